Context: an optimization exercise on an open-source flow, tuned for small area, a short achievable clock period and few clock cycles. The choices shown serve that exercise and are no tape-out recipe.
Function was checked by simulation only, so behaviour that the tests miss may differ from the original.
Runs are listed by start time; runs that overlapped did not see each other's results, and the first one shown may already differ from the original design.
The series may have gaps, and a smaller design here may also do less where the tests do not look.

===== flow/run.sh =====
#!/bin/bash
# synth_recipe.tcl (not shown) runs the flow's synth.tcl, then flattens the netlist and writes it again
# the make line also repeats each setting of config.mk as NAME=value (left out here)
make -C /OpenROAD-flow-scripts/flow DESIGN_CONFIG=/design/flow/config.mk WORK_HOME=/design/flow/orfs CLKGATE_MAP_FILE= SYNTH_SCRIPT=/design/flow/synth_recipe.tcl finish

===== flow/config.mk =====
export PLATFORM = sky130hd
export DESIGN_NAME = kzdec
export DESIGN_NICKNAME = kzdec
export VERILOG_FILES = /design/flow/design.v
export SDC_FILE = /design/flow/constraint.sdc
export NUM_CORES = 4
export LEC_CHECK = 0
export CAP_MARGIN = 20
export CORE_MARGIN = 2
export CORE_UTILIZATION = 40
export SLEW_MARGIN = 20

===== flow/constraint.sdc =====
create_clock -name core_clock -period 14.0 [get_ports {clk}]
set_input_delay 2.8000 -clock core_clock [delete_from_list [all_inputs] [get_ports {clk}]]
set_output_delay 2.8000 -clock core_clock [all_outputs]
set_load 0.01 [all_outputs]

===== flow/design.v =====
module kzdec (
    input  wire        clk,
    input  wire        rst,
    input  wire        start,
    input  wire        cfg_first,      
    input  wire [1:0]  cfg_order,      
    input  wire [4:0]  cfg_k0,         
    input  wire [3:0]  cfg_stride,     
    input  wire [2:0]  cfg_lane0,      
    input  wire [14:0] cfg_words,      
    input  wire [1:0]  cfg_tail,       
    input  wire [16:0] cfg_coded_len,  
    output wire        busy,
    input  wire        in_valid,
    input  wire [31:0] in_data,
    output wire        in_ready,
    output wire        out_valid,
    output wire [31:0] out_data,
    output wire        out_tail,
    input  wire        out_ready,
    output wire        done,
    output reg         err,
    output wire [31:0] crc
);
    localparam [3:0] S_IDLE  = 4'd0,
                     S_KIND  = 4'd1,
                     S_UNARY = 4'd2,
                     S_REM   = 4'd3,
                     S_FLAG  = 4'd4,
                     S_EMIT  = 4'd5,
                     S_EGPRE = 4'd6,
                     S_EGVAL = 4'd7,
                     S_DIST  = 4'd8,
                     S_COPY  = 4'd9,
                     S_PAD   = 4'd10,
                     S_TAIL  = 4'd11,
                     S_DRAIN = 4'd12,
                     S_DONE  = 4'd13;
    reg [3:0]  state;
    reg [1:0]  order;
    reg [3:0]  stride;
    reg [14:0] words_left;
    reg [1:0]  tail_n;
    reg [14:0] beats_left;
    reg [19:0] bits_left;      
    reg [2:0]  lane;
    reg [63:0] bbuf;
    reg [6:0]  bcnt;
    reg [23:0] x1 [0:7];
    reg [23:0] x2 [0:7];
    reg [23:0] x3 [0:7];
    reg [24:0] acc [0:7];
    reg [7:0]  flg [0:7];
    reg [1:0]  cnt [0:7];      
    reg [4:0]  q;
    reg        esc;
    reg [23:0] u;
    reg [7:0]  f;
    reg [3:0]  egn;
    reg [14:0] mlen;
    reg [5:0]  mdist;
    reg [255:0] hist;
    reg [5:0]   produced;     
    reg [31:0]  crc_r;        
    assign crc = crc_r ^ 32'hFFFF_FFFF;
    wire [23:0] lx1 = x1[lane];
    wire [23:0] lx2 = x2[lane];
    wire [23:0] lx3 = x3[lane];
    wire [24:0] lacc = acc[lane];
    wire [7:0]  lflg = flg[lane];
    wire [1:0]  lcnt = cnt[lane];
    wire [1:0] ord_eff = (order < lcnt) ? order : lcnt;
    reg [23:0] pred;
    always @* begin
        case (ord_eff)
            2'd0: pred = 24'd0;
            2'd1: pred = lx1;
            2'd2: pred = (lx1 << 1) - lx2;
            default: pred = (lx1 << 1) + lx1 - ((lx2 << 1) + lx2) + lx3;
        endcase
    end
    reg [4:0] kpar;
    integer ki;
    always @* begin
        kpar = 5'd0;
        for (ki = 0; ki < 25; ki = ki + 1)
            if (lacc[ki]) kpar = ki[4:0];
        if (kpar > 5'd23) kpar = 5'd23;
    end
    wire [23:0] resid = u[0] ? ~{1'b0, u[23:1]} : {1'b0, u[23:1]};
    wire [23:0] xs    = pred + resid;
    wire [31:0] sample_word = {xs, f};
    reg [31:0] match_word;
    integer mi;
    reg [5:0] midx;
    always @* begin
        for (mi = 0; mi < 4; mi = mi + 1) begin
            if (mdist == 6'd1)
                midx = 6'd0;
            else if (mdist == 6'd2)
                midx = (mi[0]) ? 6'd0 : 6'd1;
            else if (mdist == 6'd3)
                midx = (mi == 3) ? 6'd2 : 6'd2 - mi[5:0];
            else
                midx = mdist - 6'd1 - mi[5:0];
            match_word[8*mi +: 8] = hist[8*midx +: 8];
        end
    end
    reg [31:0] tail_word;
    always @* begin
        tail_word = 32'd0;
        if (tail_n >= 2'd1) tail_word[7:0]   = bbuf[63:56];
        if (tail_n >= 2'd2) tail_word[15:8]  = bbuf[55:48];
        if (tail_n >= 2'd3) tail_word[23:16] = bbuf[47:40];
    end
    wire tail_ready = ({1'b0, bcnt} >= {3'd0, tail_n, 3'd0});
    assign out_valid = (state == S_EMIT) || (state == S_COPY) ||
                       (state == S_TAIL && tail_ready);
    assign out_data  = (state == S_EMIT) ? sample_word :
                       (state == S_COPY) ? match_word  :
                       (state == S_TAIL) ? tail_word   : 32'd0;
    assign out_tail  = (state == S_TAIL);
    wire out_fire = out_valid && out_ready;
    wire word_fire = out_fire && (state == S_EMIT || state == S_COPY);
    wire tail_fire = out_fire && (state == S_TAIL);
    reg [31:0] crc_next;
    reg [2:0]  nb;
    integer cb, ci;
    always @* begin
        nb = (state == S_TAIL) ? {1'b0, tail_n} : 3'd4;
        crc_next = crc_r;
        for (cb = 0; cb < 4; cb = cb + 1) begin
            if (cb < nb) begin
                crc_next = crc_next ^ {24'd0, out_data[8*cb +: 8]};
                for (ci = 0; ci < 8; ci = ci + 1)
                    crc_next = crc_next[0] ? ((crc_next >> 1) ^ 32'h82F63B78)
                                           : (crc_next >> 1);
            end
        end
    end
    reg [4:0] lead1;
    integer li;
    always @* begin
        lead1 = 5'd24;
        for (li = 23; li >= 0; li = li - 1)
            if (!bbuf[63-li]) lead1 = li[4:0];
    end
    reg [3:0] lead0;
    always @* begin
        lead0 = 4'd14;
        for (li = 13; li >= 0; li = li - 1)
            if (bbuf[63-li]) lead0 = li[3:0];
    end
    wire [23:0] peek24 = bbuf[63:40];
    reg  [4:0]  need;         
    reg         fail;         
    reg         ready_bits;   
    wire [19:0] avail_all = bits_left;
    reg [23:0] rval;
    always @* begin
        need = 5'd0;
        fail = 1'b0;
        ready_bits = 1'b0;
        rval = 24'd0;
        case (state)
            S_KIND: begin
                need = 5'd1;
            end
            S_UNARY: begin
                if (lead1 == 5'd24) need = 5'd24;
                else need = lead1 + 5'd1;
            end
            S_REM: begin
                need = esc ? 5'd24 : kpar;
            end
            S_FLAG: begin
                need = bbuf[63] ? 5'd9 : 5'd1;
            end
            S_EGPRE: begin
                need = {1'b0, lead0} + 5'd1;
            end
            S_EGVAL: begin
                need = {1'b0, egn} + 5'd1;
            end
            S_DIST: begin
                need = 5'd16;
            end
            S_PAD: begin
                need = {2'd0, bits_left[2:0]};
            end
            default: need = 5'd0;
        endcase
        if ({15'd0, need} > avail_all) begin
            fail = (state != S_EGPRE) || ({3'd0, lead0} < bcnt) ||
                   ({13'd0, bcnt} >= bits_left);
        end else if ({2'd0, need} <= bcnt) begin
            ready_bits = 1'b1;
        end
        rval = (need == 5'd0) ? 24'd0 : (peek24 >> (5'd24 - need));
    end
    wire eg_too_long = (state == S_EGPRE) && (lead0 == 4'd14) &&
                       (bcnt >= 7'd14 || {13'd0, bcnt} >= bits_left);
    wire loading = (state != S_IDLE) && (state != S_DONE) && (state != S_DRAIN) &&
                   (beats_left != 15'd0) && (bcnt <= 7'd32);
    wire draining = (state == S_DRAIN) && (beats_left != 15'd0);
    assign in_ready = loading || draining;
    wire in_fire = in_valid && in_ready;
    assign busy = (state != S_IDLE);
    assign done = (state == S_DONE);
    reg [3:0]  nstate;
    reg [4:0]  use_bits;
    reg        set_err;
    always @* begin
        nstate   = state;
        use_bits = 5'd0;
        set_err  = 1'b0;
        case (state)
            S_IDLE: ;
            S_KIND: begin
                if (words_left == 15'd0) begin
                    nstate = S_PAD;
                end else if (fail) begin
                    set_err = 1'b1;
                end else if (ready_bits) begin
                    use_bits = 5'd1;
                    nstate = bbuf[63] ? S_EGPRE : S_UNARY;
                end
            end
            S_UNARY, S_REM, S_EGVAL, S_DIST: begin
                if (fail) begin
                    set_err = 1'b1;
                end else if (ready_bits) begin
                    use_bits = need;
                    case (state)
                        S_UNARY: nstate = S_REM;
                        S_REM: begin
                            if (!esc && ({43'd0, q} << kpar) + {24'd0, rval} > 48'hFF_FFFF)
                                set_err = 1'b1;
                            else
                                nstate = S_FLAG;
                        end
                        S_EGVAL: begin
                            if ({1'b0, rval[14:0]} + 16'd1 > {1'b0, words_left})
                                set_err = 1'b1;
                            else
                                nstate = S_DIST;
                        end
                        default: begin   
                            if (rval[15:0] >= 16'd32 || rval[5:0] >= produced)
                                set_err = 1'b1;
                            else
                                nstate = S_COPY;
                        end
                    endcase
                end
            end
            S_FLAG: begin
                if (fail) begin
                    set_err = 1'b1;
                end else if (ready_bits) begin
                    use_bits = need;
                    nstate = S_EMIT;
                end
            end
            S_EGPRE: begin
                if (eg_too_long || fail) begin
                    set_err = 1'b1;
                end else if (ready_bits) begin
                    use_bits = {1'b0, lead0};
                    nstate = S_EGVAL;
                end
            end
            S_EMIT: begin
                if (out_ready) nstate = S_KIND;
            end
            S_COPY: begin
                if (out_ready && mlen == 15'd1) nstate = S_KIND;
            end
            S_PAD: begin
                if (bits_left > 20'd7) begin
                    set_err = 1'b1;
                end else if (ready_bits) begin
                    use_bits = need;
                    if (rval != 24'd0)
                        set_err = 1'b1;
                    else
                        nstate = (tail_n == 2'd0) ? S_DRAIN : S_TAIL;
                end
            end
            S_TAIL: begin
                if (out_ready && tail_ready) nstate = S_DRAIN;
            end
            S_DRAIN: begin
                if (beats_left == 15'd0 || (beats_left == 15'd1 && in_fire))
                    nstate = S_DONE;
            end
            S_DONE: nstate = S_IDLE;
            default: nstate = S_IDLE;
        endcase
        if (set_err) begin
            nstate = S_DRAIN;
            use_bits = 5'd0;
        end
    end
    wire [63:0] bbuf_used = bbuf << use_bits;
    wire [6:0]  bcnt_used = bcnt - {2'd0, use_bits};
    wire [31:0] beat_bits = {in_data[7:0], in_data[15:8], in_data[23:16], in_data[31:24]};
    wire [63:0] beat_pos  = {beat_bits, 32'd0} >> bcnt_used;
    wire [31:0] word_out = out_data;
    integer j;
    always @(posedge clk) begin
        if (rst) begin
            state      <= S_IDLE;
            err        <= 1'b0;
            crc_r      <= 32'd0;
            bcnt       <= 7'd0;
            bbuf       <= 64'd0;
            beats_left <= 15'd0;
            produced   <= 6'd0;
        end else begin
            state <= nstate;
            if (set_err) err <= 1'b1;
            if (state == S_IDLE) begin
                if (start) begin
                    order      <= cfg_order;
                    stride     <= cfg_stride;
                    words_left <= cfg_words;
                    tail_n     <= cfg_tail;
                    lane       <= cfg_lane0;
                    beats_left <= cfg_coded_len[16:2] + {14'd0, |cfg_coded_len[1:0]};
                    bits_left  <= {cfg_coded_len, 3'd0} - {15'd0, cfg_tail, 3'd0};
                    bbuf       <= 64'd0;
                    bcnt       <= 7'd0;
                    err        <= (cfg_coded_len < {15'd0, cfg_tail});
                    crc_r      <= 32'hFFFF_FFFF;
                    if (cfg_first) produced <= 6'd0;
                    for (j = 0; j < 8; j = j + 1) begin
                        acc[j] <= 25'd1 << cfg_k0;
                        flg[j] <= 8'd0;
                        cnt[j] <= 2'd0;
                    end
                    state <= (cfg_coded_len < {15'd0, cfg_tail}) ? S_DRAIN : S_KIND;
                end
            end else begin
                if (in_fire && loading) begin
                    bbuf <= bbuf_used | beat_pos;
                    bcnt <= bcnt_used + 7'd32;
                end else begin
                    bbuf <= bbuf_used;
                    bcnt <= bcnt_used;
                end
                if (in_fire) beats_left <= beats_left - 15'd1;
                bits_left <= bits_left - {15'd0, use_bits};
                case (state)
                    S_UNARY: if (ready_bits && !fail) begin
                        q   <= lead1;
                        esc <= (lead1 == 5'd24);
                    end
                    S_REM: if (ready_bits && !fail) begin
                        if (esc) u <= rval;
                        else     u <= ({19'd0, q} << kpar) | rval;
                    end
                    S_FLAG: if (ready_bits && !fail) begin
                        f <= bbuf[63] ? bbuf[62:55] : lflg;
                    end
                    S_EGPRE: if (ready_bits && !fail) egn <= lead0;
                    S_EGVAL: if (ready_bits && !fail) mlen <= rval[14:0] + 15'd1;
                    S_DIST:  if (ready_bits && !fail) mdist <= rval[5:0] + 6'd1;
                    default: ;
                endcase
                if (word_fire) begin
                    x1[lane]  <= word_out[31:8];
                    x2[lane]  <= lx1;
                    x3[lane]  <= lx2;
                    flg[lane] <= word_out[7:0];
                    if (lcnt != 2'd3) cnt[lane] <= lcnt + 2'd1;
                    if (state == S_EMIT)
                        acc[lane] <= (lacc + {1'b0, u} + 25'd1) >> 1;
                    lane <= (lane == stride[2:0] - 3'd1) ? 3'd0 : lane + 3'd1;
                    words_left <= words_left - 15'd1;
                    if (state == S_COPY) mlen <= mlen - 15'd1;
                    hist <= {hist[223:0], word_out[7:0], word_out[15:8],
                             word_out[23:16], word_out[31:24]};
                    produced <= (produced >= 6'd28) ? 6'd32 : produced + 6'd4;
                    crc_r <= crc_next;
                end
                if (tail_fire) begin
                    case (tail_n)
                        2'd1: hist <= {hist[247:0], word_out[7:0]};
                        2'd2: hist <= {hist[239:0], word_out[7:0], word_out[15:8]};
                        default: hist <= {hist[231:0], word_out[7:0], word_out[15:8],
                                          word_out[23:16]};
                    endcase
                    produced <= (produced + {4'd0, tail_n} >= 6'd32) ? 6'd32
                                : produced + {4'd0, tail_n};
                    crc_r <= crc_next;
                end
            end
        end
    end
endmodule

==> results of run 1 <==
## layout make-up
cell class / instances / area [sq um] / area share [%]
timing repair buffer: 448 / 3900 / 3.71
tap: 3150 / 3940 / 3.75
sequential: 1352 / 39200 / 37.3
antenna: 4 / 10.0 / 0.00952
clock buffer: 195 / 4160 / 3.96
inverter: 331 / 1270 / 1.21
multi-input combinational: 6799 / 51600 / 49.1
clock inverter: 95 / 1050 / 1.00
## path summary, 6_finish.rpt
path | start | to | slack, ns | depth (start not counted)
setup / recovery | flop | out_data[30] | 0.73 | 35
hold / removal | acc[2][24]$_SDFFE_PP0P_ | acc[2][24]$_SDFFE_PP0P_ | 0.48 | 1
setup reg to reg | bbuf[50]$_SDFFE_PP0N_ | bbuf[29]$_SDFFE_PP0N_ | 0.76 | 54
hold reg to reg | acc[2][24]$_SDFFE_PP0P_ | acc[2][24]$_SDFFE_PP0P_ | 0.48 | 1
## worst register-to-register path: cells and delay by family (launching register included)
family	cells	cell delay, ns
AOI/OAI and AO/OA	24	4.85
xor gates and xnor gates	2	0.32
adders and majority gates	5	1.74
buffers and inverters	6	1.30
DFF	1	0.82
muxes	3	1.21
and+or+nand+nor	14	2.93
## metrics by stage
step | worst slack (ns) | hold WS (ns) | instances | TNS [ns]
final | 0.734 | 0.483 | 12400 | 0
after detailed placement | 0.624 | 0.471 | 12100 | 0
after CTS | 0.0717 | 0.484 | 12400 | 0
after global placement | 0.710 | 0.462 | 12100 | 0
after global routing | -0.0109 | 0.501 | 12400 | -0.0109
after floorplan | 0.0557 | 0.451 | 9317 | 0
## sequential cells by signal, summed over array words and instances, names as in the netlist, 4 cells and up, named ones only
signal / count
egn: 4
words_left: 15
crc_r: 32
hist: 256
bcnt: 7
x2: 192
x1: 192
flg: 64
bits_left: 20
beats_left: 15
cnt: 16
u: 24
f: 8
mlen: 15
x3: 192
bbuf: 64
mdist: 6
state: 4
acc: 200
produced: 6
q: 5
## synth_stat cells, types with 51 or more instances
master    number  area (sq um)
inv_1        323          1210
mux4_2       329          7410
o21ai_0      584          2920
o21bai_1      51           383
nand3_1      186           931
nor3_1       159           796
a221oi_1     257          2250
o31ai_1      235          1760
mux2_2       110          1240
xnor2_1      321          2810
xor2_1       123          1080
buf_1         94           353
a31oi_1       97           607
mux2i_1      321          3210
a311oi_1      67           587
dfxtp_1      140          2800
o22ai_1       87           544
and3_1       135           845
edfxtp_1    1212         36400
clkbuf_1     677          2540
ha_1         225          2820
nor2_1       691          2590
a21oi_1      400          2000
a22oi_1       68           510
fa_1          74          1480
a21o_1        60           450
o211ai_1     111           833
nand2_1     1179          4430
a211oi_1     163          1220
## logic make-up (layout without fill, tap and decap cells)
group                    after synthesis  count (layout)  synth area share, %
multiplexers                         766             766                 12.6
AND/OR/NAND/NOR                     2648            2648                 12.3
other                                  0               4                    0
adder cells (fa/ha/maj)              300             300                 4.54
XOR/XNOR                             520             520                 5.88
AO/OA/AOI/OAI                       2565            2565                 18.5
flip-flops                          1352            1352                 41.3
buffers and inverters               1166            1069                 4.80
## timing repair
item | in CTS | in global routing
gates resized for setup | 2 | 25
gates cloned | 0 | 1
endpoints found under the setup margin | 3 | 58
setup buffers | 0 | 7
## metal layers
layer  up-vias  track usage (%)  part of all wire, %  wire [um]
met5         -                0               0.0034         12
met4         2             16.4                  6.6      23000
met3       915             5.04                  9.3      32400
met2      4496             42.4                   44     155000
met1     39400             37.7                   40     140000
li1      34800                -                    -          -
==> results by group, run 1 <==
Run status
  • Status: timing/DRC/antenna clean

CTS
  • CTS tree: done
  • Sinks on Clock Net: 1,352
  • Clk pin slew, worst setup/hold paths: 0.06 ns
  • CTS H-tree depth: 4
  • Cts hold-fix bufs: 0
  • Root Buffer: clkbuf_16
  • Maximum root-to-sink buffer count: 3
  • Clock Latency Late Sink: 0.87 ns
  • CTS buffer count: 157

Run
  • Max Cap Violations: 0

Logic synthesis
  • Synth cell types: 125
  • Synthesized flop and latch total: 1,352
  • Ys async rst share: 0%
  • Mapped Avg Cell Area: 10.2 sq um
  • Synth Net Count: 9,702
  • Post-synth top flop: edfxtp_1
  • Synthesized cell area: 94,800 sq um
  • Post-synth EDFFs: 1,212
  • Post-synthesis sequential area ratio: 41.3%
  • Syn Inst Count: 9,317
  • Yosys warning count: 1

Final layout
  • Fin area: 105,000 sq um
  • Layout Utilization: 44.7%
  • Fillers: 22,000
  • Commonest non-fill, non-tap cells in the layout: edfxtp_1 (1,212), nand2_1 (1,166), nor2_1 (679)
  • Final nets: 9,474
  • Commonest non-fill, non-tap cell in the layout: edfxtp_1
  • Area Overhead vs Synth: 10.9%
  • Share of cells above drive strength 1: 13.0%

Place
  • Placed Instance Area: 99,600 sq um
  • DPL Wire Length: 240,000 um
  • Port Buffer Count: 154
  • Placer congestion estimate: 0.997

Critical path
  • Critical path class: flop to primary output
  • Critical path launch point type: flop
  • Crit path max-delay family: compound AO/OA/AOI/OAI gates
  • Most Frequent Cell on Critical Path: o21ai_0
  • Crit-path max cell delay: 0.72 ns
  • CP required: 11.20 ns
  • Buf/Inv on CP: 5
  • Crit path max fanout: 18
  • Worst Setup End Kind: primary output
  • Arr. time, crit path: 10.47 ns
  • CP max stage cell: clkdlybuf4s50_1

Drt
  • DRC violations left: 0
  • Routed Antenna Nets: 0
  • Wire per inst: 28.3 um
  • Overall via count from detail_route: 79,600
  • Vias/cell: 6.43
  • Drt initial violations: 10,300
  • Final WL: 350,000 um
  • DR pass1 iterations: 7

Floorplan
  • Row count: 178
  • Initial Util: 40.3%
  • Die ar.: 241,000 sq um
  • I/O pins: 156
  • Die H: 491 um
  • Core area: 235,000 sq um
  • Die W: 491 um

Global routing
  • Vias in the first global route: 76,300
  • Gr usage total: 28.0%
  • Total grt overflow: 0
  • First-pass GRT wire length: 514,000 um
  • Pin count of the biggest net entering global routing: 233
  • Initial antenna violation count: 8

STA
  • Fin. max-slew vios: 0
  • Slew margin rel.: 14.7%
  • FMAX: 0.0754 GHz
  • Fin. Hold Viols: 0
  • Clock Skews: 0.0691 ns
  • Worst-Margin Slew: 1.28 ns
  • Setup Viol. Count Final: 0
  • Share of the clock period used by the worst path: 94.8%
  • Crit path time final: 13.27 ns

Min path
  • Hold Path Class: flop to flop
Testbench counts, summed over its fixed seeds: cycles 201,289.
Power of run 1 is left out: the tool's default activity adds up to more than one toggle a clock period on the data nets, which glitch-free logic cannot reach.
==> inputs of run 2 (changes only) <==
==> flow/design.v (replaced) <==
module kzdec (
    input  wire        clk,
    input  wire        rst,
    input  wire        start,
    input  wire        cfg_first,      
    input  wire [1:0]  cfg_order,      
    input  wire [4:0]  cfg_k0,         
    input  wire [3:0]  cfg_stride,     
    input  wire [2:0]  cfg_lane0,      
    input  wire [14:0] cfg_words,      
    input  wire [1:0]  cfg_tail,       
    input  wire [16:0] cfg_coded_len,  
    output wire        busy,
    input  wire        in_valid,
    input  wire [31:0] in_data,
    output wire        in_ready,
    output wire        out_valid,
    output wire [31:0] out_data,
    output wire        out_tail,
    input  wire        out_ready,
    output wire        done,
    output reg         err,
    output wire [31:0] crc
);
    localparam [1:0] K_SAMPLE = 2'd0,
                     K_MATCH  = 2'd1,
                     K_TAIL   = 2'd2;
    reg        busy_r;
    reg        run;            
    reg [1:0]  order;
    reg [3:0]  stride;
    reg [1:0]  tail_n;
    reg [14:0] words_left;     
    reg [14:0] beats_left;     
    reg [19:0] bits_left;      
    reg [5:0]  produced;       
    reg [31:0] stg;
    reg        stg_v;
    reg        inr;
    reg [95:0] bbuf;
    reg [6:0]  bcnt;
    reg        p_v;
    reg [1:0]  p_kind;
    reg [23:0] p_u;            
    reg        p_fn;           
    reg [7:0]  p_fv;           
    reg [14:0] p_len;          
    reg [4:0]  p_dist;         
    reg [2:0]   lane2;         
    reg [4:0]   widx;          
    reg [767:0] hist;          
    reg         out_v;
    reg [31:0]  out_d;
    reg         out_t;
    reg [31:0]  crc_r;
    reg [23:0] acc [0:7];
    assign busy     = busy_r;
    assign in_ready = inr;
    assign out_valid = out_v;
    assign out_data  = out_d;
    assign out_tail  = out_t;
    assign crc = ~crc_r;
    wire adv2 = !out_v || out_ready;
    wire p_last = (p_kind != K_MATCH) || (p_len == 15'd1);
    wire p_consume = p_v && adv2 && p_last;
    wire p_free = !p_v || (adv2 && p_last);
    wire fin_ok = busy_r && !run && (beats_left == 15'd0) && !p_v && !out_v;
    assign done = fin_ok;
    wire        merge = stg_v && (bcnt <= 7'd64);
    wire [95:0] mbuf  = bbuf | ({merge ? stg : 32'd0, 64'd0} >> bcnt);
    wire [6:0]  avail = bcnt + (merge ? 7'd32 : 7'd0);
    wire [2:0] lane1 = p_v ? ((lane2 == stride[2:0] - 3'd1) ? 3'd0 : lane2 + 3'd1) : lane2;
    wire [23:0] acur = acc[lane1];
    reg [4:0] kpar;
    integer ki;
    always @* begin
        kpar = 5'd0;
        for (ki = 0; ki < 24; ki = ki + 1)
            if (acur[ki]) kpar = ki[4:0];
    end
    reg [4:0] q;
    integer li;
    always @* begin
        q = 5'd24;
        for (li = 23; li >= 0; li = li - 1)
            if (!mbuf[94-li]) q = li[4:0];
    end
    reg [3:0] nz;
    always @* begin
        nz = 4'd14;
        for (li = 13; li >= 0; li = li - 1)
            if (mbuf[94-li]) nz = li[3:0];
    end
    wire        kind = mbuf[95];
    wire        esc  = (q == 5'd24);
    wire [6:0]  ls   = esc ? 7'd49 : ({2'd0, q} + {2'd0, kpar} + 7'd2);
    wire [6:0]  lm   = {2'd0, nz, 1'b0} + 7'd18;
    wire [6:0]  sh   = kind ? lm : ls;
    wire [95:0] s1   = mbuf << sh;
    wire        fb   = s1[95];
    wire [7:0]  fv   = s1[94:87];
    wire [6:0]  use_tok = kind ? lm : (ls + (fb ? 7'd9 : 7'd1));
    wire [95:0] s2   = kind ? s1 : (fb ? {s1[86:0], 9'd0} : {s1[94:0], 1'b0});
    wire [6:0]  need = kind ? lm : (ls + 7'd9);
    wire        fits = ({1'b0, need} <= {1'b0, avail}) || (bits_left <= {13'd0, avail});
    wire [47:0] ymid = mbuf[93:46] << q;
    wire [28:0] u29  = {q, ymid[47:24]} >> (5'd24 - kpar);
    wire [23:0] u    = esc ? mbuf[70:47] : u29[23:0];
    wire        u_ovf = !esc && (u29[28:24] != 5'd0);
    wire [24:0] asum = {1'b0, acur} + {1'b0, u} + 25'd1;
    wire [43:0] zb    = mbuf[94:51];
    wire [43:0] zv    = zb >> (6'd43 - {1'b0, nz, 1'b0});
    wire [43:0] zd    = zb << ({1'b0, nz, 1'b0} + 6'd1);
    wire [14:0] mlen  = zv[14:0] + 15'd1;
    wire [15:0] dm1   = zd[43:28];
    wire tok_phase = run && (words_left != 15'd0);
    wire go = tok_phase && fits && p_free;
    wire tok_err = ({13'd0, use_tok} > bits_left) ||
                   (kind ? ((nz == 4'd14) || (mlen > words_left) ||
                            (dm1 >= 16'd32) || ({1'b0, dm1[4:0]} >= produced))
                         : u_ovf);
    wire pad_phase = run && (words_left == 15'd0);
    wire pad_long  = bits_left > 20'd7;
    wire [6:0] pad_need = {4'd0, bits_left[2:0]} + {2'd0, tail_n, 3'd0};
    wire pad_have  = (pad_need <= avail);
    wire [6:0] padbits = mbuf[95:89] >> (3'd7 - bits_left[2:0]);
    wire [95:0] tb_sh = mbuf << bits_left[2:0];
    wire pad_go    = pad_phase && !pad_long && pad_have && (p_free || tail_n == 2'd0);
    wire pad_bad   = padbits != 7'd0;
    reg [23:0] tail_w;
    always @* begin
        tail_w = 24'd0;
        if (tail_n >= 2'd1) tail_w[7:0]   = tb_sh[95:88];
        if (tail_n >= 2'd2) tail_w[15:8]  = tb_sh[87:80];
        if (tail_n >= 2'd3) tail_w[23:16] = tb_sh[79:72];
    end
    wire [3:0] s_m1 = stride - 4'd1;
    wire [4:0] s2x  = {stride, 1'b0};
    wire [5:0] s3x  = {1'b0, stride, 1'b0} + {2'd0, stride};
    wire ge1 = {1'b0, widx} >= {2'd0, stride};
    wire ge2 = widx >= s2x;
    wire ge3 = {1'b0, widx} >= s3x;
    wire [1:0] nl = ge3 ? 2'd3 : ge2 ? 2'd2 : ge1 ? 2'd1 : 2'd0;
    wire [1:0] oe = (order < nl) ? order : nl;
    function [31:0] hword;
        input [767:0] h;
        input [4:0]   j;
        begin
            hword = {h[32*j +: 8], h[32*j+8 +: 8], h[32*j+16 +: 8], h[32*j+24 +: 8]};
        end
    endfunction
    reg [31:0] w1;
    reg [23:0] x2, x3;
    always @* begin
        w1 = hword(hist, {2'd0, s_m1[2:0]});
        x2 = hword(hist, {1'b0, s_m1[2:0], 1'b1}) >> 8;
        x3 = hword(hist, {2'd0, s_m1[2:0]} + {1'b0, s_m1[2:0], 1'b0} + 5'd2) >> 8;
    end
    wire [23:0] x1 = w1[31:8];
    wire [7:0]  fl = ge1 ? w1[7:0] : 8'd0;
    reg [23:0] pred;
    always @* begin
        case (oe)
            2'd0: pred = 24'd0;
            2'd1: pred = x1;
            2'd2: pred = (x1 << 1) - x2;
            default: pred = (x1 << 1) + x1 - ((x2 << 1) + x2) + x3;
        endcase
    end
    wire [23:0] resid = p_u[0] ? ~{1'b0, p_u[23:1]} : {1'b0, p_u[23:1]};
    wire [23:0] xs    = pred + resid;
    wire [31:0] sample_word = {xs, p_fn ? p_fv : fl};
    reg [31:0] match_word;
    integer mi;
    reg [5:0] midx;
    always @* begin
        for (mi = 0; mi < 4; mi = mi + 1) begin
            if (p_dist == 5'd0)
                midx = 6'd0;
            else if (p_dist == 5'd1)
                midx = (mi[0]) ? 6'd0 : 6'd1;
            else if (p_dist == 5'd2)
                midx = (mi == 3) ? 6'd2 : 6'd2 - mi[5:0];
            else
                midx = {1'b0, p_dist} - mi[5:0];
            match_word[8*mi +: 8] = hist[8*midx +: 8];
        end
    end
    wire [31:0] bword = (p_kind == K_SAMPLE) ? sample_word :
                        (p_kind == K_MATCH)  ? match_word  : {8'd0, p_u};
    wire build = p_v && adv2;
    reg [31:0] crc_next;
    reg [2:0]  nb;
    integer cb, ci;
    always @* begin
        nb = out_t ? {1'b0, tail_n} : 3'd4;
        crc_next = crc_r;
        for (cb = 0; cb < 4; cb = cb + 1) begin
            if (cb < nb) begin
                crc_next = crc_next ^ {24'd0, out_d[8*cb +: 8]};
                for (ci = 0; ci < 8; ci = ci + 1)
                    crc_next = crc_next[0] ? ((crc_next >> 1) ^ 32'h82F63B78)
                                           : (crc_next >> 1);
            end
        end
    end
    wire in_fire = in_valid && inr;
    wire [14:0] beats_next = beats_left - {14'd0, in_fire};
    integer j;
    reg        run_n;
    reg        stg_v_n;
    reg [6:0]  bcnt_n;
    always @* begin
        run_n = run;
        if (tok_phase && go && tok_err) run_n = 1'b0;
        if (pad_phase && (pad_long || (pad_go))) run_n = 1'b0;
        stg_v_n = (stg_v && !merge) || in_fire;
        bcnt_n = (go && !tok_err) ? avail - use_tok : avail;
    end
    always @(posedge clk) begin
        if (rst) begin
            busy_r   <= 1'b0;
            run      <= 1'b0;
            inr      <= 1'b0;
            stg_v    <= 1'b0;
            p_v      <= 1'b0;
            out_v    <= 1'b0;
            err      <= 1'b0;
            produced <= 6'd0;
        end else if (!busy_r) begin
            if (start) begin
                busy_r     <= 1'b1;
                order      <= cfg_order;
                stride     <= cfg_stride;
                tail_n     <= cfg_tail;
                words_left <= cfg_words;
                lane2      <= cfg_lane0;
                widx       <= 5'd0;
                beats_left <= cfg_coded_len[16:2] + {14'd0, |cfg_coded_len[1:0]};
                inr        <= (cfg_coded_len != 17'd0);
                bits_left  <= {cfg_coded_len, 3'd0} - {15'd0, cfg_tail, 3'd0};
                bbuf       <= 96'd0;
                bcnt       <= 7'd0;
                stg_v      <= 1'b0;
                err        <= (cfg_coded_len < {15'd0, cfg_tail});
                run        <= !(cfg_coded_len < {15'd0, cfg_tail});
                crc_r      <= 32'hFFFF_FFFF;
                if (cfg_first) produced <= 6'd0;
                for (j = 0; j < 8; j = j + 1)
                    acc[j] <= 24'd1 << cfg_k0;
            end
        end else begin
            beats_left <= beats_next;
            if (in_fire) stg <= {in_data[7:0], in_data[15:8], in_data[23:16], in_data[31:24]};
            if (run) begin
                stg_v <= stg_v_n;
                inr   <= (beats_next != 15'd0) && (run_n ? (!stg_v_n || bcnt_n <= 7'd64) : 1'b1);
                bcnt  <= bcnt_n;
                bbuf  <= (go && !tok_err) ? s2 : mbuf;
            end else begin
                stg_v <= 1'b0;
                inr   <= (beats_next != 15'd0);
            end
            run <= run_n;
            if (go) begin
                if (tok_err) begin
                    err <= 1'b1;
                end else begin
                    bits_left <= bits_left - {13'd0, use_tok};
                    if (kind) begin
                        words_left <= words_left - mlen;
                        produced <= (mlen >= 15'd8 || produced + {mlen[3:0], 2'd0} >= 6'd32)
                                    ? 6'd32 : produced + {mlen[3:0], 2'd0};
                    end else begin
                        words_left <= words_left - 15'd1;
                        produced <= (produced >= 6'd28) ? 6'd32 : produced + 6'd4;
                        acc[lane1] <= asum[24:1];
                    end
                end
            end
            if (pad_phase) begin
                if (pad_long || (pad_go && pad_bad)) err <= 1'b1;
                if (pad_go) produced <= (produced + {4'd0, tail_n} >= 6'd32) ? 6'd32
                                        : produced + {4'd0, tail_n};
            end
            if (go && !tok_err) begin
                p_v    <= 1'b1;
                p_kind <= kind ? K_MATCH : K_SAMPLE;
                p_u    <= u;
                p_fn   <= fb;
                p_fv   <= fv;
                p_len  <= mlen;
                p_dist <= dm1[4:0];
            end else if (pad_go && !pad_bad && tail_n != 2'd0) begin
                p_v    <= 1'b1;
                p_kind <= K_TAIL;
                p_u    <= tail_w;
            end else if (p_consume) begin
                p_v <= 1'b0;
            end else if (build) begin
                p_len <= p_len - 15'd1;
            end
            if (build) begin
                out_d <= bword;
                out_t <= (p_kind == K_TAIL);
                if (p_kind != K_TAIL) begin
                    lane2 <= (lane2 == stride[2:0] - 3'd1) ? 3'd0 : lane2 + 3'd1;
                    if (widx != 5'd24) widx <= widx + 5'd1;
                    hist <= {hist[735:0], bword[7:0], bword[15:8], bword[23:16], bword[31:24]};
                end else begin
                    case (tail_n)
                        2'd1: hist[255:0] <= {hist[247:0], p_u[7:0]};
                        2'd2: hist[255:0] <= {hist[239:0], p_u[7:0], p_u[15:8]};
                        default: hist[255:0] <= {hist[231:0], p_u[7:0], p_u[15:8], p_u[23:16]};
                    endcase
                end
            end
            if (build) out_v <= 1'b1;
            else if (out_ready) out_v <= 1'b0;
            if (out_v && out_ready) crc_r <= crc_next;
            if (fin_ok) busy_r <= 1'b0;
        end
    end
endmodule
==> run 2 against run 1 <==
Compared with the run above:
- via count grew 34%
- register-to-register slack lost 0.06 ns
- final area rose by 17%
- flip-flop and latch count fell by 122
- non-clock buffer count increased by 97
- synthesized area rose by 19%
- die area grew 19%
- final cell count is 28% higher
- fmax decreased by 0.29%
- hold slack got worse by 0.053 ns
- highest routed layer unchanged
==> results by group, run 2 <==
CTS
  • CTS buffer count: 160 (+1.9%)
  • Clock Latency Late Sink: 0.87 ns (about the same)
  • Post CTS Setup Buffer Count: 0 (unchanged)
  • Clk pin slew, worst setup/hold paths: 0.06 ns (about the same)
  • Root Buffer: clkbuf_16
  • Maximum root-to-sink buffer count: 4 (+1)
  • Cts hold-fix bufs: 0 (unchanged)
  • CTS tree: done
  • Post_cts resized: 0 (-2)
  • Sinks on Clock Net: 1,230 (-9.0%)
  • CTS H-tree depth: 4 (unchanged)

Critical path
  • Crit-path max cell delay: 0.68 ns (-0.04 ns)
  • CP required: 14.52 ns (+3.32 ns)
  • CP max stage cell: nor3_1
  • Critical path class: flop to flop
  • Crit path max fanout: 25 (+7)
  • Worst Setup End Kind: flop
  • Arr. time, crit path: 13.83 ns (+3.36 ns)
  • Critical path launch point type: flop

Floorplan
  • Initial Util: 40.3% (about the same)
  • Core area: 280,000 sq um (+19%)
  • Die H: 535 um (+8.9%)
  • Die W: 535 um (+8.9%)
  • Row count: 194 (+9.0%)
  • Die ar.: 286,000 sq um (+19%)
  • I/O pins: 156 (unchanged)

Logic synthesis
  • Ys async rst share: 0% (unchanged)
  • Syn Inst Count: 12,500 (+35%)
  • Post-synth EDFFs: 1,217 (+0.41%)
  • Post-synth top flop: edfxtp_1
  • Synthesized cell area: 113,000 sq um (+19%)
  • Synth Net Count: 12,900 (+33%)
  • Yosys top cell area share: 32.5% (-5.9 points)
  • Synthesized flop and latch total: 1,230 (-9.0%)
  • Synth cell types: 108 (-14%)
  • Top cells by count, synth: nand2_1 (2,150), edfxtp_1 (1,217), o21ai_0 (1,061)
  • Top post-synthesis cells by area: edfxtp_1 (32%), mux4_2 (10%), nand2_1 (7.2%)
  • Synth area leader: edfxtp_1
  • Yosys warning count: 1 (unchanged)
  • Mapped Avg Cell Area: 8.98 sq um (-12%)
  • Post-synthesis sequential area ratio: 32.7% (-8.7 points)
  • Count leader, synth: nand2_1

Drt
  • DR pass1 iterations: 10 (+3)
  • Routed Antenna Nets: 0 (unchanged)
  • Wire per inst: 31.3 um (+11%)
  • Vias/cell: 6.73 (+4.6%)
  • DRC violations left: 0 (unchanged)
  • Final WL: 495,000 um (+41%)
  • Overall via count from detail_route: 106,000 (+34%)
  • Drt initial violations: 16,800 (+63%)

Final layout
  • Layout Utilization: 44.0% (-0.63 points)
  • Commonest non-fill, non-tap cell in the layout: nand2_1
  • Final nets: 12,300 (+30%)
  • Number of flip-flops in the largest register: 704 (+180%)
  • Share of cells above drive strength 1: 11.9% (-1.1 points)
  • Commonest non-fill, non-tap cells in the layout: nand2_1 (2,140), edfxtp_1 (1,217), o21ai_0 (1,053)
  • Area Overhead vs Synth: 9.33%
  • Biggest regs: hist x704, acc x192, bbuf x96
  • Biggest register: hist

Run status
  • Status: timing/DRC/antenna clean

STA
  • Setup TNS: 0 ns (unchanged)
  • FMAX: 0.0752 GHz (-0.29%)
  • PnR worst setup slack: 0.695 ns (-0.0389 ns)
  • Crit path time final: 13.30 ns (+0.0389 ns)
  • Clock Skews: 0.0983 ns (+0.0292 ns)
  • Share of the clock period used by the worst path: 95.0% (+0.28 points)
  • Slew margin rel.: 13.7% (-0.98 points)
  • Worst-Margin Slew: 1.29 ns (+0.0122 ns)
  • Setup Viol. Count Final: 0 (unchanged)
  • RSZ-0062 raised after global routing: no
  • Fin. max-slew vios: 0 (unchanged)
  • Fin. Hold Viols: 0 (unchanged)

Global routing
  • Gr usage total: 33.4% (+5.4 points)
  • Vias in the first global route: 99,300 (+30%)
  • First-pass GRT wire length: 713,000 um (+39%)
  • Initial antenna violation count: 17 (+9)
  • Total grt overflow: 0 (unchanged)
  • Pin count of the biggest net entering global routing: 259 (+11%)

Min path
  • Hold Path Class: flop to flop

Place
  • Placer congestion estimate: 1.02 (+2.0%)
  • DPL Wire Length: 352,000 um (+47%)
  • Pre-CTS WS: 0.901 ns (+0.277 ns)
  • Port Buffer Count: 155 (+0.65%)

Run
  • Max Cap Violations: 0 (unchanged)
-- run 2: per-layer routing --
metal / global-route usage [%] / wire (um)
met5: 0 / 160
met3: 6.93 / 53500
met1: 44.0 / 190000
met2: 51.3 / 219000
met4: 18.3 / 32600
-- run 2: critical path: cells and delay by family, from the launching register on --
family / cells / cell delay [ns]
xor gates and xnor gates: 2 / 0.54
buffers and inverters: 6 / 1.09
adders and majority gates: 5 / 1.59
muxes: 1 / 0.38
and+or+nand+nor: 17 / 4.57
DFF: 1 / 0.44
AOI/OAI and AO/OA: 18 / 4.36
-- run 2: layout make-up --
class | count | area (sq um)
well taps | 3724 | 4660
multi-input cells | 9710 | 70400
inverters | 315 | 1190
clock buffers | 188 | 4150
repair buffers | 545 | 4900
clock inverters | 90 | 1010
flip-flops and latches | 1230 | 36800
fillers | 27000 | 157000
diodes | 14 | 35.0
-- run 2: through the flow --
step	cell area (sq um)	hold slack (ns)	cells
CTS	123000	0.430	15800
global placement	118000	0.425	15500
floorplan	113000	0.421	12500
detailed placement	118000	0.428	15500
global route	123000	0.450	15800
finish	123000	0.430	15800
-- run 2: worst paths after layout --
kind	slack [ns]	endpoint	cells past startpoint	start
max	0.70	acc[7][12]$_DFFE_PP_	49	stride[0]$_DFFE_PP_
max reg2reg	0.70	acc[7][12]$_DFFE_PP_	49	stride[0]$_DFFE_PP_
min reg2reg	0.43	hist[622]$_DFFE_PP_	0	hist[590]$_DFFE_PP_
min	0.43	hist[622]$_DFFE_PP_	0	hist[590]$_DFFE_PP_
-- run 2: logic make-up after synthesis --
kind of cell               share of synthesized area [%]
and+or+nand+nor                                     14.8
muxes                                               17.9
xor gates and xnor gates                            5.18
DFF                                                 32.7
buffers and inverters                               5.43
adders and majority gates                           3.74
AOI/OAI and AO/OA                                   20.3
Testbench counts for the RTL of run 2, summed over its fixed seeds: cycles 52,142.
Power of run 2 is left out for the same reason.
==> inputs of run 3 (changes only) <==
==> flow/design.v (replaced) <==
module kzdec (
    input  wire        clk,
    input  wire        rst,
    input  wire        start,
    input  wire        cfg_first,      
    input  wire [1:0]  cfg_order,      
    input  wire [4:0]  cfg_k0,         
    input  wire [3:0]  cfg_stride,     
    input  wire [2:0]  cfg_lane0,      
    input  wire [14:0] cfg_words,      
    input  wire [1:0]  cfg_tail,       
    input  wire [16:0] cfg_coded_len,  
    output wire        busy,
    input  wire        in_valid,
    input  wire [31:0] in_data,
    output wire        in_ready,
    output wire        out_valid,
    output wire [31:0] out_data,
    output wire        out_tail,
    input  wire        out_ready,
    output wire        done,
    output reg         err,
    output wire [31:0] crc
);
    localparam [1:0] K_SAMPLE = 2'd0,
                     K_MATCH  = 2'd1,
                     K_TAIL   = 2'd2;
    reg        busy_r;
    reg        run;            
    reg [1:0]  order;
    reg [3:0]  stride;
    reg [1:0]  tail_n;
    reg [14:0] words_left;     
    reg [14:0] beats_left;     
    reg [19:0] bits_left;      
    reg [5:0]  produced;       
    reg        inr;
    reg [95:0] bbuf;
    reg [6:0]  bcnt;
    reg        p_v;
    reg [1:0]  p_kind;
    reg [23:0] p_u;            
    reg        p_fn;           
    reg [7:0]  p_fv;           
    reg [14:0] p_len;          
    reg [4:0]  p_dist;         
    reg [2:0]   lane2;         
    reg [4:0]   widx;          
    reg [255:0] hb;            
    reg [383:0] hs;            
    reg [1:0]   tsh;           
    reg         out_v;
    reg [31:0]  out_d;
    reg         out_t;
    reg [31:0]  crc_r;
    reg [23:0] acc [0:7];
    reg [2:0]  lane1;          
    reg [23:0] acur;           
    assign busy      = busy_r;
    assign in_ready  = inr;
    assign out_valid = out_v;
    assign out_data  = out_d;
    assign out_tail  = out_t;
    assign crc = ~crc_r;
    wire adv2 = !out_v || out_ready;
    wire p_last = (p_kind != K_MATCH) || (p_len == 15'd1);
    wire p_consume = p_v && adv2 && p_last;
    wire p_free = !p_v || (adv2 && p_last);
    wire build = p_v && adv2;
    wire fin_ok = busy_r && !run && (beats_left == 15'd0) && !p_v && !out_v;
    assign done = fin_ok;
    function [2:0] lane_inc;
        input [2:0] l;
        input [3:0] s;
        begin
            lane_inc = (l == s[2:0] - 3'd1) ? 3'd0 : l + 3'd1;
        end
    endfunction
    wire        merge = in_valid && inr && run;
    wire [31:0] beat  = {in_data[7:0], in_data[15:8], in_data[23:16], in_data[31:24]};
    wire [95:0] mbuf  = bbuf | ({merge ? beat : 32'd0, 64'd0} >> bcnt);
    wire [6:0]  avail = bcnt + (merge ? 7'd32 : 7'd0);
    function [4:0] lzc32;
        input [31:0] x;
        reg   [31:0] v;
        reg   [4:0]  c;
        begin
            v = x;
            c[4] = (v[31:16] == 16'd0);
            if (c[4]) v[31:16] = v[15:0];
            c[3] = (v[31:24] == 8'd0);
            if (c[3]) v[31:24] = v[23:16];
            c[2] = (v[31:28] == 4'd0);
            if (c[2]) v[31:28] = v[27:24];
            c[1] = (v[31:30] == 2'd0);
            if (c[1]) v[31:30] = v[29:28];
            c[0] = !v[31];
            lzc32 = c;
        end
    endfunction
    wire [4:0] q  = lzc32({~bbuf[94:71], 8'hFF});
    wire [4:0] nz5 = lzc32({bbuf[94:81], 18'h3FFFF});
    wire [3:0] nz = nz5[3:0];
    wire [4:0] kpar = 5'd23 - lzc32({acur, 8'hFF});    
    wire        kind = bbuf[95];
    wire        esc  = (q == 5'd24);
    wire [5:0]  qk   = {1'b0, q} + {1'b0, kpar};
    wire [6:0]  ls   = esc ? 7'd49 : ({1'b0, qk} + 7'd2);
    wire [6:0]  lm   = {2'd0, nz, 1'b0} + 7'd18;
    wire [6:0]  sh   = kind ? (lm - 7'd16) : ls;
    wire [95:0] s1   = mbuf << sh;
    wire        fb   = s1[95];
    wire [7:0]  fv   = s1[94:87];
    wire [6:0]  use_tok = kind ? lm : (ls + (fb ? 7'd9 : 7'd1));
    wire [95:0] s2   = kind ? {s1[79:0], 16'd0} : (fb ? {s1[86:0], 9'd0} : {s1[94:0], 1'b0});
    wire [6:0]  need = kind ? lm : esc ? (bbuf[46] ? 7'd58 : 7'd50) : (ls + 7'd9);
    wire        fits = (need <= bcnt) || (bits_left <= {13'd0, bcnt});
    wire [71:0] rsh  = {24'd0, bbuf[93:46]} << qk;
    wire [23:0] r    = rsh[71:48] & ~(24'hFF_FFFF << kpar);
    wire [28:0] qsh  = {24'd0, q} << kpar;
    wire [23:0] u    = esc ? bbuf[70:47] : (qsh[23:0] | r);
    wire        u_ovf = !esc && (qsh[28:24] != 5'd0);
    wire [25:0] asum = {1'b0, acur, 1'b1} + {1'b0, u, 1'b1};
    wire [23:0] anew = asum[25:2];
    wire [43:0] zb    = bbuf[94:51];
    wire [43:0] zv    = zb >> (6'd43 - {1'b0, nz, 1'b0});
    wire [14:0] mlen  = zv[14:0] + 15'd1;
    wire [15:0] dm1   = s1[95:80];
    wire tok_phase = run && (words_left != 15'd0);
    wire go = tok_phase && fits && p_free;
    wire tok_err = ({13'd0, use_tok} > bits_left) ||
                   (kind ? ((nz == 4'd14) || (mlen > words_left) ||
                            (dm1 >= 16'd32) || ({1'b0, dm1[4:0]} >= produced))
                         : u_ovf);
    wire pad_phase = run && (words_left == 15'd0);
    wire pad_long  = bits_left > 20'd7;
    wire [6:0] pad_need = {4'd0, bits_left[2:0]} + {2'd0, tail_n, 3'd0};
    wire pad_have  = (pad_need <= bcnt);
    wire [6:0] padbits = bbuf[95:89] >> (3'd7 - bits_left[2:0]);
    wire [95:0] tb_sh = bbuf << bits_left[2:0];
    wire pad_go    = pad_phase && !pad_long && pad_have && (p_free || tail_n == 2'd0);
    wire pad_bad   = padbits != 7'd0;
    reg [23:0] tail_w;
    always @* begin
        tail_w = 24'd0;
        if (tail_n >= 2'd1) tail_w[7:0]   = tb_sh[95:88];
        if (tail_n >= 2'd2) tail_w[15:8]  = tb_sh[87:80];
        if (tail_n >= 2'd3) tail_w[23:16] = tb_sh[79:72];
    end
    reg  [7:0] sdec;           
    reg  [1:0] oe;             
    reg        ge1;            
    wire [4:0] widx_n = (widx == 5'd24) ? 5'd24 : widx + 5'd1;
    wire [5:0] s3x  = {1'b0, stride, 1'b0} + {2'd0, stride};
    wire ge1_n = {1'b0, widx_n} >= {2'd0, stride};
    wire ge2_n = widx_n >= {stride, 1'b0};
    wire ge3_n = {1'b0, widx_n} >= s3x;
    wire [1:0] nl_n = ge3_n ? 2'd3 : ge2_n ? 2'd2 : ge1_n ? 2'd1 : 2'd0;
    wire [1:0] oe_n = (order < nl_n) ? order : nl_n;
    function [23:0] hsamp;
        input [639:0] h;
        input [4:0]   j;
        reg   [31:0]  w;
        begin
            if (j < 5'd8) begin
                w = h[32*j +: 32];
                hsamp = {w[7:0], w[15:8], w[23:16]};
            end else begin
                hsamp = h[256 + 24*(j-8) +: 24];
            end
        end
    endfunction
    reg [31:0] w1r;
    reg [23:0] x2, x3;
    integer si;
    always @* begin
        w1r = 32'd0;
        x2  = 24'd0;
        x3  = 24'd0;
        for (si = 0; si < 8; si = si + 1) begin
            w1r = w1r | ({32{sdec[si]}} & hb[32*si +: 32]);
            x2  = x2  | ({24{sdec[si]}} & hsamp({hs, hb}, 2*si + 1));
            x3  = x3  | ({24{sdec[si]}} & hsamp({hs, hb}, 3*si + 2));
        end
    end
    wire [23:0] x1  = {w1r[7:0], w1r[15:8], w1r[23:16]};
    wire [7:0]  fl  = ge1 ? w1r[31:24] : 8'd0;
    wire [23:0] resid = p_u[0] ? ~{1'b0, p_u[23:1]} : {1'b0, p_u[23:1]};
    wire [23:0] t1 = oe[0] ? x1 : 24'd0;
    wire [23:0] t2 = oe[1] ? {x1[22:0], 1'b0} : 24'd0;
    wire [23:0] t3 = oe[1] ? x2 : 24'd0;
    wire [23:0] t4 = (oe == 2'd3) ? {x2[22:0], 1'b0} : 24'd0;
    wire [23:0] t5 = (oe == 2'd3) ? x3 : 24'd0;
    wire [23:0] a1 = t2 | 24'd1;
    wire [23:0] a2 = ~t3;
    wire [23:0] a3 = ~t4;
    wire [23:0] cs_sa = t1 ^ a1 ^ a2;
    wire [23:0] cs_ca = (t1 & a1) | (t1 & a2) | (a1 & a2);
    wire [23:0] cs_sb = a3 ^ t5 ^ resid;
    wire [23:0] cs_cb = (a3 & t5) | (a3 & resid) | (t5 & resid);
    wire [23:0] cs_ca1 = {cs_ca[22:0], 1'b0};
    wire [23:0] cs_cb1 = {cs_cb[22:0], 1'b0};
    wire [23:0] cs_sc = cs_sa ^ cs_ca1 ^ cs_sb;
    wire [23:0] cs_cc = (cs_sa & cs_ca1) | (cs_sa & cs_sb) | (cs_ca1 & cs_sb);
    wire [23:0] cs_cc1 = {cs_cc[22:0], 1'b0};
    wire [23:0] cs_sd = cs_sc ^ cs_cc1 ^ cs_cb1;
    wire [23:0] cs_cd = (cs_sc & cs_cc1) | (cs_sc & cs_cb1) | (cs_cc1 & cs_cb1);
    wire [23:0] xs = cs_sd + {cs_cd[22:0], 1'b1};
    wire [31:0] sample_word = {xs, p_fn ? p_fv : fl};
    wire [4:0]  moff = p_dist - 5'd3;
    reg  [63:0] mpair;
    integer mj;
    always @* begin
        mpair = 64'd0;
        for (mj = 0; mj < 8; mj = mj + 1)
            if (moff[4:2] == mj[2:0])
                mpair = (mj == 7) ? {32'd0, hb[255:224]} : hb[32*mj +: 64];
    end
    reg  [31:0] mwin;
    always @* begin
        case (moff[1:0])
            2'd0: mwin = mpair[31:0];
            2'd1: mwin = mpair[39:8];
            2'd2: mwin = mpair[47:16];
            default: mwin = mpair[55:24];
        endcase
    end
    reg  [31:0] match_word;
    always @* begin
        case (p_dist)
            5'd0: match_word = {4{hb[7:0]}};
            5'd1: match_word = {hb[7:0], hb[15:8], hb[7:0], hb[15:8]};
            5'd2: match_word = {hb[23:16], hb[7:0], hb[15:8], hb[23:16]};
            default: match_word = {mwin[7:0], mwin[15:8], mwin[23:16], mwin[31:24]};
        endcase
    end
    wire [31:0] bword = (p_kind == K_SAMPLE) ? sample_word :
                        (p_kind == K_MATCH)  ? match_word  : {8'd0, p_u};
    reg [31:0] crc_next;
    reg [2:0]  nb;
    integer cb, ci;
    always @* begin
        nb = out_t ? {1'b0, tail_n} : 3'd4;
        crc_next = crc_r;
        for (cb = 0; cb < 4; cb = cb + 1) begin
            if (cb < nb) begin
                crc_next = crc_next ^ {24'd0, out_d[8*cb +: 8]};
                for (ci = 0; ci < 8; ci = ci + 1)
                    crc_next = crc_next[0] ? ((crc_next >> 1) ^ 32'h82F63B78)
                                           : (crc_next >> 1);
            end
        end
    end
    wire in_fire = in_valid && inr;
    wire [14:0] beats_next = beats_left - {14'd0, in_fire};
    wire run_n = run && !(go && tok_err) && !(pad_phase && (pad_long || pad_go));
    wire [6:0] bcnt_n = go ? avail - use_tok : avail;
    wire       bword_n = build && (p_kind != K_TAIL);
    wire [2:0] lane2_n = bword_n ? lane_inc(lane2, stride) : lane2;
    wire       p_v_n   = go || (p_v && !p_consume);
    wire [2:0] lane1_n = p_v_n ? lane_inc(lane2_n, stride) : lane2_n;
    wire [2:0] lane1_s = (p_v && !p_consume) ? lane_inc(lane2_n, stride) : lane2_n;
    wire [23:0] acur_n = go ? ((!kind && sdec[0]) ? anew : acc[lane_inc(lane1, stride)])
                            : acc[lane1_s];
    integer j;
    always @(posedge clk) begin
        if (rst) begin
            busy_r   <= 1'b0;
            run      <= 1'b0;
            inr      <= 1'b0;
            p_v      <= 1'b0;
            out_v    <= 1'b0;
            err      <= 1'b0;
            produced <= 6'd0;
            tsh      <= 2'd0;
        end else if (!busy_r) begin
            if (start) begin
                busy_r     <= 1'b1;
                order      <= cfg_order;
                stride     <= cfg_stride;
                tail_n     <= cfg_tail;
                words_left <= cfg_words;
                lane1      <= cfg_lane0;
                acur       <= 24'd1 << cfg_k0;
                lane2      <= cfg_lane0;
                widx       <= 5'd0;
                sdec       <= 8'd1 << (cfg_stride[2:0] - 3'd1);
                oe         <= 2'd0;
                ge1        <= 1'b0;
                beats_left <= cfg_coded_len[16:2] + {14'd0, |cfg_coded_len[1:0]};
                inr        <= (cfg_coded_len != 17'd0);
                bits_left  <= {cfg_coded_len, 3'd0} - {15'd0, cfg_tail, 3'd0};
                bbuf       <= 96'd0;
                bcnt       <= 7'd0;
                err        <= (cfg_coded_len < {15'd0, cfg_tail});
                run        <= !(cfg_coded_len < {15'd0, cfg_tail});
                crc_r      <= 32'hFFFF_FFFF;
                if (cfg_first) produced <= 6'd0;
                for (j = 0; j < 8; j = j + 1) begin
                    acc[j] <= 24'd1 << cfg_k0;
                end
            end
            if (tsh != 2'd0) begin
                hb  <= {hb[247:0], p_u[7:0]};
                p_u <= p_u >> 8;
                tsh <= tsh - 2'd1;
            end
        end else begin
            beats_left <= beats_next;
            if (run) begin
                inr   <= (beats_next != 15'd0) && (!run_n || bcnt_n <= 7'd64);
                bcnt  <= bcnt_n;
                bbuf  <= go ? s2 : mbuf;
            end else begin
                inr   <= (beats_next != 15'd0);
            end
            run <= run_n;
            lane1 <= lane1_n;
            acur  <= acur_n;
            if (go) begin
                if (tok_err) err <= 1'b1;
                bits_left <= bits_left - {13'd0, use_tok};
                if (kind) begin
                    words_left <= words_left - mlen;
                    produced <= (mlen >= 15'd8 || produced + {mlen[3:0], 2'd0} >= 6'd32)
                                ? 6'd32 : produced + {mlen[3:0], 2'd0};
                end else begin
                    words_left <= words_left - 15'd1;
                    produced <= (produced >= 6'd28) ? 6'd32 : produced + 6'd4;
                    acc[lane1] <= anew;
                end
            end
            if (pad_phase) begin
                if (pad_long || (pad_go && pad_bad)) err <= 1'b1;
                if (pad_go) produced <= (produced + {4'd0, tail_n} >= 6'd32) ? 6'd32
                                        : produced + {4'd0, tail_n};
            end
            if (go) begin
                p_v    <= !tok_err;
                p_kind <= kind ? K_MATCH : K_SAMPLE;
                p_u    <= u;
                p_fn   <= fb;
                p_fv   <= fv;
                p_len  <= mlen;
                p_dist <= dm1[4:0];
            end else if (pad_go && !pad_bad && tail_n != 2'd0) begin
                p_v    <= 1'b1;
                p_kind <= K_TAIL;
                p_u    <= tail_w;
            end else if (p_consume) begin
                p_v <= 1'b0;
            end else if (build) begin
                p_len <= p_len - 15'd1;
            end
            if (build) begin
                out_d <= bword;
                out_t <= (p_kind == K_TAIL);
                if (p_kind != K_TAIL) begin
                    lane2 <= lane_inc(lane2, stride);
                    widx <= widx_n;
                    oe   <= oe_n;
                    ge1  <= ge1_n;
                    hb <= {hb[223:0], bword[7:0], bword[15:8], bword[23:16], bword[31:24]};
                    hs <= {hs[359:0], hb[231:224], hb[239:232], hb[247:240]};
                end else begin
                    hb  <= {hb[247:0], p_u[7:0]};
                    p_u <= p_u >> 8;
                    tsh <= tail_n - 2'd1;
                end
            end else if (tsh != 2'd0) begin
                hb  <= {hb[247:0], p_u[7:0]};
                p_u <= p_u >> 8;
                tsh <= tsh - 2'd1;
            end
            if (build) out_v <= 1'b1;
            else if (out_ready) out_v <= 1'b0;
            if (out_v && out_ready) crc_r <= crc_next;
            if (fin_ok) busy_r <= 1'b0;
        end
    end
endmodule
--- a/flow/config.mk
+++ b/flow/config.mk
@@ -7,5 +7,6 @@
 export LEC_CHECK = 0
 export CAP_MARGIN = 20
 export CORE_MARGIN = 2
-export CORE_UTILIZATION = 40
+export CORE_UTILIZATION = 50
+export SETUP_SLACK_MARGIN = 5
 export SLEW_MARGIN = 20
==> run 3 against run 2 <==
Compared with the run above:
- critical endpoint is now bits_left[15]$_DFFE_PP_
- final cell count down 21%
- synthesized cell count shrank 20%
- setup slack gained 4.2 ns
- synthesized area shrank 20%
- flip-flop and latch count shrank 57
- count of clock-buffer cells in the layout decreased by 25
- critical path depth shrank 17
- first-iteration DRC count fell by 3.1%
- still clean
- register-to-register slack improved by 4.3 ns
- sequential share of layout area up 4.1 points
==> results by group, run 3 <==
Final layout
  • Share of cells above drive strength 1: 13.2% (+1.2 points)
  • Layout Cells excl Fill: 12,500 (-21%)
  • Area Overhead vs Synth: 14.2%
  • Biggest regs: hs x384, hb x256, acc x192
  • Number of flip-flops in the largest register: 384 (-45%)
  • Fillers: 15,500 (-43%)
  • Commonest non-fill, non-tap cells in the layout: nor2_1 (1,279), nand2_1 (1,265), edfxtp_1 (1,159)
  • Final nets: 10,300 (-16%)
  • Layout Utilization: 57.6% (+14 points)
  • Biggest register: hs
  • Commonest non-fill, non-tap cell in the layout: nor2_1

Drt
  • DR pass1 iterations: 15 (+5)
  • Wire per inst: 33.3 um (+6.4%)
  • Vias/cell: 7.09 (+5.3%)
  • Drt initial violations: 16,300 (-3.1%)
  • Final WL: 416,000 um (-16%)
  • DRC violations left: 0 (unchanged)
  • Routed Antenna Nets: 0 (unchanged)
  • Overall via count from detail_route: 88,500 (-17%)

STA
  • Fin. Hold Viols: 0 (unchanged)
  • Share of the clock period used by the worst path: 64.8% (-30 points)
  • Crit path time final: 9.07 ns (-4.24 ns)
  • RSZ-0062 raised after global routing: yes
  • Fin. max-slew vios: 0 (unchanged)
  • Worst-Margin Slew: 1.32 ns (+0.0326 ns)
  • Clock Skews: 0.0440 ns (-0.0543 ns)
  • Setup TNS: 0 ns (unchanged)
  • Setup Viol. Count Final: 0 (unchanged)
  • Slew margin rel.: 9.17% (-4.5 points)
  • FMAX: 0.110 GHz (+47%)

Critical path
  • CP max stage cell: mux4_2
  • Crit-path max cell delay: 0.61 ns (-0.07 ns)
  • Critical path class: primary input to flop
  • Crit path max-delay family: multiplexers
  • CP required: 14.56 ns (+0.04 ns)
  • Crit path max fanout: 5 (-80%)
  • Buf/Inv on CP: 2 (-4)
  • Critical path launch point type: primary input
  • Worst Setup End Kind: flop
  • Arr. time, crit path: 9.63 ns (-4.20 ns)

Logic synthesis
  • Post-synth EDFFs: 1,159 (-4.8%)
  • Synth Net Count: 10,400 (-19%)
  • Count leader, synth: nor2_1
  • Post-synthesis sequential area ratio: 38.9% (+6.2 points)
  • Top cells by count, synth: nor2_1 (1,311), nand2_1 (1,282), edfxtp_1 (1,159)
  • Post-synth top flop: edfxtp_1
  • Synthesized flop and latch total: 1,173 (-4.6%)
  • Ys async rst share: 0% (unchanged)
  • Syn Inst Count: 10,100 (-20%)
  • Yosys warning count: 1 (unchanged)
  • Synth area leader: edfxtp_1
  • Synth cell types: 93 (-14%)
  • Top post-synthesis cells by area: edfxtp_1 (39%), nor2_1 (5.5%), nand2_1 (5.3%)
  • Yosys top cell area share: 38.6% (+6.1 points)
  • Synthesized cell area: 90,200 sq um (-20%)
  • Mapped Avg Cell Area: 8.94 sq um (-0.37%)

Global routing
  • Met3 Track Usage GR: 13.4% (+6.5 points)
  • GR Util met2: 62.6% (+11 points)
  • Total grt overflow: 0 (unchanged)
  • Pin count of the biggest net entering global routing: 174 (-33%)
  • Vias in the first global route: 81,200 (-18%)
  • GR Util met1: 58.2% (+14 points)
  • Initial antenna violation count: 34 (+17)
  • Gr usage total: 43.4% (+10 points)
  • Layer with the highest usage: met2
  • First-pass GRT wire length: 588,000 um (-18%)

Floorplan
  • Row count: 155 (-20%)
  • Initial Util: 50.5% (+10 points)
  • Die ar.: 184,000 sq um (-36%)
  • Die H: 429 um (-20%)
  • I/O pins: 156 (unchanged)
  • Die W: 429 um (-20%)
  • Core area: 179,000 sq um (-36%)

CTS
  • CTS tree: done
  • Maximum root-to-sink buffer count: 3 (-1)
  • Cts hold-fix bufs: 0 (unchanged)
  • CTS buffer count: 140 (-13%)
  • Clk pin slew, worst setup/hold paths: 0.06 ns (about the same)
  • Clock Latency Late Sink: 0.84 ns (-0.03 ns)
  • Sinks on Clock Net: 1,173 (-4.6%)
  • Root Buffer: clkbuf_16
  • CTS H-tree depth: 4 (unchanged)

Place
  • DPL Wire Length: 288,000 um (-18%)
  • Dpl cells: 12,000 (-23%)
  • Placer congestion estimate: 1.05 (+3.1%)
  • Port Buffer Count: 155 (unchanged)

Run
  • Max Cap Violations: 0 (unchanged)

Min path
  • Hold Path Class: flop to flop

Run status
  • Status: timing/DRC/antenna clean
run 3: cell count changes in the layout (fill, tap and decap cells not counted), sizes merged, moves of 67 or more:
cell    change
nand2     -869
nor2      +532
mux2i     -419
mux4      -407
o21ai     -403
nand3     -135
a21oi     -118
o22ai     +111
a22oi     +107
a211oi    -103
a31oi      -81
o221ai     -73
a222oi     +67
run 3: worst paths after layout:
path / endpoint / slack, ns / cells after the start / start
min reg2reg: hs[287]$_DFFE_PP_ / 0.41 / 0 / hs[263]$_DFFE_PP_
max: bits_left[15]$_DFFE_PP_ / 4.93 / 32 / in_data[26]
min: hs[287]$_DFFE_PP_ / 0.41 / 0 / hs[263]$_DFFE_PP_
max reg2reg: acur[22]$_DFFE_PP_ / 4.95 / 44 / bbuf[83]$_SDFFCE_PN0P_
run 3: kinds of logic (layout without fill, tap and decap cells):
kind of cell               count (synthesis)  count (layout)  synth area share [%]
DFF                                     1173            1173                  38.9
and+or+nand+nor                         3424            3428                  16.2
AOI/OAI and AO/OA                       3015            3017                  22.2
muxes                                    543             543                  7.60
adders and majority gates                255             255                  4.33
other                                      0              18                     0
buffers and inverters                   1150            1167                  4.82
xor gates and xnor gates                 530             531                  6.05
run 3: routing by layer:
metal | share of wire (%) | vias to the layer above
li1 | - | 37300
met1 | 38 | 42700
met4 | 6.7 | 24
met2 | 42 | 6953
met3 | 14 | 1441
met5 | 0.040 | -
run 3: per-stage QoR:
step	worst slack [ns]	hold slack, ns	instance area [sq um]
floorplan	2.09	0.400	90700
global placement	2.59	0.401	94200
detailed placement	2.51	0.405	94200
CTS	4.96	0.401	102000
global route	4.66	0.416	103000
finish	4.93	0.407	103000
run 3: area by class of cell:
type	instances	area (sq um)	share of cell area (%)
multi-input combinational	7774	53300	51.7
sequential	1173	35100	34.0
timing repair buffer	610	5820	5.64
clock buffer	163	3660	3.55
tap	2355	2950	2.86
inverter	302	1160	1.13
clock inverter	90	1050	1.02
antenna	18	45.0	0.0437
timing repair inverter	2	17.5	0.0170
run 3: what timing repair did:
action / in CTS / in global routing
setup buffers: 136 / 53
pin swaps: 70 / 98
gates resized for setup: 275 / 213
gates cloned: 19 / 3
setup endpoints to repair: 609 / 351
Testbench counts for the RTL of run 3, summed over its fixed seeds: cycles 53,466.
Power of run 3 is left out for the same reason.
==> inputs of run 4 (changes only) <==
--- a/flow/design.v
+++ b/flow/design.v
@@ -53,9 +53,13 @@
     reg [31:0]  out_d;
     reg         out_t;
     reg [31:0]  crc_r;
+    reg [1:0]   tcrc;          
     reg [23:0] acc [0:7];
     reg [2:0]  lane1;          
     reg [23:0] acur;           
+    reg        aw_v;           
+    reg [2:0]  aw_lane;
+    reg [23:0] aw_val;
     assign busy      = busy_r;
     assign in_ready  = inr;
     assign out_valid = out_v;
@@ -67,7 +71,7 @@
     wire p_consume = p_v && adv2 && p_last;
     wire p_free = !p_v || (adv2 && p_last);
     wire build = p_v && adv2;
-    wire fin_ok = busy_r && !run && (beats_left == 15'd0) && !p_v && !out_v;
+    wire fin_ok = busy_r && !run && (beats_left == 15'd0) && !p_v && !out_v && (tcrc == 2'd0);
     assign done = fin_ok;
     function [2:0] lane_inc;
         input [2:0] l;
@@ -82,20 +86,27 @@
     wire [6:0]  avail = bcnt + (merge ? 7'd32 : 7'd0);
     function [4:0] lzc32;
         input [31:0] x;
-        reg   [31:0] v;
-        reg   [4:0]  c;
+        reg [7:0]  v0;
+        reg [15:0] p0;
+        reg [3:0]  v1;
+        reg [11:0] p1;
+        reg [1:0]  v2;
+        reg [7:0]  p2;
+        integer g;
         begin
-            v = x;
-            c[4] = (v[31:16] == 16'd0);
-            if (c[4]) v[31:16] = v[15:0];
-            c[3] = (v[31:24] == 8'd0);
-            if (c[3]) v[31:24] = v[23:16];
-            c[2] = (v[31:28] == 4'd0);
-            if (c[2]) v[31:28] = v[27:24];
-            c[1] = (v[31:30] == 2'd0);
-            if (c[1]) v[31:30] = v[29:28];
-            c[0] = !v[31];
-            lzc32 = c;
+            for (g = 0; g < 8; g = g + 1) begin
+                v0[g] = |x[4*g +: 4];
+                p0[2*g +: 2] = x[4*g+3] ? 2'd0 : x[4*g+2] ? 2'd1 : x[4*g+1] ? 2'd2 : 2'd3;
+            end
+            for (g = 0; g < 4; g = g + 1) begin
+                v1[g] = v0[2*g+1] | v0[2*g];
+                p1[3*g +: 3] = v0[2*g+1] ? {1'b0, p0[4*g+2 +: 2]} : {1'b1, p0[4*g +: 2]};
+            end
+            for (g = 0; g < 2; g = g + 1) begin
+                v2[g] = v1[2*g+1] | v1[2*g];
+                p2[4*g +: 4] = v1[2*g+1] ? {1'b0, p1[6*g+3 +: 3]} : {1'b1, p1[6*g +: 3]};
+            end
+            lzc32 = v2[1] ? {1'b0, p2[7:4]} : {1'b1, p2[3:0]};
         end
     endfunction
     wire [4:0] q  = lzc32({~bbuf[94:71], 8'hFF});
@@ -108,13 +119,17 @@
     wire [6:0]  ls   = esc ? 7'd49 : ({1'b0, qk} + 7'd2);
     wire [6:0]  lm   = {2'd0, nz, 1'b0} + 7'd18;
     wire [6:0]  sh   = kind ? (lm - 7'd16) : ls;
-    wire [95:0] s1   = mbuf << sh;
-    wire        fb   = s1[95];
-    wire [7:0]  fv   = s1[94:87];
+    wire [95:0] s1   = mbuf << sh;      
+    wire [95:0] f1   = bbuf << sh;      
+    wire        fb   = f1[95];
+    wire [7:0]  fv   = f1[94:87];
     wire [6:0]  use_tok = kind ? lm : (ls + (fb ? 7'd9 : 7'd1));
     wire [95:0] s2   = kind ? {s1[79:0], 16'd0} : (fb ? {s1[86:0], 9'd0} : {s1[94:0], 1'b0});
-    wire [6:0]  need = kind ? lm : esc ? (bbuf[46] ? 7'd58 : 7'd50) : (ls + 7'd9);
-    wire        fits = (need <= bcnt) || (bits_left <= {13'd0, bcnt});
+    wire [7:0]  bc11 = {1'b0, bcnt} - 8'd11;
+    wire        fit_s = !bc11[7] && ({2'd0, qk} <= bc11);
+    wire        fit_e = bcnt >= (bbuf[46] ? 7'd58 : 7'd50);
+    wire        fit_m = lm <= bcnt;
+    wire        fits = (kind ? fit_m : esc ? fit_e : fit_s) || (bits_left <= {13'd0, bcnt});
     wire [71:0] rsh  = {24'd0, bbuf[93:46]} << qk;
     wire [23:0] r    = rsh[71:48] & ~(24'hFF_FFFF << kpar);
     wire [28:0] qsh  = {24'd0, q} << kpar;
@@ -125,7 +140,7 @@
     wire [43:0] zb    = bbuf[94:51];
     wire [43:0] zv    = zb >> (6'd43 - {1'b0, nz, 1'b0});
     wire [14:0] mlen  = zv[14:0] + 15'd1;
-    wire [15:0] dm1   = s1[95:80];
+    wire [15:0] dm1   = f1[95:80];
     wire tok_phase = run && (words_left != 15'd0);
     wire go = tok_phase && fits && p_free;
     wire tok_err = ({13'd0, use_tok} > bits_left) ||
@@ -236,19 +251,17 @@
     end
     wire [31:0] bword = (p_kind == K_SAMPLE) ? sample_word :
                         (p_kind == K_MATCH)  ? match_word  : {8'd0, p_u};
-    reg [31:0] crc_next;
-    reg [2:0]  nb;
-    integer cb, ci;
+    localparam [1023:0] CRC4M = {32'h8FC8E57B, 32'h47E472BD, 32'h23F2395E, 32'h11F91CAF, 32'h08FC8E57, 32'h047E472B, 32'h8DF7C6EE, 32'h46FBE377, 32'hACB514C0, 32'hD9926F1B, 32'hE301D2F6, 32'hFE480C00, 32'h7F240600, 32'hB05AE67B, 32'hD7E59646, 32'h6BF2CB23, 32'h35F96591, 32'h1AFCB2C8, 32'h82B6BC1F, 32'hCE93BB74, 32'hE88138C1, 32'h74409C60, 32'hB5E8AB4B, 32'hD53CB0DE, 32'h6A9E586F, 32'hBA87C94C, 32'hD28B01DD, 32'hE68D6595, 32'hFC8E57B1, 32'h7E472BD8, 32'h3F2395EC, 32'h1F91CAF6};
+    localparam [1023:0] CRC1M = {32'h0000008F, 32'h00000047, 32'h00000023, 32'h00000011, 32'h00000008, 32'h00000004, 32'h0000008D, 32'h00000046, 32'h800000AC, 32'h400000D9, 32'h200000E3, 32'h100000FE, 32'h0800007F, 32'h040000B0, 32'h020000D7, 32'h0100006B, 32'h00800035, 32'h0040001A, 32'h00200082, 32'h001000CE, 32'h000800E8, 32'h00040074, 32'h000200B5, 32'h000100D5, 32'h0000806A, 32'h000040BA, 32'h000020D2, 32'h000010E6, 32'h000008FC, 32'h0000047E, 32'h0000023F, 32'h0000011F};
+    wire [31:0] crc_x4 = crc_r ^ out_d;
+    wire [7:0]  tcrc_b = out_v ? out_d[7:0] : (tcrc == tail_n - 2'd1) ? out_d[15:8] : out_d[23:16];
+    wire [31:0] crc_x1 = crc_r ^ {24'd0, tcrc_b};
+    reg  [31:0] crc_word, crc_tb;
+    integer co;
     always @* begin
-        nb = out_t ? {1'b0, tail_n} : 3'd4;
-        crc_next = crc_r;
-        for (cb = 0; cb < 4; cb = cb + 1) begin
-            if (cb < nb) begin
-                crc_next = crc_next ^ {24'd0, out_d[8*cb +: 8]};
-                for (ci = 0; ci < 8; ci = ci + 1)
-                    crc_next = crc_next[0] ? ((crc_next >> 1) ^ 32'h82F63B78)
-                                           : (crc_next >> 1);
-            end
+        for (co = 0; co < 32; co = co + 1) begin
+            crc_word[co] = ^(crc_x4 & CRC4M[32*co +: 32]);
+            crc_tb[co]   = ^(crc_x1 & CRC1M[32*co +: 32]);
         end
     end
     wire in_fire = in_valid && inr;
@@ -260,8 +273,17 @@
     wire       p_v_n   = go || (p_v && !p_consume);
     wire [2:0] lane1_n = p_v_n ? lane_inc(lane2_n, stride) : lane2_n;
     wire [2:0] lane1_s = (p_v && !p_consume) ? lane_inc(lane2_n, stride) : lane2_n;
-    wire [23:0] acur_n = go ? ((!kind && sdec[0]) ? anew : acc[lane_inc(lane1, stride)])
-                            : acc[lane1_s];
+    wire [2:0]  lane1_i = lane_inc(lane1, stride);
+    wire [23:0] acc_i = (aw_v && aw_lane == lane1_i) ? aw_val : acc[lane1_i];
+    wire [23:0] acc_s = (aw_v && aw_lane == lane1_s) ? aw_val : acc[lane1_s];
+    wire [23:0] acur_n = go ? ((!kind && sdec[0]) ? anew : acc_i) : acc_s;
+    wire take = !busy_r && start && !rst;
+    always @(posedge clk) begin
+        bbuf  <= take ? 96'd0 : go ? s2 : mbuf;
+        bcnt  <= take ? 7'd0 : bcnt_n;
+        lane1 <= take ? cfg_lane0 : lane1_n;
+        acur  <= take ? (24'd1 << cfg_k0) : acur_n;
+    end
     integer j;
     always @(posedge clk) begin
         if (rst) begin
@@ -273,6 +295,7 @@
             err      <= 1'b0;
             produced <= 6'd0;
             tsh      <= 2'd0;
+            tcrc     <= 2'd0;
         end else if (!busy_r) begin
             if (start) begin
                 busy_r     <= 1'b1;
@@ -280,8 +303,6 @@
                 stride     <= cfg_stride;
                 tail_n     <= cfg_tail;
                 words_left <= cfg_words;
-                lane1      <= cfg_lane0;
-                acur       <= 24'd1 << cfg_k0;
                 lane2      <= cfg_lane0;
                 widx       <= 5'd0;
                 sdec       <= 8'd1 << (cfg_stride[2:0] - 3'd1);
@@ -290,8 +311,6 @@
                 beats_left <= cfg_coded_len[16:2] + {14'd0, |cfg_coded_len[1:0]};
                 inr        <= (cfg_coded_len != 17'd0);
                 bits_left  <= {cfg_coded_len, 3'd0} - {15'd0, cfg_tail, 3'd0};
-                bbuf       <= 96'd0;
-                bcnt       <= 7'd0;
                 err        <= (cfg_coded_len < {15'd0, cfg_tail});
                 run        <= !(cfg_coded_len < {15'd0, cfg_tail});
                 crc_r      <= 32'hFFFF_FFFF;
@@ -299,6 +318,7 @@
                 for (j = 0; j < 8; j = j + 1) begin
                     acc[j] <= 24'd1 << cfg_k0;
                 end
+                aw_v       <= 1'b0;
             end
             if (tsh != 2'd0) begin
                 hb  <= {hb[247:0], p_u[7:0]};
@@ -309,14 +329,14 @@
             beats_left <= beats_next;
             if (run) begin
                 inr   <= (beats_next != 15'd0) && (!run_n || bcnt_n <= 7'd64);
-                bcnt  <= bcnt_n;
-                bbuf  <= go ? s2 : mbuf;
             end else begin
                 inr   <= (beats_next != 15'd0);
             end
             run <= run_n;
-            lane1 <= lane1_n;
-            acur  <= acur_n;
+            aw_v    <= go && !kind;
+            aw_lane <= lane1;
+            aw_val  <= anew;
+            if (aw_v) acc[aw_lane] <= aw_val;
             if (go) begin
                 if (tok_err) err <= 1'b1;
                 bits_left <= bits_left - {13'd0, use_tok};
@@ -327,7 +347,6 @@
                 end else begin
                     words_left <= words_left - 15'd1;
                     produced <= (produced >= 6'd28) ? 6'd32 : produced + 6'd4;
-                    acc[lane1] <= anew;
                 end
             end
             if (pad_phase) begin
@@ -335,20 +354,14 @@
                 if (pad_go) produced <= (produced + {4'd0, tail_n} >= 6'd32) ? 6'd32
                                         : produced + {4'd0, tail_n};
             end
-            if (go) begin
-                p_v    <= !tok_err;
-                p_kind <= kind ? K_MATCH : K_SAMPLE;
-                p_u    <= u;
+            if (p_free) begin
+                p_v    <= (go && !tok_err) || (pad_go && !pad_bad && tail_n != 2'd0);
+                p_kind <= pad_phase ? K_TAIL : kind ? K_MATCH : K_SAMPLE;
+                p_u    <= pad_phase ? tail_w : u;
                 p_fn   <= fb;
                 p_fv   <= fv;
                 p_len  <= mlen;
                 p_dist <= dm1[4:0];
-            end else if (pad_go && !pad_bad && tail_n != 2'd0) begin
-                p_v    <= 1'b1;
-                p_kind <= K_TAIL;
-                p_u    <= tail_w;
-            end else if (p_consume) begin
-                p_v <= 1'b0;
             end else if (build) begin
                 p_len <= p_len - 15'd1;
             end
@@ -374,7 +387,10 @@
             end
             if (build) out_v <= 1'b1;
             else if (out_ready) out_v <= 1'b0;
-            if (out_v && out_ready) crc_r <= crc_next;
+            if (out_v && out_ready && !out_t) crc_r <= crc_word;
+            if ((out_v && out_ready && out_t) || tcrc != 2'd0) crc_r <= crc_tb;
+            if (out_v && out_ready && out_t) tcrc <= tail_n - 2'd1;
+            else if (tcrc != 2'd0) tcrc <= tcrc - 2'd1;
             if (fin_ok) busy_r <= 1'b0;
         end
     end
==> flow/flow/run.sh (new file) <==
#!/bin/bash
set -euo pipefail
bash standard.sh SETUP_SLACK_MARGIN=8 finish > standard.log 2>&1
==> flow/standard.sh (new file) <==
#!/bin/bash
# synth_recipe.tcl (not shown) runs the flow's synth.tcl, then flattens the netlist and writes it again
# the make line also repeats each setting of config.mk as NAME=value (left out here)
make -C /OpenROAD-flow-scripts/flow DESIGN_CONFIG=/design/flow/config.mk WORK_HOME=/design/flow/orfs CLKGATE_MAP_FILE= SYNTH_SCRIPT=/design/flow/synth_recipe.tcl "${@:-finish}"
removed: flow/run.sh
==> run 4 against run 3 <==
Compared with the run above:
- via count rose by 15%
- hold slack barely moved
- largest cell class unchanged
- critical path type is now flop to flop
- sequential share of layout area fell by 5.7 points
- clock skew rose by 0.034 ns
- synthesized area rose by 6.4%
- still clean
- register-to-register slack improved by 1.4 ns
==> results by group, run 4 <==
Run status
  • Status: timing/DRC/antenna clean

Floorplan
  • Die ar.: 196,000 sq um (+6.4%)
  • Row count: 160 (+3.2%)
  • Die H: 442 um (+3.1%)
  • Core area: 191,000 sq um (+6.6%)
  • I/O pins: 156 (unchanged)
  • Die W: 442 um (+3.1%)
  • Initial Util: 50.4% (-0.070 points)

Logic synthesis
  • Mapped Avg Cell Area: 8.80 sq um (-1.6%)
  • Yosys warning count: 1 (unchanged)
  • Top cells by count, synth: nand2_1 (1,350), nor2_1 (1,131), edfxtp_1 (1,057)
  • Top post-synthesis cells by area: edfxtp_1 (33%), mux2i_1 (5.3%), nand2_1 (5.3%)
  • Post-synthesis sequential area ratio: 36.1% (-2.8 points)
  • Syn Inst Count: 10,900 (+8.2%)
  • Synth area leader: edfxtp_1
  • Count leader, synth: nand2_1
  • Ys async rst share: 0% (unchanged)
  • Post-synth top flop: edfxtp_1
  • Synth cell types: 110 (+18%)
  • Yosys top cell area share: 33.0% (-5.5 points)
  • Post-synth EDFFs: 1,057 (-8.8%)
  • Synth Net Count: 11,300 (+8.0%)
  • Synthesized cell area: 96,000 sq um (+6.4%)
  • Synthesized flop and latch total: 1,203 (+2.6%)

Drt
  • Final WL: 492,000 um (+18%)
  • Wire per inst: 35.1 um (+5.5%)
  • Met2 WL: 203,000 um (+17%)
  • Drt initial violations: 17,500 (+7.3%)
  • DR pass1 iterations: 15 (unchanged)
  • DRC violations left: 0 (unchanged)
  • Max Used Layer: met5
  • Routed wl met3: 70,600 um (+25%)
  • WL met1: 169,000 um (+7.0%)
  • Routed Antenna Nets: 0 (unchanged)
  • Vias/cell: 7.28 (+2.7%)
  • Overall via count from detail_route: 102,000 (+15%)

Critical path
  • Critical path class: flop to flop
  • CP required: 14.76 ns (+0.20 ns)
  • Worst Setup End Kind: flop
  • Buf/Inv on CP: 13 (+11)
  • Crit-path max cell delay: 0.63 ns (+0.02 ns)
  • Critical path launch point type: flop
  • Crit path max fanout: 7 (+2)
  • Arr. time, crit path: 8.39 ns (-1.24 ns)
  • CP max stage cell: or4_4
  • Crit path max-delay family: simple AND/OR/NAND/NOR gates

CTS
  • Clock Latency Late Sink: 0.87 ns (+0.03 ns)
  • Cts hold-fix bufs: 0 (unchanged)
  • CTS buffer count: 142 (+1.4%)
  • Sinks on Clock Net: 1,203 (+2.6%)
  • CTS H-tree depth: 4 (unchanged)
  • Root Buffer: clkbuf_16
  • Clk pin slew, worst setup/hold paths: 0.06 ns (about the same)
  • CTS tree: done
  • Maximum root-to-sink buffer count: 3 (unchanged)

Global routing
  • Vias in the first global route: 94,100 (+16%)
  • First-pass GRT wire length: 683,000 um (+16%)
  • Initial antenna violation count: 23 (-32%)
  • Pin count of the biggest net entering global routing: 159 (-8.6%)
  • Total grt overflow: 0 (unchanged)
  • Gr usage total: 47.5% (+4.1 points)

Run
  • Max Cap Violations: 0 (unchanged)

Final layout
  • Area Overhead vs Synth: 27.7%
  • Fillers: 15,400 (-0.39%)
  • Commonest non-fill, non-tap cells in the layout: nand2_1 (1,268), edfxtp_1 (1,057), nor2_1 (1,005)
  • Number of flip-flops in the largest register: 384 (unchanged)
  • Commonest non-fill, non-tap cell in the layout: nand2_1
  • Biggest register: hs
  • Share of cells above drive strength 1: 25.6% (+12 points)
  • Biggest regs: hs x384, hb x256, acc x192
  • Layout Cells excl Fill: 14,000 (+12%)
  • Final nets: 11,700 (+13%)

STA
  • Setup TNS: 0 ns (unchanged)
  • Fin. max-slew vios: 0 (unchanged)
  • PnR worst setup slack: 6.37 ns (+1.44 ns)
  • Slew margin rel.: 15.5% (+6.4 points)
  • Crit path time final: 7.63 ns (-1.44 ns)
  • Share of the clock period used by the worst path: 54.5% (-10 points)
  • Setup Viol. Count Final: 0 (unchanged)
  • Worst-Margin Slew: 1.26 ns (-0.0684 ns)
  • Fin. Hold Viols: 0 (unchanged)
  • FMAX: 0.131 GHz (+19%)
  • RSZ-0062 raised after global routing: yes
  • Clock Skews: 0.0776 ns (+0.0336 ns)

Place
  • Dpl cells: 12,900 (+7.3%)
  • Pre-CTS WS: 2.66 ns (+0.147 ns)
  • Port Buffer Count: 155 (unchanged)
  • DPL Wire Length: 315,000 um (+9.5%)
  • Placer congestion estimate: 1.06 (+1.2%)

Min path
  • Hold Path Class: flop to flop
[run 4: cell types whose count changed after synthesis, moves of 94 or more]
cell	change
nor2_1	-180
xnor2_1	+94
mux2i_1	+168
buf_2	+114
dfxtp_1	+132
edfxtp_1	-102
a31oi_1	+100
[run 4: final cells by class]
type / instances / area (sq um) / share of cell area, %
clock buffers: 179 / 3810 / 3.11
multi-input cells: 8438 / 64800 / 52.8
repair buffers: 1276 / 13700 / 11.2
diodes: 10 / 25.0 / 0.0204
inverters: 293 / 1240 / 1.02
flip-flops and latches: 1203 / 34700 / 28.3
clock inverters: 83 / 1110 / 0.906
repair inverters: 5 / 40.0 / 0.0327
well taps: 2511 / 3140 / 2.56
[run 4: cells by family after synthesis]
| group | synth area share [%] |
|---|---|
| simple gates | 15.8 |
| mux | 10.0 |
| xor+xnor | 5.23 |
| fa+ha+maj | 4.12 |
| flops | 36.1 |
| compound gates | 23.4 |
| buf+inv | 5.37 |
[run 4: path summary, 6_finish.rpt]
path                             from                 to  slack (ns)  cells past startpoint
setup / recovery  bbuf[85]$_SDFF_PP0_   p_v$_SDFFE_PP0P_        6.37                     42
hold / removal      hs[273]$_DFFE_PP_  hs[297]$_DFFE_PP_        0.41                      0
setup reg to reg  bbuf[85]$_SDFF_PP0_   p_v$_SDFFE_PP0P_        6.37                     42
hold reg to reg     hs[273]$_DFFE_PP_  hs[297]$_DFFE_PP_        0.41                      0
[run 4: layer usage]
metal  up-vias  GRT usage, %
met5         -         0.879
met3      2452          14.8
met1     48900          59.1
met2      8728          69.3
li1      41800             -
met4        26          35.0
[run 4: repair_timing]
action,4_1_cts,5_1_grt
endpoints found under the hold margin,0,0
setup buffers,492,276
pin swaps,382,437
gates resized for setup,1583,801
endpoints found under the setup margin,1075,384
gates cloned,62,16
[run 4: stage by stage]
stage | instance area, sq um | hold slack [ns] | util [%]
floorplan | 96100 | 0.400 | -
global placement | 99500 | 0.401 | 52.2
detailed placement | 99500 | 0.405 | 52.2
CTS | 116000 | 0.405 | 61.1
global route | 123000 | 0.410 | 64.3
finish | 123000 | 0.407 | 64.3
Testbench counts for the RTL of run 4, summed over its fixed seeds: cycles 53,532.
Power of run 4 is left out for the same reason.
==> inputs of run 5 (changes only) <==
--- a/flow/design.v
+++ b/flow/design.v
@@ -67,7 +67,7 @@
     assign out_tail  = out_t;
     assign crc = ~crc_r;
     wire adv2 = !out_v || out_ready;
-    wire p_last = (p_kind != K_MATCH) || (p_len == 15'd1);
+    wire p_last = (p_kind != K_MATCH) || (p_len == 15'd0);
     wire p_consume = p_v && adv2 && p_last;
     wire p_free = !p_v || (adv2 && p_last);
     wire build = p_v && adv2;
@@ -123,7 +123,9 @@
     wire [95:0] f1   = bbuf << sh;      
     wire        fb   = f1[95];
     wire [7:0]  fv   = f1[94:87];
-    wire [6:0]  use_tok = kind ? lm : (ls + (fb ? 7'd9 : 7'd1));
+    wire [6:0]  use0 = kind ? lm : (ls + 7'd1);
+    wire [6:0]  use1 = kind ? lm : (ls + 7'd9);
+    wire [6:0]  use_tok = fb ? use1 : use0;
     wire [95:0] s2   = kind ? {s1[79:0], 16'd0} : (fb ? {s1[86:0], 9'd0} : {s1[94:0], 1'b0});
     wire [7:0]  bc11 = {1'b0, bcnt} - 8'd11;
     wire        fit_s = !bc11[7] && ({2'd0, qk} <= bc11);
@@ -139,12 +141,14 @@
     wire [23:0] anew = asum[25:2];
     wire [43:0] zb    = bbuf[94:51];
     wire [43:0] zv    = zb >> (6'd43 - {1'b0, nz, 1'b0});
-    wire [14:0] mlen  = zv[14:0] + 15'd1;
+    wire [14:0] mv1   = zv[14:0];       
     wire [15:0] dm1   = f1[95:80];
     wire tok_phase = run && (words_left != 15'd0);
     wire go = tok_phase && fits && p_free;
-    wire tok_err = ({13'd0, use_tok} > bits_left) ||
-                   (kind ? ((nz == 4'd14) || (mlen > words_left) ||
+    wire over0 = {13'd0, use0} > bits_left;
+    wire over1 = {13'd0, use1} > bits_left;
+    wire tok_err = (fb ? over1 : over0) ||
+                   (kind ? ((nz == 4'd14) || (mv1 >= words_left) ||
                             (dm1 >= 16'd32) || ({1'b0, dm1[4:0]} >= produced))
                          : u_ovf);
     wire pad_phase = run && (words_left == 15'd0);
@@ -267,7 +271,9 @@
     wire in_fire = in_valid && inr;
     wire [14:0] beats_next = beats_left - {14'd0, in_fire};
     wire run_n = run && !(go && tok_err) && !(pad_phase && (pad_long || pad_go));
-    wire [6:0] bcnt_n = go ? avail - use_tok : avail;
+    wire [6:0] bcnt_n0 = go ? avail - use0 : avail;
+    wire [6:0] bcnt_n1 = go ? avail - use1 : avail;
+    wire [6:0] bcnt_n = fb ? bcnt_n1 : bcnt_n0;
     wire       bword_n = build && (p_kind != K_TAIL);
     wire [2:0] lane2_n = bword_n ? lane_inc(lane2, stride) : lane2;
     wire       p_v_n   = go || (p_v && !p_consume);
@@ -328,7 +334,7 @@
         end else begin
             beats_left <= beats_next;
             if (run) begin
-                inr   <= (beats_next != 15'd0) && (!run_n || bcnt_n <= 7'd64);
+                inr   <= (beats_next != 15'd0) && (!run_n || (fb ? bcnt_n1 <= 7'd64 : bcnt_n0 <= 7'd64));
             end else begin
                 inr   <= (beats_next != 15'd0);
             end
@@ -339,11 +345,11 @@
             if (aw_v) acc[aw_lane] <= aw_val;
             if (go) begin
                 if (tok_err) err <= 1'b1;
-                bits_left <= bits_left - {13'd0, use_tok};
+                bits_left <= fb ? bits_left - {13'd0, use1} : bits_left - {13'd0, use0};
                 if (kind) begin
-                    words_left <= words_left - mlen;
-                    produced <= (mlen >= 15'd8 || produced + {mlen[3:0], 2'd0} >= 6'd32)
-                                ? 6'd32 : produced + {mlen[3:0], 2'd0};
+                    words_left <= words_left + ~mv1;
+                    produced <= (mv1 >= 15'd7 || produced + {mv1[3:0], 2'd0} + 6'd4 >= 6'd32)
+                                ? 6'd32 : produced + {mv1[3:0], 2'd0} + 6'd4;
                 end else begin
                     words_left <= words_left - 15'd1;
                     produced <= (produced >= 6'd28) ? 6'd32 : produced + 6'd4;
@@ -360,7 +366,7 @@
                 p_u    <= pad_phase ? tail_w : u;
                 p_fn   <= fb;
                 p_fv   <= fv;
-                p_len  <= mlen;
+                p_len  <= mv1;
                 p_dist <= dm1[4:0];
             end else if (build) begin
                 p_len <= p_len - 15'd1;
==> flow/flow/run.sh (replaced) <==
#!/bin/bash
set -euo pipefail
bash standard.sh SETUP_SLACK_MARGIN=6.5 finish > standard.log 2>&1
--- a/flow/config.mk
+++ b/flow/config.mk
@@ -7,6 +7,6 @@
 export LEC_CHECK = 0
 export CAP_MARGIN = 20
 export CORE_MARGIN = 2
-export CORE_UTILIZATION = 50
+export CORE_UTILIZATION = 60
 export SETUP_SLACK_MARGIN = 5
 export SLEW_MARGIN = 20
==> run 5 against run 4 <==
Compared with the run above:
- non-clock buffer count decreased by 703
- synthesized area decreased by 0.57%
- still clean on timing, DRC and antenna
- clock skew increased by 0.0036 ns
- core utilization increased by 3.1 points
==> results by group, run 5 <==
CTS
  • CTS tree: done
  • Maximum root-to-sink buffer count: 3 (unchanged)
  • Clock Latency Late Sink: 0.90 ns (+0.03 ns)
  • Root Buffer: clkbuf_16
  • Sinks on Clock Net: 1,203 (unchanged)
  • Clk pin slew, worst setup/hold paths: 0.06 ns (about the same)
  • CTS H-tree depth: 4 (unchanged)
  • CTS buffer count: 135 (-4.9%)

Floorplan
  • Core area: 158,000 sq um (-17%)
  • Die W: 403 um (-8.9%)
  • Row count: 146 (-8.8%)
  • I/O pins: 156 (unchanged)
  • Initial Util: 60.4% (+10 points)
  • Die ar.: 162,000 sq um (-17%)
  • Die H: 403 um (-8.9%)

Drt
  • Wire per inst: 33.8 um (-3.9%)
  • Drt initial violations: 20,000 (+15%)
  • Vias/cell: 7.61 (+4.5%)
  • Overall via count from detail_route: 98,200 (-3.6%)
  • DR pass1 iterations: 17 (+2)
  • Final WL: 436,000 um (-11%)
  • Routed Antenna Nets: 0 (unchanged)
  • DRC violations left: 0 (unchanged)

Logic synthesis
  • Post-synth top flop: edfxtp_1
  • Post-synthesis sequential area ratio: 36.3% (+0.21 points)
  • Mapped Avg Cell Area: 8.72 sq um (-0.83%)
  • Count leader, synth: nand2_1
  • Synth Net Count: 11,300 (+0.42%)
  • Yosys top cell area share: 33.2% (+0.19 points)
  • Synth area leader: edfxtp_1
  • Syn Inst Count: 10,900 (+0.27%)
  • Synthesized cell area: 95,500 sq um (-0.57%)
  • Yosys warning count: 1 (unchanged)
  • Top cells by count, synth: nand2_1 (1,461), nor2_1 (1,147), edfxtp_1 (1,057)
  • Synth cell types: 108 (-1.8%)
  • Post-synth EDFFs: 1,057 (unchanged)
  • Ys async rst share: 0% (unchanged)
  • Top post-synthesis cells by area: edfxtp_1 (33%), mux2i_1 (6.1%), nand2_1 (5.7%)
  • Synthesized flop and latch total: 1,203 (unchanged)

Final layout
  • Share of cells above drive strength 1: 11.5% (-14 points)
  • Biggest register: hs
  • Area Overhead vs Synth: 11.7%
  • Final nets: 11,100 (-5.5%)
  • Biggest regs: hs x384, hb x256, acc x192
  • Commonest non-fill, non-tap cell in the layout: nand2_1
  • Commonest non-fill, non-tap cells in the layout: nand2_1 (1,445), nor2_1 (1,117), edfxtp_1 (1,057)
  • Number of flip-flops in the largest register: 384 (unchanged)

Critical path
  • Critical path class: flop to flop
  • R2r startpoint: acur[4]$_DFF_P_
  • CP max stage cell: or4_4
  • Critical path launch point type: flop
  • Crit path max-delay family: compound AO/OA/AOI/OAI gates
  • CP required: 14.76 ns (about the same)
  • Arr. time, crit path: 8.48 ns (+0.09 ns)
  • Crit-path max cell delay: 0.55 ns (-0.08 ns)
  • Worst r2r dst: inr$_SDFFE_PP0N_
  • Worst Setup End Kind: flop
  • Crit path max fanout: 7 (unchanged)
  • Buf/Inv on CP: 5 (-8)
  • R2R cell count: 40 (-4.8%)
  • Worst R2R Setup Slack: 6.28 ns (-0.09 ns)

Global routing
  • Gr usage total: 51.5% (+3.9 points)
  • Total grt overflow: 0 (unchanged)
  • First-pass GRT wire length: 619,000 um (-9.3%)
  • Initial antenna violation count: 38 (+65%)
  • Pin count of the biggest net entering global routing: 192 (+21%)
  • Vias in the first global route: 90,400 (-3.9%)

Min path
  • Hold Path Class: flop to flop
  • Critical hold path startpoint: hs[201]$_DFFE_PP_
  • Worst hold path cell count: 0 (unchanged)
  • Hold endpoint: hs[225]$_DFFE_PP_

Run
  • Max Cap Violations: 0 (unchanged)

STA
  • Clock Skews: 0.0812 ns (+0.00361 ns)
  • Slew margin rel.: 6.40% (-9.1 points)
  • Crit path time final: 7.72 ns (+0.0879 ns)
  • FMAX: 0.130 GHz (-1.1%)
  • Setup Viol. Count Final: 0 (unchanged)
  • RSZ-0062 raised after global routing: yes
  • Worst-Margin Slew: 1.39 ns (+0.133 ns)
  • Share of the clock period used by the worst path: 55.1% (+0.63 points)
  • Fin. Hold Viols: 0 (unchanged)
  • Fin. max-slew vios: 0 (unchanged)
  • Setup TNS: 0 ns (unchanged)

Place
  • DPL Wire Length: 291,000 um (-7.7%)
  • Port Buffer Count: 155 (unchanged)
  • Placer congestion estimate: 1.14 (+7.5%)

Run status
  • Status: timing/DRC/antenna clean
-- run 5: layout make-up --
| class | instances | area [sq um] |
|---|---|---|
| timing repair buffer | 573 | 5690 |
| timing repair inverter | 1 | 5.00 |
| fill | 12200 | 51500 |
| antenna | 25 | 62.6 |
| clock inverter | 81 | 1090 |
| tap | 2072 | 2590 |
| clock buffer | 162 | 3510 |
| sequential | 1203 | 34700 |
| multi-input combinational | 8446 | 57600 |
| inverter | 341 | 1340 |
-- run 5: repair_timing --
item,CTS,global route
endpoints found under the setup margin,231,123
setup buffers,78,57
cloned,16,8
hold buffers,0,0
gates resized for setup,256,190
pin swaps,46,58
-- run 5: routing by layer --
| metal | GRT usage, % | wire [um] | vias to the layer above |
|---|---|---|---|
| met5 | 0.803 | 547 | - |
| met4 | 38.9 | 45000 | 35 |
| met3 | 21.2 | 70800 | 2806 |
| met2 | 72.8 | 175000 | 9573 |
| met1 | 62.3 | 144000 | 45800 |
| li1 | - | - | 40000 |
-- run 5: per-stage QoR --
stage | worst slack (ns) | area, sq um | utilization (%) | hold WS [ns] | instances
floorplan | 1.80 | 95500 | - | 0.400 | 10900
global placement | 3.16 | 98400 | 62.2 | 0.400 | 12500
detailed placement | 3.31 | 98500 | 62.2 | 0.405 | 12500
CTS | 6.47 | 105000 | 66.4 | 0.411 | 12800
global route | 6.09 | 107000 | 67.4 | 0.422 | 12900
finish | 6.28 | 107000 | 67.4 | 0.406 | 12900
-- run 5: worst max-delay path by stage --
stage,startpoint,endpoint,cells past startpoint
finish,acur[4]$_DFF_P_,inr$_SDFFE_PP0N_,40
global route,acur[4]$_DFF_P_,inr$_SDFFE_PP0N_,40
CTS,bbuf[92]$_SDFF_PP0_,inr$_SDFFE_PP0N_,29
detailed placement,acur[12]$_DFF_P_,inr$_SDFFE_PP0N_,39
global placement,acur[12]$_DFF_P_,inr$_SDFFE_PP0N_,39
floorplan,rst,hs[0]$_DFFE_PP_,3
-- run 5: cells by family (layout without fill, tap and decap cells) --
group	after synthesis	count (layout)	synth area share [%]
flip-flops	1203	1203	36.3
XOR/XNOR	579	579	5.33
multiplexers	815	815	10.3
other	0	25	0
AND/OR/NAND/NOR	3604	3606	16.3
adder cells (fa/ha/maj)	278	278	4.39
buffers and inverters	1303	1158	5.36
AO/OA/AOI/OAI	3164	3168	22.0
Testbench counts for the RTL of run 5, summed over its fixed seeds: cycles 53,532.
Power of run 5 is left out for the same reason.

==> afterwards: timing with drivers on the ports <==
The results above use ideal ports. As a check the final layouts listed here were re-extracted and re-timed, cells and wires unchanged. Step 1 assumes that a clkbuf_16 drives the clock port and a buf_2 every other input. Step 2 adds t to the input delays and takes it off the output delays; t is the mean of the earliest and latest rising clock arrival at the registers after step 1. Input paths then give back, and output paths get back, about the clock's delay inside the block. Three values: ideal ports, drivers, drivers and shift; two values: the first two.
run | t (ns) | slack for setup (ns) | latest minus earliest clock arrival (ns) | worst data-port slew with drivers (ns) | cell pins on the clock port's net
run 1 | 0.931 | 0.734 / 0.636 / 0.761 | 0.070 / 0.070 | 0.06 | 1
run 2 | 0.909 | 0.695 / 0.695 / 0.695 | 0.099 / 0.098 | 0.13 | 1
run 3 | 0.926 | 4.933 / 4.949 / 4.086 | 0.045 / 0.045 | 0.28 | 1
run 4 | 0.928 | 6.371 / 6.371 / 6.300 | 0.077 / 0.078 | 0.07 | 1
run 5 | 0.960 | 6.283 / 6.283 / 5.474 | 0.081 / 0.082 | 0.10 | 1
After both steps every run listed still meets setup and hold. The setup slack of run 3, which loses most, moves by +0.016 ns with the drivers and by -0.847 ns with both steps.
